What follows belongs to an exercise in optimizing a design on an open flow for small area, a short achievable clock period and few clock cycles; a production flow would make more cautious choices.
At most, simulation tests tie the RTL to the original design; equivalence was not proved.
Order is by start time. A run may have started before the one above it ended, and the first run may already hold edits.
The series may have gaps, and a smaller design here may also do less where the tests do not look.
The RTL of run 2 was laid out without a check of its function.

[design/flow/design.v]
module rc_ramp #(
    parameter W   = 33,
    parameter SGN = 0
) (
    input  wire         clk,
    input  wire         cap,       
    input  wire         prep,      
    input  wire         dstep,     
    input  wire [5:0]   cnt,
    input  wire         fin,       
    input  wire         xfer,      
    input  wire         step,      
    input  wire [W-1:0] x0_in,
    input  wire [W-1:0] x1_in,
    input  wire [8:0]   R,
    input  wire [8:0]   n,
    output reg  [W-1:0] X
);
    reg [W-1:0] x0;      
    reg [W-1:0] sh;      
    reg [W-1:0] qp;      
    reg [7:0]   ra;      
    reg [9:0]   rb;      
    reg         neg;
    wire [W:0] x0e  = SGN ? {x0[W-1], x0} : {1'b0, x0};
    wire [W:0] x1e  = SGN ? {sh[W-1], sh} : {1'b0, sh};
    wire [W:0] diff = x1e - x0e;
    wire [W:0] mag  = diff[W] ? (~diff + 1'b1) : diff;
    wire       b     = sh[W-1];
    wire [8:0] ra2   = {ra, b};
    wire       qa    = (ra2 >= R);
    wire [8:0] ra_n  = qa ? (ra2 - R) : ra2;
    wire [9:0] rb2   = {rb[8:0], 1'b0} + (b ? {1'b0, n} : 10'd0);
    wire       ge2   = (rb2 >= {R, 1'b0});
    wire       ge1   = (rb2 >= {1'b0, R});
    wire [9:0] rb_n  = ge2 ? (rb2 - {R, 1'b0}) : (ge1 ? (rb2 - {1'b0, R}) : rb2);
    wire [1:0] dig   = ge2 ? 2'd2 : {1'b0, ge1};
    wire       c0r   = ({rb[8:0], 1'b0} >= {1'b0, R});
    wire [9:0] rem0  = c0r ? ({rb[8:0], 1'b0} - {1'b0, R}) : ({rb[8:0], 1'b0} + {1'b0, R});
    wire [W-1:0] xini = x0 + (neg ? ~qp : qp) + {{(W-1){1'b0}}, neg ^ c0r};
    always @(posedge clk) begin
        if (cap) begin
            x0 <= x0_in;
            sh <= x1_in;
        end else if (prep) begin
            sh  <= mag[W-1:0];
            neg <= diff[W];
            qp  <= {W{1'b0}};
            ra  <= 8'd0;
            rb  <= 10'd0;
        end else if (dstep && (cnt < W)) begin
            sh <= {sh[W-2:0], qa};
            ra <= ra_n[7:0];
            rb <= rb_n;
            qp <= {qp[W-2:0], 1'b0} + {{(W-2){1'b0}}, dig};
        end else if (fin) begin
            x0 <= xini;
            rb <= rem0;
        end
    end
    reg [W-1:0] qd;
    reg [9:0]   rem, rd2, tr;
    reg         aneg;
    wire [10:0] rem2 = {1'b0, rem} + {1'b0, rd2};
    wire        cy   = (rem2 >= {1'b0, tr});
    wire [10:0] rem3 = cy ? (rem2 - {1'b0, tr}) : rem2;
    always @(posedge clk) begin
        if (xfer) begin
            X    <= x0;
            qd   <= sh;
            rem  <= rb;
            rd2  <= {1'b0, ra, 1'b0};
            tr   <= {R, 1'b0};
            aneg <= neg;
        end else if (step) begin
            rem <= rem3[9:0];
            X   <= X + (aneg ? ~qd : qd) + {{(W-1){1'b0}}, aneg ^ cy};
        end
    end
endmodule
module render_contrib (
    input  wire        clk,
    input  wire        rst,
    input  wire        in_valid,
    output reg         in_ready,
    input  wire [23:0] g_start,     
    input  wire [23:0] g_target,    
    input  wire [32:0] d_start,     
    input  wire [32:0] d_target,    
    input  wire [15:0] a_start,     
    input  wire [15:0] a_target,    
    input  wire [27:0] y_in,        
    input  wire [8:0]  ramp_len,    
    input  wire [7:0]  j_first,     
    output wire        rd_en,
    output reg  [17:0] rd_age,
    input  wire [23:0] rd_data,
    output reg         out_valid,
    output reg  [42:0] out_p,       
    output wire [27:0] out_y        
);
    assign rd_en = 1'b1;
    reg [1:0] ph;
    wire ph0 = (ph == 2'd0);
    wire ph1 = (ph == 2'd1);
    wire ph2 = (ph == 2'd2);
    wire ph3 = (ph == 2'd3);
    localparam S_IDLE = 3'd0, S_PREP = 3'd1, S_DIV = 3'd2, S_FIN = 3'd3, S_RDY = 3'd4;
    reg [2:0]  st;
    reg [5:0]  cnt;
    reg [8:0]  s_r;
    reg [7:0]  s_jf;
    reg [8:0]  s_n;
    reg [7:0]  s_steps;
    reg [27:0] yin;
    reg        dx;           
    wire cap  = (st == S_IDLE) && in_valid;
    wire prep = (st == S_PREP);
    wire dstp = (st == S_DIV);
    wire fin  = (st == S_FIN);
    wire rdy  = (st == S_RDY);
    wire [8:0] jp1 = {1'b0, s_jf} + 9'd1;
    reg  [4:0] fcnt;         
    reg  [7:0] d_steps;      
    wire xfer_d = ph3 && fcnt[4] && rdy && !dx;
    wire emit   = ph0 && !fcnt[4];
    wire dostep = (d_steps != 8'd0);
    reg [5:0] sv, sf, ss;
    wire xfer_a = ph3 && sv[3] && sf[3];
    wire step_a = ph1 && sv[4] && ss[4];
    wire xfer_g = ph1 && sv[5] && sf[5];
    wire step_g = ph3 && sv[5] && ss[5];
    always @(posedge clk) begin
        if (rst) begin
            ph        <= 2'd0;
            st        <= S_IDLE;
            dx        <= 1'b0;
            fcnt      <= 5'd16;
            sv        <= 6'd0;
            in_ready  <= 1'b0;
            out_valid <= 1'b0;
        end else begin
            ph <= ph + 2'd1;
            case (st)
                S_IDLE: if (in_valid) begin
                    s_r  <= ramp_len;
                    s_jf <= j_first;
                    yin  <= y_in;
                    st   <= S_PREP;
                end
                S_PREP: begin
                    s_n     <= (jp1 < s_r) ? jp1 : s_r;
                    s_steps <= (jp1 < s_r) ? (s_r[7:0] - jp1[7:0]) : 8'd0;
                    cnt     <= 6'd0;
                    st      <= S_DIV;
                end
                S_DIV: begin
                    cnt <= cnt + 6'd1;
                    if (cnt == 6'd32)
                        st <= S_FIN;
                end
                S_FIN: st <= S_RDY;
                default: if (in_ready) begin
                    st <= S_IDLE;
                    dx <= 1'b0;
                end
            endcase
            if (xfer_d) begin
                dx      <= 1'b1;
                fcnt    <= 5'd0;
                d_steps <= s_steps;
            end
            if (emit) begin
                fcnt <= fcnt + 5'd1;
                if (dostep)
                    d_steps <= d_steps - 8'd1;
            end
            if (ph0) begin
                sv <= {sv[4:0], emit};
                sf <= {sf[4:0], fcnt == 5'd0};
                ss <= {ss[4:0], dostep};
            end
            in_ready  <= xfer_g;
            out_valid <= ph0 && sv[5];
        end
    end
    wire [32:0] xd;
    wire [23:0] xg;
    wire [15:0] xa;
    rc_ramp #(.W(33), .SGN(0)) u_rd (
        .clk(clk), .cap(cap), .prep(prep), .dstep(dstp), .cnt(cnt), .fin(fin),
        .xfer(xfer_d), .step(emit && dostep),
        .x0_in(d_start), .x1_in(d_target), .R(s_r), .n(s_n), .X(xd));
    rc_ramp #(.W(24), .SGN(1)) u_rg (
        .clk(clk), .cap(cap), .prep(prep), .dstep(dstp), .cnt(cnt), .fin(fin),
        .xfer(xfer_g), .step(step_g),
        .x0_in(g_start), .x1_in(g_target), .R(s_r), .n(s_n), .X(xg));
    rc_ramp #(.W(16), .SGN(0)) u_ra (
        .clk(clk), .cap(cap), .prep(prep), .dstep(dstp), .cnt(cnt), .fin(fin),
        .xfer(xfer_a), .step(step_a),
        .x0_in(a_start), .x1_in(a_target), .R(s_r), .n(s_n), .X(xa));
    wire [16:0] dint = xd[32:16];
    wire        dnz  = |dint;
    wire [16:0] e_w  = dint - {16'd0, dnz};
    wire [17:0] base = {1'b0, e_w} + {14'd0, 4'd15 - fcnt[3:0]};
    reg [16:0] m1, m1b;
    reg [17:0] base1, base1b;
    always @(posedge clk) begin
        if (ph0) begin
            m1     <= {dnz, xd[15:0]};
            base1  <= base;
            m1b    <= m1;
            base1b <= base1;
        end
    end
    reg  [35:0] dd;
    reg  [33:0] m2, m2b;
    reg  [34:0] cpo, cp1;
    wire [17:0] cmb = ph1 ? {1'b0, m1} : (ph3 ? dd[17:0] : dd[35:18]);
    wire [34:0] cmul = m1 * cmb;
    always @(posedge clk) begin
        cpo <= cmul;
        cp1 <= cpo;
        if (ph2)
            dd <= {2'b00, cpo[33:0]} - ({19'd0, m1} * 36'd393216) + 36'd47244640256;
        if (ph2)
            m2 <= cpo[33:0];
        if (ph0)
            m2b <= m2;
    end
    reg  signed [52:0] U;
    reg  signed [19:0] zz;
    wire signed [19:0] m1bs = {3'b000, m1b};
    always @(posedge clk) begin
        if (ph1)
            U <= $signed({18'd0, cp1}) + $signed({cpo, 18'd0}) - 53'sd1688849860263936;
        else
            U <= U + $signed({3'd0, m2b, 16'd0}) + $signed({zz, 32'd0});
        case (ph)
            2'd1:    zz <= 20'sd393216 - m1bs * 20'sd5;
            2'd2:    zz <= -(m1bs * 20'sd3);
            default: zz <= -m1bs;
        endcase
    end
    wire        r_d3  = ph2 | ph1;    
    wire [52:0] rcon  = r_d3 ? ((53'd3 << 50) + (53'd3 << 26))
                             : ((53'd1 << 50) + (53'd1 << 26));
    wire [52:0] t_raw = U + rcon - {52'd0, U[52]};
    reg  [25:0] tr;
    always @(posedge clk) tr <= t_raw[52:27];
    wire        a_d3  = ph3 | ph2;
    wire [12:0] thi   = tr[25:13];
    reg  [12:0] qhi, lo13;
    reg  [1:0]  rhi;
    always @(posedge clk) begin
        qhi  <= a_d3 ? thi / 13'd3 : thi;
        rhi  <= a_d3 ? thi % 13'd3 : 13'd0;
        lo13 <= tr[12:0];
    end
    wire        b_d3 = ph0 | ph3;
    wire [14:0] lo15 = {rhi, lo13};
    wire [14:0] qlo  = b_d3 ? lo15 / 15'd3 : lo15;
    wire [25:0] qq   = {qhi, qlo[12:0]};
    reg  signed [23:0] h;
    always @(posedge clk) h <= qq[23:0] ^ 24'h800000;
    reg [23:0] xr;
    always @(posedge clk) begin
        rd_age <= ph2 ? base1b : rd_age + 18'd1;
        xr     <= rd_data;
    end
    reg  signed [35:0] plo, phi;
    always @(posedge clk) begin
        plo <= h * $signed({1'b0, xr[11:0]});
        phi <= h * $signed(xr[23:12]);
    end
    reg  signed [49:0] acc;
    wire        msub  = ph2 | ph0;
    wire [49:0] acc0  = ph2 ? 50'd0 : acc;
    wire [49:0] plo_e = {{14{plo[35]}}, plo};
    wire [49:0] phi_e = {{2{phi[35]}}, phi, 12'd0};
    always @(posedge clk)
        acc <= acc0 + (msub ? ~plo_e : plo_e) + (msub ? ~phi_e : phi_e) + {48'd0, msub, 1'b0};
    function [27:0] sat28;
        input signed [31:0] x;
        begin
            if (x > 32'sd134217727)
                sat28 = 28'h7ffffff;
            else if (x < -32'sd134217728)
                sat28 = 28'h8000000;
            else
                sat28 = x[27:0];
        end
    endfunction
    wire signed [49:0] vsum = acc + 50'sd131072;
    reg  signed [27:0] v;
    reg  signed [27:0] y, yg;
    reg  signed [28:0] diff;
    always @(posedge clk) begin
        if (ph2)
            v <= sat28(vsum[49:18]);
        if (ph3)
            diff <= (sf[3] ? $signed({yin[27], yin}) : $signed({y[27], y})) - $signed({v[27], v});
    end
    reg  signed [24:0] ma;
    reg  signed [15:0] mb;
    always @(*) begin
        case (ph)
            2'd0: begin ma = {9'd0, xa}; mb = {1'b0, diff[14:0]}; end
            2'd1: begin ma = {9'd0, xa}; mb = {{2{diff[28]}}, diff[28:15]}; end
            2'd2: begin ma = {xg[23], xg}; mb = {2'b00, y[13:0]}; end
            default: begin ma = {xg[23], xg}; mb = {{2{yg[27]}}, yg[27:14]}; end
        endcase
    end
    reg  signed [40:0] pm, pl;
    always @(posedge clk) begin
        pm <= ma * mb;
        pl <= pm;
    end
    wire signed [45:0] airp = $signed({{5{pl[40]}}, pl}) + $signed({pm[30:0], 15'd0}) + 46'sd32768;
    wire signed [29:0] airt = airp[45:16];
    wire signed [30:0] ysum = $signed({v[27], v[27], v[27], v}) + $signed({airt[29], airt});
    wire signed [54:0] gp   = $signed({{14{pl[40]}}, pl}) + $signed({pm, 14'd0}) + 55'sd256;
    always @(posedge clk) begin
        if (ph2) begin
            y  <= sat28({ysum[30], ysum});
            yg <= y;
        end
        out_p <= gp[51:9];
    end
    assign out_y = yg;
endmodule
[design/flow/config.mk]
export PLATFORM = sky130hd
export DESIGN_NAME = render_contrib
export DESIGN_NICKNAME = render_contrib
export VERILOG_FILES = /design/flow/design.v
export SDC_FILE = /design/flow/constraint.sdc
export NUM_CORES = 4
export LEC_CHECK = 0
export CAP_MARGIN = 20
export CORE_MARGIN = 2
export CORE_UTILIZATION = 40
export SLEW_MARGIN = 20
[design/flow/constraint.sdc]
create_clock -name core_clock -period 20.0 [get_ports {clk}]
set_input_delay 4.0000 -clock core_clock [delete_from_list [all_inputs] [get_ports {clk}]]
set_output_delay 4.0000 -clock core_clock [all_outputs]
set_load 0.01 [all_outputs]
[design/flow/run.sh]
#!/bin/bash
# synth_recipe.tcl (not shown) runs the flow's synth.tcl, then flattens the netlist and writes it again
# the make line also repeats each setting of config.mk as NAME=value (left out here)
make -C /OpenROAD-flow-scripts/flow DESIGN_CONFIG=/design/flow/config.mk WORK_HOME=/design/flow/orfs CLKGATE_MAP_FILE= SYNTH_SCRIPT=/design/flow/synth_recipe.tcl finish
==> run_results.csv, run 1 <==
group,metric,value,unit
outcome,status,"no timing/DRC/antenna violations",
synth,yosysSeqAreaShare,27.6,%
place,port_buffers,308,
floorplan,rows,212,
worst_setup_path,cpLargestDelayFamily,"adder cells",
cells_and_area,drive_above_1_share,4.36,%
worst_setup_path,cp_common_cell,"fa_1",
clock_tree,cts_sinks,1398,
clock_tree,ctsLongestPathBuffers,4,
floorplan,io-pin-count,310,
flow_run,maxCapViolCount,0,
clock_tree,numCtsBuffers,170,
worst_setup_path,critPathKind,"reg2reg",
place,place_inst,18500,
floorplan,core_area,333000,sq um
floorplan,dieWidth,583,um
floorplan,initial_utilization,40.2,%
sta,finalSetupTns,0,ps
cells_and_area,final_cell_mix,"inv_1, nand2_1, ha_1",
synth,synth_area,134000,sq um
clock_tree,clkTransAtPathRegs,60,ps
global_routing,overflow,0,
worst_setup_path,r2r_setup_slack,9960,ps
cells_and_area,syn_to_final_growth,10.3,%
place,placed_area,142000,sq um
synth,syn_nets,16900,
drt,wire_per_inst,19.4,um
floorplan,die_h,583,um
synth,syn_avg_cell_area,9.47,sq um
sta,hold_viol_final,0,
synth,synthAdderAreaFrac,30.6,%
worst_setup_path,slowest_delay,750,ps
synth,syn_inst,14200,
sta,setup_violations,0,
cells_and_area,fin_nets,17100,
sta,rsz0062_at_grt,"no",
clock_tree,cts_setup_buffers,0,
synth,yosys.area_share.simple,13.3,%
global_routing,grt_pass1_vias,99700,
sta,fin_skew,37.4,ps
cells_and_area,final_common_cell,"inv_1",
worst_setup_path,crit_arrival,10810,ps
worst_setup_path,required,20770,ps
clock_tree,htree_levels,4,
place,dp_hpwl,285000,um
synth,dominantRegCellSynth,"edfxtp_1",
worst_setup_path,slowest_stage,"ha_4",
synth,muxShareOfSynthArea,1.17,%
worst_setup_path,endpoint_kind,"flop",
global_routing,grt_pass1_wl,576000,um
drt,wl,366000,um
sta,slew-limit-headroom,21.0,%
synth,synth_cell_types,117,
sta,fin_crit_sh,50.2,%
sta,fin_crit,10040,ps
clock_tree,cts_tree,"built",
global_routing,antenna_found_initial,13,
synth,synth_compound_area_share,12.9,%
clock_tree,cts_hold_buffers,0,
drt,vias_per_cell,5.30,
clock_tree,cts-resized-gates,0,
clock_tree,root_buffer,"clkbuf_16",
sta,whs,326,ps
synth,synth-edff-count,895,
drt,vias,99900,
clock_tree,clk-insertion-delay-late,850,ps
synth,ys_ff_latch,1398,
cells_and_area,finish.instance_area,148000,sq um
cells_and_area,fin_cells,18800,
drt,drtPass1Iterations,6,
global_routing,grt_max_degree,80,
hold_path,hold_path.class,"reg2reg",
synth,synthArstFlopShare,0,%
synth,synth_comb_area_leader,"adder cells",
worst_setup_path,crit_path_max_fanout,55,
global_routing,grtUsageTotal,21.5,%
sta,slew_viol_final,0,
drt,drc,0,
synth,yosysWarningCount,4,
drt,ant_nets,0,
worst_setup_path,path_buf_inv,5,
floorplan,die_area,340000,sq um
sta,tightest_slew,1180,ps
drt,drt_iter0_markers,7471,
synth,synth_xor_area_share,7.81,%
place,gp_congestion,0.914,
worst_setup_path,start_kind,"flop",
sta,max_freq,99.6,MHz
[logic make-up after synthesis]
kind of cell / Yosys count
multiplexers: 147
flip-flops: 1398
other: 1
adder cells (fa/ha/maj): 2530
XOR/XNOR: 1193
AND/OR/NAND/NOR: 3803
AO/OA/AOI/OAI: 2739
buffers and inverters: 2346
[registers in the layout, indices dropped and copies added (netlist names), 26 cells and up]
name / cells
U: 53
acc: 50
cp1: 35
cpo: 35
dd: 36
diff: 29
m2: 32
m2b: 34
out_p: 43
phi: 36
pl: 33
plo: 36
pm: 41
tr: 26
u_rd.X: 33
u_rd.qd: 33
u_rd.qp: 33
u_rd.sh: 33
u_rd.x0: 33
v: 28
y: 28
yg: 28
yin: 28
[Yosys cell counts (17+ instances only)]
cell type | n | area share, %
a211o_1 | 20 | 0.13
a211oi_1 | 107 | 0.60
a21boi_0 | 43 | 0.24
a21o_1 | 282 | 1.6
a21oi_1 | 821 | 3.1
a221oi_1 | 27 | 0.18
a22oi_1 | 79 | 0.44
a31oi_1 | 72 | 0.34
a41oi_1 | 20 | 0.13
and2_1 | 430 | 2.0
and3_1 | 82 | 0.38
and4_1 | 22 | 0.14
buf_1 | 41 | 0.11
clkbuf_1 | 391 | 1.1
dfxtp_1 | 503 | 7.5
edfxtp_1 | 895 | 20
fa_1 | 1238 | 18
ha_1 | 1292 | 12
inv_1 | 1881 | 5.3
mux2_2 | 63 | 0.53
mux2i_1 | 83 | 0.62
nand2_1 | 1384 | 3.9
nand2b_1 | 190 | 0.89
nand3_1 | 194 | 0.72
nand4_1 | 77 | 0.36
nor2_1 | 901 | 2.5
nor2b_1 | 130 | 0.61
nor3_1 | 167 | 0.62
nor4_1 | 27 | 0.13
o2111ai_1 | 18 | 0.12
o211ai_1 | 34 | 0.19
o21a_1 | 120 | 0.67
o21ai_0 | 628 | 2.3
o21bai_1 | 139 | 0.78
o22ai_1 | 47 | 0.22
o31a_1 | 17 | 0.11
o31ai_1 | 60 | 0.34
or2_2 | 49 | 0.23
or3_1 | 61 | 0.28
xnor2_1 | 675 | 4.4
xor2_1 | 516 | 3.4
[worst reg2reg max path: cells and delay by family, from the launching register on]
| family | cells | cell delay (ps) |
|---|---|---|
| AOI/OAI and AO/OA | 11 | 3240 |
| xor gates and xnor gates | 1 | 150 |
| adders and majority gates | 8 | 4190 |
| buffers and inverters | 5 | 1070 |
| DFF | 1 | 460 |
| muxes | 1 | 640 |
| and+or+nand+nor | 2 | 230 |
[routing by layer]
metal / share of wire, % / up-vias / wire [um] / GRT usage (%)
met5: 0.0025 / - / 9 / 0
met4: 2.5 / 2 / 9310 / 5.33
met1: 47 / 49200 / 173000 / 31.1
met2: 44 / 2536 / 163000 / 34.4
met3: 5.7 / 392 / 20700 / 2.39
li1: - / 47800 / - / -
[per-stage QoR]
stage	setup WS, ps	utilization [%]
2_1_floorplan	8320	-
3_3_place_gp	10070	42.6
3_5_place_dp	9970	42.6
4_1_cts	9930	44.3
5_1_grt	9260	44.3
6_report	9960	44.3
[layout make-up]
class	instances	area, sq um
diodes	1	2.50
clock buffers	216	4640
clock inverters	93	1020
fillers	32000	186000
inverters	1889	7090
multi-input cells	10400	88500
flip-flops and latches	1398	37000
well taps	4387	5490
repair buffers	448	4130
[worst paths after layout]
kind,startpoint,cells after the start,to
hold / removal,qhi[0],0,h[13]
setup / recovery,ph[0],28,pm[40]
setup reg to reg,ph[0],28,pm[40]
hold reg to reg,qhi[0],0,h[13]
Testbench counts, summed over its fixed seeds: cycles 25,064.
Power of run 1 is not shown: default switching activity piles up to over one toggle a cycle in this logic, so the estimate is an artifact.
==> inputs of run 2 (changes only) <==
--- a/design/flow/design.v
+++ b/design/flow/design.v
@@ -100,11 +100,11 @@
     output wire [27:0] out_y        
 );
     assign rd_en = 1'b1;
-    reg [1:0] ph;
-    wire ph0 = (ph == 2'd0);
-    wire ph1 = (ph == 2'd1);
-    wire ph2 = (ph == 2'd2);
-    wire ph3 = (ph == 2'd3);
+    reg  [3:0] phr;
+    wire ph0 = phr[0];
+    wire ph1 = phr[1];
+    wire ph2 = phr[2];
+    wire ph3 = phr[3];
     localparam S_IDLE = 3'd0, S_PREP = 3'd1, S_DIV = 3'd2, S_FIN = 3'd3, S_RDY = 3'd4;
     reg [2:0]  st;
     reg [5:0]  cnt;
@@ -126,13 +126,13 @@
     wire emit   = ph0 && !fcnt[4];
     wire dostep = (d_steps != 8'd0);
     reg [5:0] sv, sf, ss;
-    wire xfer_a = ph3 && sv[3] && sf[3];
-    wire step_a = ph1 && sv[4] && ss[4];
-    wire xfer_g = ph1 && sv[5] && sf[5];
-    wire step_g = ph3 && sv[5] && ss[5];
+    wire xfer_a = ph2 && sv[3] && sf[3];
+    wire step_a = ph0 && sv[3] && ss[3];
+    wire xfer_g = ph0 && sv[4] && sf[4];
+    wire step_g = ph2 && sv[5] && ss[5];
     always @(posedge clk) begin
         if (rst) begin
-            ph        <= 2'd0;
+            phr       <= 4'b0001;
             st        <= S_IDLE;
             dx        <= 1'b0;
             fcnt      <= 5'd16;
@@ -140,7 +140,7 @@
             in_ready  <= 1'b0;
             out_valid <= 1'b0;
         end else begin
-            ph <= ph + 2'd1;
+            phr <= {phr[2:0], phr[3]};
             case (st)
                 S_IDLE: if (in_valid) begin
                     s_r  <= ramp_len;
@@ -203,44 +203,51 @@
     wire        dnz  = |dint;
     wire [16:0] e_w  = dint - {16'd0, dnz};
     wire [17:0] base = {1'b0, e_w} + {14'd0, 4'd15 - fcnt[3:0]};
+    wire [16:0] m_w  = {dnz, xd[15:0]};
     reg [16:0] m1, m1b;
     reg [17:0] base1, base1b;
+    reg [33:0] m2, m2b;
     always @(posedge clk) begin
         if (ph0) begin
-            m1     <= {dnz, xd[15:0]};
+            m1     <= m_w;
             base1  <= base;
             m1b    <= m1;
             base1b <= base1;
+            m2b    <= m2;
         end
     end
+    reg  [17:0] cb;
     reg  [35:0] dd;
-    reg  [33:0] m2, m2b;
-    reg  [34:0] cpo, cp1;
-    wire [17:0] cmb = ph1 ? {1'b0, m1} : (ph3 ? dd[17:0] : dd[35:18]);
-    wire [34:0] cmul = m1 * cmb;
-    always @(posedge clk) begin
-        cpo <= cmul;
-        cp1 <= cpo;
-        if (ph2)
-            dd <= {2'b00, cpo[33:0]} - ({19'd0, m1} * 36'd393216) + 36'd47244640256;
-        if (ph2)
-            m2 <= cpo[33:0];
-        if (ph0)
-            m2b <= m2;
-    end
-    reg  signed [52:0] U;
-    reg  signed [19:0] zz;
-    wire signed [19:0] m1bs = {3'b000, m1b};
+    reg  [25:0] cpa, cpb;
+    reg  [34:0] cp1;
+    wire [34:0] cpsum = {9'd0, cpa} + {cpb, 9'd0};
+    wire [35:0] dd_w  = {10'd0, cpa} + {1'b0, cpb, 9'd0} - {1'b0, m1, 18'd0} - {2'b00, m1, 17'd0}
+                        + 36'd47244640256;
+    always @(posedge clk) begin
+        cpa <= m1 * cb[8:0];
+        cpb <= m1 * cb[17:9];
+        cp1 <= cpsum;
+        if (ph2) begin
+            m2 <= cpsum[33:0];
+            dd <= dd_w;
+        end
+        cb <= ph0 ? {1'b0, m_w} : (ph2 ? dd_w[17:0] : dd[35:18]);
+    end
+    reg  [52:0] U;
+    reg  [19:0] zz;
+    wire [19:0] m1bz = {3'b000, m1b};
+    wire [52:0] ua = ph1 ? {18'd0, cp1}          : U;
+    wire [52:0] ub = ph1 ? {9'd0, cpa, 18'd0}    : {3'd0, m2b, 16'd0};
+    wire [52:0] uc = ph1 ? {cpb, 27'd0}          : {{1{zz[19]}}, zz, 32'd0};
+    wire [52:0] ud = ph1 ? (53'd0 - (53'd6 << 48)) : 53'd0;
     always @(posedge clk) begin
+        U <= ua + ub + uc + ud;
         if (ph1)
-            U <= $signed({18'd0, cp1}) + $signed({cpo, 18'd0}) - 53'sd1688849860263936;
+            zz <= 20'd393216 - (m1bz + {m1bz[17:0], 2'b00});
+        else if (ph2)
+            zz <= 20'd0 - (m1bz + {m1bz[18:0], 1'b0});
         else
-            U <= U + $signed({3'd0, m2b, 16'd0}) + $signed({zz, 32'd0});
-        case (ph)
-            2'd1:    zz <= 20'sd393216 - m1bs * 20'sd5;
-            2'd2:    zz <= -(m1bs * 20'sd3);
-            default: zz <= -m1bs;
-        endcase
+            zz <= 20'd0 - m1bz;
     end
     wire        r_d3  = ph2 | ph1;    
     wire [52:0] rcon  = r_d3 ? ((53'd3 << 50) + (53'd3 << 26))
@@ -268,18 +275,21 @@
         rd_age <= ph2 ? base1b : rd_age + 18'd1;
         xr     <= rd_data;
     end
-    reg  signed [35:0] plo, phi;
+    reg  signed [31:0] q0, q1, q2;
     always @(posedge clk) begin
-        plo <= h * $signed({1'b0, xr[11:0]});
-        phi <= h * $signed(xr[23:12]);
-    end
-    reg  signed [49:0] acc;
-    wire        msub  = ph2 | ph0;
-    wire [49:0] acc0  = ph2 ? 50'd0 : acc;
-    wire [49:0] plo_e = {{14{plo[35]}}, plo};
-    wire [49:0] phi_e = {{2{phi[35]}}, phi, 12'd0};
+        q0 <= h * $signed({1'b0, xr[7:0]});
+        q1 <= h * $signed({1'b0, xr[15:8]});
+        q2 <= h * $signed(xr[23:16]);
+    end
+    reg  [49:0] acc;
+    wire        msub = ph2 | ph0;
+    wire [49:0] acc0 = ph2 ? 50'd0 : acc;
+    wire [49:0] q0e  = {{18{q0[31]}}, q0};
+    wire [49:0] q1e  = {{10{q1[31]}}, q1, 8'd0};
+    wire [49:0] q2e  = {{2{q2[31]}}, q2, 16'd0};
     always @(posedge clk)
-        acc <= acc0 + (msub ? ~plo_e : plo_e) + (msub ? ~phi_e : phi_e) + {48'd0, msub, 1'b0};
+        acc <= acc0 + (msub ? ~q0e : q0e) + (msub ? ~q1e : q1e) + (msub ? ~q2e : q2e)
+               + {48'd0, msub, msub};
     function [27:0] sat28;
         input signed [31:0] x;
         begin
@@ -291,41 +301,46 @@
                 sat28 = x[27:0];
         end
     endfunction
-    wire signed [49:0] vsum = acc + 50'sd131072;
-    reg  signed [27:0] v;
-    reg  signed [27:0] y, yg;
-    reg  signed [28:0] diff;
+    wire [49:0] vsum = acc + 50'd131072;
+    reg  [27:0] v;
+    reg  [27:0] y, yg;
+    reg  [28:0] diff;
+    wire [28:0] yprev  = sf[3] ? {yin[27], yin} : {y[27], y};
+    wire [28:0] diff_w = yprev - {v[27], v};
     always @(posedge clk) begin
         if (ph2)
             v <= sat28(vsum[49:18]);
         if (ph3)
-            diff <= (sf[3] ? $signed({yin[27], yin}) : $signed({y[27], y})) - $signed({v[27], v});
+            diff <= diff_w;
     end
-    reg  signed [24:0] ma;
-    reg  signed [15:0] mb;
-    always @(*) begin
-        case (ph)
-            2'd0: begin ma = {9'd0, xa}; mb = {1'b0, diff[14:0]}; end
-            2'd1: begin ma = {9'd0, xa}; mb = {{2{diff[28]}}, diff[28:15]}; end
-            2'd2: begin ma = {xg[23], xg}; mb = {2'b00, y[13:0]}; end
-            default: begin ma = {xg[23], xg}; mb = {{2{yg[27]}}, yg[27:14]}; end
+    reg  [24:0] am;
+    reg  [15:0] bm;
+    always @(posedge clk) begin
+        am <= (ph3 | ph0) ? {9'd0, xa} : {xg[23], xg};
+        case (1'b1)
+            ph3:     bm <= {1'b0, diff_w[14:0]};
+            ph0:     bm <= {{2{diff[28]}}, diff[28:15]};
+            ph1:     bm <= {2'b00, y[13:0]};
+            default: bm <= {{2{y[27]}}, y[27:14]};
         endcase
     end
-    reg  signed [40:0] pm, pl;
+    reg  signed [32:0] pma, pmb, pla, plb;
     always @(posedge clk) begin
-        pm <= ma * mb;
-        pl <= pm;
-    end
-    wire signed [45:0] airp = $signed({{5{pl[40]}}, pl}) + $signed({pm[30:0], 15'd0}) + 46'sd32768;
-    wire signed [29:0] airt = airp[45:16];
-    wire signed [30:0] ysum = $signed({v[27], v[27], v[27], v}) + $signed({airt[29], airt});
-    wire signed [54:0] gp   = $signed({{14{pl[40]}}, pl}) + $signed({pm, 14'd0}) + 55'sd256;
+        pma <= $signed(am) * $signed({1'b0, bm[7:0]});
+        pmb <= $signed(am) * $signed(bm[15:8]);
+        pla <= pma;
+        plb <= pmb;
+    end
+    wire signed [47:0] airs = $signed(pla) + ($signed(plb) <<< 8) + ($signed(pma) <<< 15)
+                              + ($signed(pmb) <<< 23) + ($signed(v) <<< 16) + 48'sd32768;
+    wire signed [54:0] gs   = $signed(pla) + ($signed(plb) <<< 8) + ($signed(pma) <<< 14)
+                              + ($signed(pmb) <<< 22) + 55'sd256;
     always @(posedge clk) begin
         if (ph2) begin
-            y  <= sat28({ysum[30], ysum});
+            y  <= sat28(airs[47:16]);
             yg <= y;
         end
-        out_p <= gp[51:9];
+        out_p <= gs[51:9];
     end
     assign out_y = yg;
 endmodule
==> run 2 against run 1 <==
Compared with the run above:
- die area increased by 3.2%
- non-clock buffer count decreased by 20
- critical path depth increased by 4
==> run_results.csv, run 2 <==
group,metric,value,unit
cells_and_area,final_cell_mix,"inv_1, ha_1, fa_1",
clock_tree,cts_setup_buffers,0,
place,gp_congestion,0.908,
global_routing,grt_pass1_vias,101000,
drt,drc,0,
synth,synth_cell_types,113,
sta,max_freq,135,MHz
sta,fin_crit,7390,ps
clock_tree,ctsLongestPathBuffers,4,
global_routing,grt_pass1_wl,585000,um
synth,synthArstFlopShare,0,%
drt,drtPass1Iterations,6,
synth,yosys-top-cells-count,"inv_1, ha_1, fa_1",
hold_path,hold_path.class,"reg2reg",
outcome,status,"no timing/DRC/antenna violations",
floorplan,rows,215,
cells_and_area,reg_top3,"acc x50, out_p x43, U x37",
cells_and_area,fillers,33000,
floorplan,die_area,351000,sq um
synth,synth_area,138000,sq um
drt,wire_per_inst,19.3,um
floorplan,initial_utilization,40.3,%
synth,syn_avg_cell_area,9.57,sq um
drt,drt_iter0_markers,7101,
cells_and_area,max_flop_register,"acc",
clock_tree,root_buffer,"clkbuf_16",
sta,slew_viol_final,0,
clock_tree,cts_hold_buffers,0,
floorplan,core_area,344000,sq um
clock_tree,numCtsBuffers,185,
drt,vias,101000,
cells_and_area,largest_reg_flops,50,
sta,tightest_slew,1140,ps
synth,synth-edff-count,863,
clock_tree,cts-resized-gates,0,
sta,finalSetupTns,0,ps
clock_tree,htree_levels,4,
synth,yosysWarningCount,4,
worst_setup_path,endpoint_kind,"flop",
worst_setup_path,crit_arrival,7940,ps
cells_and_area,drive_above_1_share,4.44,%
floorplan,die_h,592,um
clock_tree,clk-insertion-delay-late,970,ps
sta,setup_violations,0,
sta,hold_viol_final,0,
drt,vias_per_cell,5.22,
drt,wl,372000,um
synth,yosysMostFrequentCell,"inv_1",
global_routing,grtUsageTotal,21.2,%
clock_tree,cts_sinks,1515,
global_routing,grt_max_degree,104,
drt,ant_nets,0,
sta,fin_crit_sh,36.9,%
clock_tree,cts_tree,"built",
worst_setup_path,slowest_delay,430,ps
cells_and_area,final_common_cell,"inv_1",
synth,syn_inst,14500,
floorplan,io-pin-count,310,
place,dp_hpwl,289000,um
synth,dominantRegCellSynth,"edfxtp_1",
clock_tree,clkTransAtPathRegs,70,ps
synth,synth_area_leaders,"edfxtp_1, fa_1, ha_1",
place,port_buffers,308,
floorplan,dieWidth,592,um
worst_setup_path,cp_common_cell,"o21ai_0",
worst_setup_path,crit_path_max_fanout,17,
worst_setup_path,critPathKind,"reg2reg",
worst_setup_path,slowest_stage,"fa_1",
synth,synthDominantCellAreaShare,18.7,%
sta,fin_skew,144,ps
cells_and_area,syn_to_final_growth,10.3,%
synth,synth_area_leader_cell,"edfxtp_1",
synth,ys_ff_latch,1515,
worst_setup_path,start_kind,"flop",
worst_setup_path,required,20550,ps
sta,rsz0062_at_grt,"no",
flow_run,maxCapViolCount,0,
synth,yosysSeqAreaShare,28.2,%
global_routing,antenna_found_initial,13,
sta,slew-limit-headroom,23.9,%
synth,syn_nets,17300,
cells_and_area,fin_nets,17400,
global_routing,overflow,0,
[run 2: changes by cell type after synthesis, sizes merged, moves of 38 or more]
cell	previous run	this run
o21ai	644	682
nand2	1384	1174
dfxtp	503	652
fa	1238	1290
a21oi	821	776
xor2	517	477
and2	434	789
clkbuf	392	452
xnor2	676	725
[run 2: cells by family after synthesis]
group / after synthesis / synth area share (%)
xor+xnor: 1202 / 7.61
compound gates: 2638 / 12.0
fa+ha+maj: 2604 / 30.5
flops: 1515 / 28.2
simple gates: 3939 / 13.9
other cells: 1 / 0.00271
buf+inv: 2384 / 6.50
mux: 173 / 1.35
[run 2: path summary, 6_finish.rpt]
check	slack (ps)	cells past startpoint	from	endpoint
min reg2reg	310	0	pmb[30]	plb[30]
max reg2reg	12610	32	u_rg.rd2[1]	u_rg.X[22]
min	310	0	pmb[30]	plb[30]
max	12610	32	u_rg.rd2[1]	u_rg.X[22]
[run 2: cell type report]
type,instances,area [sq um],share of cell area (%)
Clock inverter,121,1350,0.887
Inverter,1884,7080,4.64
Sequential cell,1515,39000,25.5
Tap cell,4557,5700,3.74
Multi-Input combinational cell,10600,90500,59.3
Antenna cell,2,5.00,0.00328
Clock buffer,222,4970,3.26
Timing Repair Buffer,428,4020,2.63
[run 2: metal layers]
metal | up-vias | part of all wire, % | track usage, %
met2 | 2367 | 45 | 33.9
li1 | 48300 | - | -
met3 | 436 | 5.5 | 2.40
met4 | 2 | 2.7 | 5.58
met5 | - | 0.0022 | 0
met1 | 49500 | 47 | 30.4
[run 2: per-stage QoR]
step                      cells  cell area [sq um]  hold slack (ps)  util, %  setup WS, ps
final                     19300             153000              313     44.4         12610
after global routing      19300             153000              320     44.4         11750
after CTS                 19300             153000              302     44.4         12580
after detailed placement  18900             146000              315     42.6         12530
after global placement    18900             146000              313     42.6         12610
after floorplan           14500             138000              310        -         10530
[run 2: critical path, delay by kind of cell (launching register included)]
family                   cells  cell delay (ps)
flip-flops                   1              370
AO/OA/AOI/OAI               18             3240
AND/OR/NAND/NOR              6             1020
adder cells (fa/ha/maj)      5             1780
XOR/XNOR                     3              580
Power of run 2 is left out for the same reason.
==> inputs of run 3 (changes only) <==
--- a/design/flow/design.v
+++ b/design/flow/design.v
@@ -18,7 +18,6 @@
 );
     reg [W-1:0] x0;      
     reg [W-1:0] sh;      
-    reg [W-1:0] qp;      
     reg [7:0]   ra;      
     reg [9:0]   rb;      
     reg         neg;
@@ -37,7 +36,11 @@
     wire [1:0] dig   = ge2 ? 2'd2 : {1'b0, ge1};
     wire       c0r   = ({rb[8:0], 1'b0} >= {1'b0, R});
     wire [9:0] rem0  = c0r ? ({rb[8:0], 1'b0} - {1'b0, R}) : ({rb[8:0], 1'b0} + {1'b0, R});
-    wire [W-1:0] xini = x0 + (neg ? ~qp : qp) + {{(W-1){1'b0}}, neg ^ c0r};
+    wire [W:0]   oh   = {{W{1'b0}}, 1'b1} << (W - 1 - cnt);
+    wire [W-1:0] term = fin ? {{(W-1){1'b0}}, c0r}
+                            : ((dig[0] ? oh[W-1:0] : {W{1'b0}}) | (dig[1] ? {oh[W-2:0], 1'b0} : {W{1'b0}}));
+    wire [W:0]   xaw  = {x0, 1'b1} + {(neg ? ~term : term), neg};
+    wire [W-1:0] xacc = xaw[W:1];
     always @(posedge clk) begin
         if (cap) begin
             x0 <= x0_in;
@@ -45,25 +48,26 @@
         end else if (prep) begin
             sh  <= mag[W-1:0];
             neg <= diff[W];
-            qp  <= {W{1'b0}};
             ra  <= 8'd0;
             rb  <= 10'd0;
         end else if (dstep && (cnt < W)) begin
             sh <= {sh[W-2:0], qa};
             ra <= ra_n[7:0];
             rb <= rb_n;
-            qp <= {qp[W-2:0], 1'b0} + {{(W-2){1'b0}}, dig};
+            x0 <= xacc;
         end else if (fin) begin
-            x0 <= xini;
+            x0 <= xacc;
             rb <= rem0;
         end
     end
     reg [W-1:0] qd;
     reg [9:0]   rem, rd2, tr;
-    reg         aneg;
+    reg         aneg, cy;
     wire [10:0] rem2 = {1'b0, rem} + {1'b0, rd2};
-    wire        cy   = (rem2 >= {1'b0, tr});
     wire [10:0] rem3 = cy ? (rem2 - {1'b0, tr}) : rem2;
+    wire [10:0] rem4 = rem3 + {1'b0, rd2};
+    wire [10:0] rbx  = {1'b0, rb} + {2'b00, ra, 1'b0};
+    wire [W:0]  xs   = {X, 1'b1} + {(aneg ? ~qd : qd), aneg ^ cy};
     always @(posedge clk) begin
         if (xfer) begin
             X    <= x0;
@@ -72,9 +76,11 @@
             rd2  <= {1'b0, ra, 1'b0};
             tr   <= {R, 1'b0};
             aneg <= neg;
+            cy   <= (rbx >= {1'b0, R, 1'b0});
         end else if (step) begin
             rem <= rem3[9:0];
-            X   <= X + (aneg ? ~qd : qd) + {{(W-1){1'b0}}, aneg ^ cy};
+            cy  <= (rem4 >= {1'b0, tr});
+            X   <= xs[W:1];
         end
     end
 endmodule
@@ -250,9 +256,11 @@
             zz <= 20'd0 - m1bz;
     end
     wire        r_d3  = ph2 | ph1;    
-    wire [52:0] rcon  = r_d3 ? ((53'd3 << 50) + (53'd3 << 26))
-                             : ((53'd1 << 50) + (53'd1 << 26));
-    wire [52:0] t_raw = U + rcon - {52'd0, U[52]};
+    wire        rneg  = ph2 | ph0;    
+    wire        cneg  = rneg ? (~U[52] & (|U)) : U[52];
+    wire [52:0] rcon  = (r_d3 ? ((53'd3 << 50) + (53'd3 << 26)) : ((53'd1 << 50) + (53'd1 << 26)))
+                        + {52'd0, rneg} - {52'd0, cneg};
+    wire [52:0] t_raw = (rneg ? ~U : U) + rcon;
     reg  [25:0] tr;
     always @(posedge clk) tr <= t_raw[52:27];
     wire        a_d3  = ph3 | ph2;
@@ -282,14 +290,12 @@
         q2 <= h * $signed(xr[23:16]);
     end
     reg  [49:0] acc;
-    wire        msub = ph2 | ph0;
     wire [49:0] acc0 = ph2 ? 50'd0 : acc;
     wire [49:0] q0e  = {{18{q0[31]}}, q0};
     wire [49:0] q1e  = {{10{q1[31]}}, q1, 8'd0};
     wire [49:0] q2e  = {{2{q2[31]}}, q2, 16'd0};
     always @(posedge clk)
-        acc <= acc0 + (msub ? ~q0e : q0e) + (msub ? ~q1e : q1e) + (msub ? ~q2e : q2e)
-               + {48'd0, msub, msub};
+        acc <= acc0 + q0e + q1e + q2e;
     function [27:0] sat28;
         input signed [31:0] x;
         begin
@@ -320,8 +326,8 @@
         case (1'b1)
             ph3:     bm <= {1'b0, diff_w[14:0]};
             ph0:     bm <= {{2{diff[28]}}, diff[28:15]};
-            ph1:     bm <= {2'b00, y[13:0]};
-            default: bm <= {{2{y[27]}}, y[27:14]};
+            ph1:     bm <= {1'b0, y[14:0]};
+            default: bm <= {{3{y[27]}}, y[27:15]};
         endcase
     end
     reg  signed [32:0] pma, pmb, pla, plb;
@@ -331,16 +337,16 @@
         pla <= pma;
         plb <= pmb;
     end
-    wire signed [47:0] airs = $signed(pla) + ($signed(plb) <<< 8) + ($signed(pma) <<< 15)
-                              + ($signed(pmb) <<< 23) + ($signed(v) <<< 16) + 48'sd32768;
-    wire signed [54:0] gs   = $signed(pla) + ($signed(plb) <<< 8) + ($signed(pma) <<< 14)
-                              + ($signed(pmb) <<< 22) + 55'sd256;
+    wire signed [27:0] vz = ph2 ? $signed(v) : 28'sd0;
+    wire signed [54:0] cs = $signed(pla) + ($signed(plb) <<< 8) + ($signed(pma) <<< 15)
+                            + ($signed(pmb) <<< 23) + ($signed(vz) <<< 16)
+                            + (ph2 ? 55'sd32768 : 55'sd256);
     always @(posedge clk) begin
         if (ph2) begin
-            y  <= sat28(airs[47:16]);
+            y  <= sat28(cs[47:16]);
             yg <= y;
         end
-        out_p <= gs[51:9];
+        out_p <= cs[51:9];
     end
     assign out_y = yg;
 endmodule
==> run 3 against run 2 <==
Compared with the run above:
- still clean on timing, DRC and antenna
- synthesized area shrank 1.2%
- register-to-register slack got worse by 1000 ps
- first-iteration DRC count fell by 7.6%
- cell count increased by 0.19%
- critical path type unchanged
- highest routed layer unchanged
==> run_results.csv, run 3 <==
group,metric,value,unit
outcome,status,"no timing/DRC/antenna violations",
worst_setup_path,endpoint_kind,"flop",
floorplan,die_area,346000,sq um
worst_setup_path,critPathKind,"reg2reg",
sta,setup_ws,11570,ps
floorplan,dieWidth,589,um
floorplan,rows,214,
worst_setup_path,slowest_stage,"edfxtp_1",
synth,syn_avg_cell_area,9.42,sq um
synth,synth_area,137000,sq um
sta,finalSetupTns,0,ps
global_routing,grt_pass1_wl,588000,um
worst_setup_path,cp_num_cells,35,
place,port_buffers,308,
clock_tree,numCtsBuffers,178,
global_routing,antenna_found_initial,22,
worst_setup_path,crit_arrival,9080,ps
drt,drt_iter0_markers,6563,
worst_setup_path,crit_end,"u_rd.x0[32]",
cells_and_area,regArea,36900,sq um
clock_tree,cts_sinks,1445,
cells_and_area,syn_to_final_growth,10.4,%
global_routing,grtUsageTotal,21.6,%
global_routing,grt_max_degree,80,
sta,tightest_slew,1150,ps
clock_tree,cts-resized-gates,0,
cells_and_area,final_cell_mix,"inv_1, ha_1, fa_1",
synth,synth_cell_types,103,
cells_and_area,reg_top3,"acc x50, out_p x43, U x37",
sta,setup_violations,0,
sta,hold_viol_final,0,
sta,rsz0062_at_grt,"no",
place,dp_slack,11640,ps
worst_setup_path,crit_path_max_fanout,15,
sta,fin_crit_sh,42.1,%
flow_run,maxCapViolCount,0,
clock_tree,cts_hold_buffers,0,
sta,fin_crit,8430,ps
clock_tree,clk-insertion-delay-late,900,ps
cells_and_area,largest_reg_flops,50,
sta,slew_viol_final,0,
place,dp_hpwl,293000,um
drt,drc,0,
clock_tree,root_buffer,"clkbuf_16",
synth,ys_ff_latch,1445,
global_routing,overflow,0,
worst_setup_path,start_kind,"flop",
sta,fin_skew,87.8,ps
worst_setup_path,cpLargestDelayFamily,"compound AO/OA/AOI/OAI gates",
cells_and_area,max_flop_register,"acc",
clock_tree,ctsLongestPathBuffers,4,
worst_setup_path,crit_start,"u_rd.sh[32]",
drt,vias_per_cell,5.26,
drt,drtPass1Iterations,6,
synth,yosysSeqAreaShare,27.0,%
cells_and_area,fin_nets,17400,
synth,synth-edff-count,793,
drt,wl,378000,um
hold_path,hold_start,"pmb[30]",
clock_tree,clkTransAtPathRegs,60,ps
worst_setup_path,required,20650,ps
synth,synthArstFlopShare,0,%
synth,syn_inst,14500,
sta,max_freq,119,MHz
synth,yosys-top-cells-count,"inv_1, ha_1, fa_1",
clock_tree,htree_levels,4,
floorplan,die_h,589,um
cells_and_area,fillers,33000,
worst_setup_path,slowest_delay,650,ps
floorplan,io-pin-count,310,
cells_and_area,drive_above_1_share,4.56,%
synth,yosysWarningCount,4,
synth,synth_area_leader_cell,"fa_1",
drt,vias,102000,
worst_setup_path,r2r_setup_slack,11570,ps
worst_setup_path,path_buf_inv,0,
worst_setup_path,r2r_end,"u_rd.x0[32]",
cells_and_area,final_common_cell,"inv_1",
worst_setup_path,worst-r2r-cell-count,35,
synth,dominantRegCellSynth,"edfxtp_1",
clock_tree,cts_tree,"built",
sta,slew-limit-headroom,23.2,%
synth,syn_nets,17300,
global_routing,grt_pass1_vias,101000,
synth,synth_area_leaders,"fa_1, edfxtp_1, ha_1",
synth,yosysMostFrequentCell,"inv_1",
worst_setup_path,regToRegStartpoint,"u_rd.sh[32]",
floorplan,core_area,340000,sq um
clock_tree,cts_setup_buffers,0,
synth,synthDominantCellAreaShare,17.9,%
hold_path,hold_path.class,"reg2reg",
cells_and_area,multi_input_area,91300,sq um
drt,ant_nets,0,
drt,wire_per_inst,19.6,um
floorplan,initial_utilization,40.2,%
place,gp_congestion,0.901,
==> run 3: worst min path at each step <==
stage | end | slack (ps) | depth (start not counted)
2_1_floorplan | h[13] | 310 | 0
3_3_place_gp | lo13[4] | 310 | 0
3_5_place_dp | lo13[10] | 310 | 0
4_1_cts | plb[30] | 280 | 0
5_1_grt | plb[30] | 300 | 0
6_report | plb[30] | 270 | 0
==> run 3: area by class of cell <==
| type | instances | area share (%) |
|---|---|---|
| antenna | 16 | 0.0265 |
| clock inverter | 102 | 0.850 |
| timing repair buffer | 448 | 2.74 |
| multi-input combinational | 10800 | 60.5 |
| sequential | 1445 | 24.4 |
| inverter | 1782 | 4.43 |
| tap | 4536 | 3.76 |
| clock buffer | 227 | 3.28 |
==> run 3: metal layers <==
layer	up-vias	wire (um)	GRT usage [%]	share of wire, %
met4	6	10500	5.73	2.8
met5	-	34	0	0.0090
met2	2753	167000	34.2	44
met3	465	23400	3.07	6.2
met1	49600	177000	30.9	47
li1	48900	-	-	-
==> run 3: cells by family (layout without fill, tap and decap cells) <==
logic type	after synthesis	after routing	synth area share, %
simple gates	3992	3992	14.3
buf+inv	2301	2559	6.34
fa+ha+maj	2603	2603	30.5
flops	1445	1445	27.0
xor+xnor	1141	1141	7.32
mux	191	191	1.49
compound gates	2838	2838	13.1
other cells	1	17	0.00274
==> run 3: worst register-to-register path, delay by kind of cell (launching register included) <==
| kind | cells | cell delay (ps) |
|---|---|---|
| AND/OR/NAND/NOR | 11 | 2010 |
| XOR/XNOR | 3 | 480 |
| adder cells (fa/ha/maj) | 4 | 1270 |
| AO/OA/AOI/OAI | 17 | 3750 |
| flip-flops | 1 | 650 |
==> run 3: stage by stage <==
step	util (%)	instances	hold slack, ps	instance area (sq um)
after detailed placement	42.5	19000	313	145000
after floorplan	-	14500	310	137000
after CTS	44.4	19300	281	151000
after global routing	44.4	19300	304	151000
after global placement	42.5	19000	312	145000
final	44.4	19300	269	151000
Testbench counts for the RTL of run 3, summed over its fixed seeds: cycles 25,064.
Power of run 3 is left out for the same reason.
==> inputs of run 4 (changes only) <==
--- a/design/flow/design.v
+++ b/design/flow/design.v
@@ -8,6 +8,7 @@
     input  wire         dstep,     
     input  wire [5:0]   cnt,
     input  wire         fin,       
+    input  wire         fin2,      
     input  wire         xfer,      
     input  wire         step,      
     input  wire [W-1:0] x0_in,
@@ -21,6 +22,8 @@
     reg [7:0]   ra;      
     reg [9:0]   rb;      
     reg         neg;
+    reg [1:0]   dg;      
+    reg [5:0]   dpos;
     wire [W:0] x0e  = SGN ? {x0[W-1], x0} : {1'b0, x0};
     wire [W:0] x1e  = SGN ? {sh[W-1], sh} : {1'b0, sh};
     wire [W:0] diff = x1e - x0e;
@@ -29,16 +32,18 @@
     wire [8:0] ra2   = {ra, b};
     wire       qa    = (ra2 >= R);
     wire [8:0] ra_n  = qa ? (ra2 - R) : ra2;
-    wire [9:0] rb2   = {rb[8:0], 1'b0} + (b ? {1'b0, n} : 10'd0);
-    wire       ge2   = (rb2 >= {R, 1'b0});
-    wire       ge1   = (rb2 >= {1'b0, R});
-    wire [9:0] rb_n  = ge2 ? (rb2 - {R, 1'b0}) : (ge1 ? (rb2 - {1'b0, R}) : rb2);
-    wire [1:0] dig   = ge2 ? 2'd2 : {1'b0, ge1};
+    wire [10:0] bn   = b ? {2'b00, n} : 11'd0;
+    wire [10:0] rb2  = {1'b0, rb[8:0], 1'b0} + bn;
+    wire [10:0] rb2a = {1'b0, rb[8:0], 1'b0} + bn - {2'b00, R};
+    wire [10:0] rb2b = {1'b0, rb[8:0], 1'b0} + bn - {1'b0, R, 1'b0};
+    wire        ge2  = ~rb2b[10];
+    wire        ge1  = ~rb2a[10];
+    wire [9:0]  rb_n = ge2 ? rb2b[9:0] : (ge1 ? rb2a[9:0] : rb2[9:0]);
+    wire [1:0]  dig  = ge2 ? 2'd2 : {1'b0, ge1};
     wire       c0r   = ({rb[8:0], 1'b0} >= {1'b0, R});
     wire [9:0] rem0  = c0r ? ({rb[8:0], 1'b0} - {1'b0, R}) : ({rb[8:0], 1'b0} + {1'b0, R});
-    wire [W:0]   oh   = {{W{1'b0}}, 1'b1} << (W - 1 - cnt);
-    wire [W-1:0] term = fin ? {{(W-1){1'b0}}, c0r}
-                            : ((dig[0] ? oh[W-1:0] : {W{1'b0}}) | (dig[1] ? {oh[W-2:0], 1'b0} : {W{1'b0}}));
+    wire [W:0]   oh   = {{W{1'b0}}, 1'b1} << (W - 1 - dpos);
+    wire [W-1:0] term = (dg[0] ? oh[W-1:0] : {W{1'b0}}) | (dg[1] ? {oh[W-2:0], 1'b0} : {W{1'b0}});
     wire [W:0]   xaw  = {x0, 1'b1} + {(neg ? ~term : term), neg};
     wire [W-1:0] xacc = xaw[W:1];
     always @(posedge clk) begin
@@ -50,14 +55,25 @@
             neg <= diff[W];
             ra  <= 8'd0;
             rb  <= 10'd0;
-        end else if (dstep && (cnt < W)) begin
-            sh <= {sh[W-2:0], qa};
-            ra <= ra_n[7:0];
-            rb <= rb_n;
+            dg  <= 2'd0;
+        end else if (dstep) begin
             x0 <= xacc;
+            if (cnt < W) begin
+                sh   <= {sh[W-2:0], qa};
+                ra   <= ra_n[7:0];
+                rb   <= rb_n;
+                dg   <= dig;
+                dpos <= cnt;
+            end else begin
+                dg   <= 2'd0;
+            end
         end else if (fin) begin
-            x0 <= xacc;
-            rb <= rem0;
+            x0   <= xacc;
+            rb   <= rem0;
+            dg   <= {1'b0, c0r};
+            dpos <= W - 1;
+        end else if (fin2) begin
+            x0   <= xacc;
         end
     end
     reg [W-1:0] qd;
@@ -111,7 +127,7 @@
     wire ph1 = phr[1];
     wire ph2 = phr[2];
     wire ph3 = phr[3];
-    localparam S_IDLE = 3'd0, S_PREP = 3'd1, S_DIV = 3'd2, S_FIN = 3'd3, S_RDY = 3'd4;
+    localparam S_IDLE = 3'd0, S_PREP = 3'd1, S_DIV = 3'd2, S_FIN = 3'd3, S_FIN2 = 3'd5, S_RDY = 3'd4;
     reg [2:0]  st;
     reg [5:0]  cnt;
     reg [8:0]  s_r;
@@ -124,6 +140,7 @@
     wire prep = (st == S_PREP);
     wire dstp = (st == S_DIV);
     wire fin  = (st == S_FIN);
+    wire fin2 = (st == S_FIN2);
     wire rdy  = (st == S_RDY);
     wire [8:0] jp1 = {1'b0, s_jf} + 9'd1;
     reg  [4:0] fcnt;         
@@ -165,7 +182,8 @@
                     if (cnt == 6'd32)
                         st <= S_FIN;
                 end
-                S_FIN: st <= S_RDY;
+                S_FIN: st <= S_FIN2;
+                S_FIN2: st <= S_RDY;
                 default: if (in_ready) begin
                     st <= S_IDLE;
                     dx <= 1'b0;
@@ -194,15 +212,15 @@
     wire [23:0] xg;
     wire [15:0] xa;
     rc_ramp #(.W(33), .SGN(0)) u_rd (
-        .clk(clk), .cap(cap), .prep(prep), .dstep(dstp), .cnt(cnt), .fin(fin),
+        .clk(clk), .cap(cap), .prep(prep), .dstep(dstp), .cnt(cnt), .fin(fin), .fin2(fin2),
         .xfer(xfer_d), .step(emit && dostep),
         .x0_in(d_start), .x1_in(d_target), .R(s_r), .n(s_n), .X(xd));
     rc_ramp #(.W(24), .SGN(1)) u_rg (
-        .clk(clk), .cap(cap), .prep(prep), .dstep(dstp), .cnt(cnt), .fin(fin),
+        .clk(clk), .cap(cap), .prep(prep), .dstep(dstp), .cnt(cnt), .fin(fin), .fin2(fin2),
         .xfer(xfer_g), .step(step_g),
         .x0_in(g_start), .x1_in(g_target), .R(s_r), .n(s_n), .X(xg));
     rc_ramp #(.W(16), .SGN(0)) u_ra (
-        .clk(clk), .cap(cap), .prep(prep), .dstep(dstp), .cnt(cnt), .fin(fin),
+        .clk(clk), .cap(cap), .prep(prep), .dstep(dstp), .cnt(cnt), .fin(fin), .fin2(fin2),
         .xfer(xfer_a), .step(step_a),
         .x0_in(a_start), .x1_in(a_target), .R(s_r), .n(s_n), .X(xa));
     wire [16:0] dint = xd[32:16];
==> design/flow/flow/run.sh (new file) <==
#!/bin/bash
set -euo pipefail
bash standard.sh SETUP_SLACK_MARGIN=14.3 finish > standard_make.log 2>&1
==> design/flow/standard.sh (new file) <==
#!/bin/bash
# synth_recipe.tcl (not shown) runs the flow's synth.tcl, then flattens the netlist and writes it again
# the make line also repeats each setting of config.mk as NAME=value (left out here)
make -C /OpenROAD-flow-scripts/flow DESIGN_CONFIG=/design/flow/config.mk WORK_HOME=/design/flow/orfs CLKGATE_MAP_FILE= SYNTH_SCRIPT=/design/flow/synth_recipe.tcl "${@:-finish}"
removed: design/flow/run.sh
==> run 4 against run 3 <==
Compared with the run above:
- sequential cell count up 24
- first-iteration DRC count up 18%
- register-to-register slack better by 2700 ps
- critical path type unchanged
==> run_results.csv, run 4 <==
group,metric,value,unit
outcome,status,"no timing/DRC/antenna violations",
clock_tree,clkTransAtPathRegs,60,ps
worst_setup_path,worstPathCellList,"clkbuf_4, clkbuf_8, nand2_1, fa_1, fa_1, inv_1, fa_1, fa_1, ha_1, a21boi_2, o21ai_2, a21oi_4, a211oi_4, nor3b_4, o311ai_4, a2111oi_4, o21a_1, o21a_1, o41a_1, xor2_1",
place,gp_congestion,0.894,
worst_setup_path,worst-r2r-cell-count,20,
synth,synth_cell_types,101,
place,port_buffers,308,
worst_setup_path,r2r_setup_slack,14270,ps
drt,drt_iter0_markers,7731,
synth,yosysMostFrequentCell,"inv_1",
hold_path,hold_path.class,"reg2reg",
worst_setup_path,slowest_delay,530,ps
worst_setup_path,critPathKind,"reg2reg",
sta,hold_viol_final,0,
synth,synth_area_leader_cell,"edfxtp_1",
clock_tree,htree_levels,4,
drt,vias,105000,
global_routing,overflow,0,
cells_and_area,syn_to_final_growth,12.8,%
clock_tree,ctsLongestPathBuffers,4,
floorplan,initial_utilization,40.2,%
hold_path,whs_path_depth,0,
worst_setup_path,slowest_stage,"fa_1",
sta,slew-limit-headroom,29.3,%
flow_run,maxCapViolCount,0,
synth,dominantRegCellSynth,"edfxtp_1",
global_routing,antenna_found_initial,16,
cells_and_area,fillers,33000,
sta,slew_viol_final,0,
synth,syn_inst,14700,
cells_and_area,reg_top3,"acc x50, out_p x43, U x37",
clock_tree,numCtsBuffers,183,
sta,rsz0062_at_grt,"yes",
sta,setup_violations,0,
floorplan,io-pin-count,310,
worst_setup_path,required,20730,ps
worst_setup_path,endpoint_kind,"flop",
drt,wire_per_inst,20.1,um
synth,synth-edff-count,817,
clock_tree,cts_hold_buffers,0,
global_routing,grt_pass1_vias,102000,
hold_path,hold_start,"pmb[29]",
floorplan,die_h,592,um
floorplan,dieWidth,592,um
synth,synth_area,138000,sq um
clock_tree,clk-insertion-delay-late,960,ps
synth,ys_ff_latch,1469,
synth,synthArstFlopShare,0,%
worst_setup_path,crit_arrival,6460,ps
global_routing,grtUsageTotal,21.8,%
synth,yosysSeqAreaShare,27.2,%
drt,drtPass1Iterations,6,
synth,syn_nets,17500,
sta,max_freq,174,MHz
drt,vias_per_cell,5.32,
global_routing,grt_pass1_wl,598000,um
worst_setup_path,cp_common_cell,"fa_1",
sta,finalSetupTns,0,ps
global_routing,grt_max_degree,79,
drt,wl,394000,um
hold_path,min_to,"plb[29]",
place,dp_hpwl,297000,um
clock_tree,root_buffer,"clkbuf_16",
synth,yosys-top-cells-count,"inv_1, ha_1, fa_1",
clock_tree,cts_sinks,1469,
worst_setup_path,start_kind,"flop",
drt,ant_nets,0,
cells_and_area,largest_reg_flops,50,
sta,tightest_slew,1060,ps
floorplan,core_area,343000,sq um
worst_setup_path,r2r_end,"q1[30]",
floorplan,die_area,350000,sq um
synth,synthDominantCellAreaShare,17.8,%
synth,synth_area_leaders,"edfxtp_1, fa_1, ha_1",
synth,syn_avg_cell_area,9.41,sq um
cells_and_area,drive_above_1_share,7.30,%
synth,yosysWarningCount,4,
sta,fin_crit,5730,ps
cells_and_area,final_common_cell,"inv_1",
sta,fin_skew,140,ps
cells_and_area,final_cell_mix,"inv_1, ha_1, fa_1",
sta,fin_crit_sh,28.7,%
clock_tree,cts_tree,"built",
drt,drc,0,
cells_and_area,max_flop_register,"acc",
worst_setup_path,regToRegStartpoint,"xr[13]",
floorplan,rows,215,
cells_and_area,fin_nets,17700,
worst_setup_path,crit_path_max_fanout,12,
==> run 4: changes by cell type in the layout (fill, tap and decap cells not counted), moves of 40 or more <==
| cell | previous run | this run |
|---|---|---|
| a21oi_1 | 842 | 788 |
| dfxtp_1 | 646 | 544 |
| clkdlybuf4s50_1 | 307 | 217 |
| dfxtp_4 | 3 | 65 |
| nor2_1 | 939 | 882 |
| dfxtp_2 | 3 | 43 |
| a21o_1 | 306 | 227 |
| dlygate4sd2_1 | 0 | 77 |
| buf_4 | 140 | 199 |
==> run 4: how the worst max path moves through the flow <==
stage	startpoint	to	slack [ps]	cells after the start
4_1_cts	h[15]	q1[30]	14060	21
3_3_place_gp	in_valid	u_rd.sh[15]	12850	4
3_5_place_dp	in_valid	u_rd.sh[15]	12880	4
6_report	xr[13]	q1[30]	14270	20
2_1_floorplan	phr[2]	tr[22]	14160	27
5_1_grt	xr[13]	q1[30]	14090	20
==> run 4: metal layers <==
layer / GRT usage (%) / up-vias / routed length [um]
met5: 0 / - / 15
met4: 5.57 / 4 / 11200
met3: 2.39 / 478 / 21600
met2: 35.6 / 2675 / 179000
met1: 30.8 / 51400 / 182000
li1: - / 49900 / -
==> run 4: per-stage QoR <==
step / util [%] / area [sq um] / std cells / hold WS, ps / setup WS [ps]
after detailed placement: 42.6 / 146000 / 19100 / 312 / 12880
after CTS: 44.8 / 154000 / 19500 / 324 / 14060
after global placement: 42.6 / 146000 / 19100 / 311 / 12850
final: 45.4 / 156000 / 19600 / 322 / 14270
after floorplan: - / 139000 / 14700 / 310 / 14160
after global routing: 45.4 / 156000 / 19600 / 327 / 14090
==> run 4: final cells by class <==
| class | instances | area [sq um] | share of cell area (%) |
|---|---|---|---|
| tap | 4557 | 5700 | 3.66 |
| antenna | 17 | 42.5 | 0.0273 |
| clock inverter | 103 | 1340 | 0.861 |
| timing repair buffer | 594 | 6000 | 3.85 |
| inverter | 1796 | 6780 | 4.35 |
| clock buffer | 230 | 5080 | 3.26 |
| multi-input combinational | 10900 | 93100 | 59.7 |
| sequential | 1469 | 37900 | 24.3 |
==> run 4: timing repair <==
action / CTS / global route
setup buffers: 37 / 105
gates cloned: 2 / 14
pin swaps: 9 / 90
setup endpoints to repair: 355 / 99
gates resized for setup: 326 / 239
==> run 4: kinds of logic after synthesis <==
group,synth area share [%]
simple gates,14.6
buf+inv,6.34
flops,27.2
xor+xnor,7.08
mux,1.46
other cells,0.00271
compound gates,13.1
fa+ha+maj,30.2
==> run 4: critical path, delay by kind of cell (launching register included) <==
kind,cells,cell delay [ps]
adder cells (fa/ha/maj),5,2340
AO/OA/AOI/OAI,9,2020
buffers and inverters,3,470
flip-flops,1,400
AND/OR/NAND/NOR,2,190
XOR/XNOR,1,140
Testbench counts for the RTL of run 4, summed over its fixed seeds: cycles 25,064.
Power of run 4 is left out for the same reason.
==> inputs of run 5 (changes only) <==
--- a/design/flow/design.v
+++ b/design/flow/design.v
@@ -100,6 +100,176 @@
         end
     end
 endmodule
+module rc_act #(
+    parameter W = 24
+) (
+    input  wire         clk,
+    input  wire         xfer,
+    input  wire         step,
+    input  wire [W-1:0] x0,
+    input  wire [W-1:0] sh,
+    input  wire [7:0]   ra,
+    input  wire [9:0]   rb,
+    input  wire         neg,
+    input  wire [8:0]   R,
+    output reg  [W-1:0] X
+);
+    reg [W-1:0] qd;
+    reg [9:0]   rem, rd2, tr;
+    reg         aneg, cy;
+    wire [10:0] rem2 = {1'b0, rem} + {1'b0, rd2};
+    wire [10:0] rem3 = cy ? (rem2 - {1'b0, tr}) : rem2;
+    wire [10:0] rem4 = rem3 + {1'b0, rd2};
+    wire [10:0] rbx  = {1'b0, rb} + {2'b00, ra, 1'b0};
+    wire [W:0]  xs   = {X, 1'b1} + {(aneg ? ~qd : qd), aneg ^ cy};
+    always @(posedge clk) begin
+        if (xfer) begin
+            X    <= x0;
+            qd   <= sh;
+            rem  <= rb;
+            rd2  <= {1'b0, ra, 1'b0};
+            tr   <= {R, 1'b0};
+            aneg <= neg;
+            cy   <= (rbx >= {1'b0, R, 1'b0});
+        end else if (step) begin
+            rem <= rem3[9:0];
+            cy  <= (rem4 >= {1'b0, tr});
+            X   <= xs[W:1];
+        end
+    end
+endmodule
+module rc_setup_ga (
+    input  wire        clk,
+    input  wire        rst,
+    input  wire        cap,
+    input  wire [15:0] a0_in,
+    input  wire [15:0] a1_in,
+    input  wire [23:0] g0_in,
+    input  wire [23:0] g1_in,
+    input  wire [8:0]  R,
+    input  wire [8:0]  n,
+    output reg  [15:0] xa0,
+    output reg  [15:0] sha,
+    output reg  [7:0]  raa,
+    output reg  [9:0]  rba,
+    output reg         nega,
+    output reg  [23:0] xg0,
+    output reg  [23:0] shg,
+    output reg  [7:0]  rag,
+    output reg  [9:0]  rbg,
+    output reg         negg
+);
+    localparam G_IDLE = 3'd0, G_PREP = 3'd1, G_DIV = 3'd2, G_FIN = 3'd3, G_FIN2 = 3'd4;
+    reg [2:0] gst;
+    reg       sel;           
+    reg [4:0] gcnt;
+    reg [1:0] dg;
+    reg [4:0] dpos;
+    wire [4:0]  wm1  = sel ? 5'd23 : 5'd15;       
+    wire [23:0] x0s  = sel ? xg0 : {8'd0, xa0};
+    wire [24:0] x0e  = sel ? {xg0[23], xg0} : {9'd0, xa0};
+    wire [24:0] x1e  = sel ? {shg[23], shg} : {9'd0, sha};
+    wire [24:0] diff = x1e - x0e;
+    wire [24:0] mag  = diff[24] ? (~diff + 1'b1) : diff;
+    wire        negs = sel ? negg : nega;
+    wire [7:0]  ra   = sel ? rag : raa;
+    wire [9:0]  rb   = sel ? rbg : rba;
+    wire        b    = sel ? shg[23] : sha[15];
+    wire [8:0]  ra2  = {ra, b};
+    wire        qa   = (ra2 >= R);
+    wire [8:0]  ra_n = qa ? (ra2 - R) : ra2;
+    wire [10:0] bn   = b ? {2'b00, n} : 11'd0;
+    wire [10:0] rb2  = {1'b0, rb[8:0], 1'b0} + bn;
+    wire [10:0] rb2a = {1'b0, rb[8:0], 1'b0} + bn - {2'b00, R};
+    wire [10:0] rb2b = {1'b0, rb[8:0], 1'b0} + bn - {1'b0, R, 1'b0};
+    wire        ge2  = ~rb2b[10];
+    wire        ge1  = ~rb2a[10];
+    wire [9:0]  rb_n = ge2 ? rb2b[9:0] : (ge1 ? rb2a[9:0] : rb2[9:0]);
+    wire [1:0]  dig  = ge2 ? 2'd2 : {1'b0, ge1};
+    wire        c0r  = ({rb[8:0], 1'b0} >= {1'b0, R});
+    wire [9:0]  rem0 = c0r ? ({rb[8:0], 1'b0} - {1'b0, R}) : ({rb[8:0], 1'b0} + {1'b0, R});
+    wire [24:0] oh   = 25'd1 << (wm1 - dpos);
+    wire [23:0] term = (dg[0] ? oh[23:0] : 24'd0) | (dg[1] ? {oh[22:0], 1'b0} : 24'd0);
+    wire [24:0] xaw  = {x0s, 1'b1} + {(negs ? ~term : term), negs};
+    wire [23:0] xacc = xaw[24:1];
+    wire prep = (gst == G_PREP);
+    wire dv   = (gst == G_DIV);
+    wire acc  = dv || (gst == G_FIN) || (gst == G_FIN2);
+    always @(posedge clk) begin
+        if (rst)
+            gst <= G_IDLE;
+        else if (cap) begin
+            gst <= G_PREP;
+            sel <= 1'b0;
+        end else case (gst)
+            G_PREP: begin
+                gst  <= G_DIV;
+                gcnt <= 5'd0;
+            end
+            G_DIV: begin
+                gcnt <= gcnt + 5'd1;
+                if (gcnt == wm1)
+                    gst <= G_FIN;
+            end
+            G_FIN: gst <= G_FIN2;
+            G_FIN2: begin
+                if (sel)
+                    gst <= G_IDLE;
+                else begin
+                    sel <= 1'b1;
+                    gst <= G_PREP;
+                end
+            end
+            default: ;
+        endcase
+        if (prep)
+            dg <= 2'd0;
+        else if (dv) begin
+            dg   <= dig;
+            dpos <= gcnt;
+        end else if (gst == G_FIN) begin
+            dg   <= {1'b0, c0r};
+            dpos <= wm1;
+        end
+        if (cap) begin
+            xa0 <= a0_in;
+            sha <= a1_in;
+            xg0 <= g0_in;
+            shg <= g1_in;
+        end else begin
+            if (prep && !sel) begin
+                sha  <= mag[15:0];
+                nega <= diff[24];
+                raa  <= 8'd0;
+                rba  <= 10'd0;
+            end
+            if (prep && sel) begin
+                shg  <= mag[23:0];
+                negg <= diff[24];
+                rag  <= 8'd0;
+                rbg  <= 10'd0;
+            end
+            if (dv && !sel) begin
+                sha <= {sha[14:0], qa};
+                raa <= ra_n[7:0];
+                rba <= rb_n;
+            end
+            if (dv && sel) begin
+                shg <= {shg[22:0], qa};
+                rag <= ra_n[7:0];
+                rbg <= rb_n;
+            end
+            if (gst == G_FIN && !sel)
+                rba <= rem0;
+            if (gst == G_FIN && sel)
+                rbg <= rem0;
+            if (acc && !sel)
+                xa0 <= xacc[15:0];
+            if (acc && sel)
+                xg0 <= xacc;
+        end
+    end
+endmodule
 module render_contrib (
     input  wire        clk,
     input  wire        rst,
@@ -131,7 +301,6 @@
     reg [2:0]  st;
     reg [5:0]  cnt;
     reg [8:0]  s_r;
-    reg [7:0]  s_jf;
     reg [8:0]  s_n;
     reg [7:0]  s_steps;
     reg [27:0] yin;
@@ -142,7 +311,7 @@
     wire fin  = (st == S_FIN);
     wire fin2 = (st == S_FIN2);
     wire rdy  = (st == S_RDY);
-    wire [8:0] jp1 = {1'b0, s_jf} + 9'd1;
+    wire [8:0] jp1 = {1'b0, j_first} + 9'd1;
     reg  [4:0] fcnt;         
     reg  [7:0] d_steps;      
     wire xfer_d = ph3 && fcnt[4] && rdy && !dx;
@@ -167,13 +336,12 @@
             case (st)
                 S_IDLE: if (in_valid) begin
                     s_r  <= ramp_len;
-                    s_jf <= j_first;
-                    yin  <= y_in;
+                    yin     <= y_in;
+                    s_n     <= (jp1 < ramp_len) ? jp1 : ramp_len;
+                    s_steps <= (jp1 < ramp_len) ? (ramp_len[7:0] - jp1[7:0]) : 8'd0;
                     st   <= S_PREP;
                 end
                 S_PREP: begin
-                    s_n     <= (jp1 < s_r) ? jp1 : s_r;
-                    s_steps <= (jp1 < s_r) ? (s_r[7:0] - jp1[7:0]) : 8'd0;
                     cnt     <= 6'd0;
                     st      <= S_DIV;
                 end
@@ -215,14 +383,26 @@
         .clk(clk), .cap(cap), .prep(prep), .dstep(dstp), .cnt(cnt), .fin(fin), .fin2(fin2),
         .xfer(xfer_d), .step(emit && dostep),
         .x0_in(d_start), .x1_in(d_target), .R(s_r), .n(s_n), .X(xd));
-    rc_ramp #(.W(24), .SGN(1)) u_rg (
-        .clk(clk), .cap(cap), .prep(prep), .dstep(dstp), .cnt(cnt), .fin(fin), .fin2(fin2),
-        .xfer(xfer_g), .step(step_g),
-        .x0_in(g_start), .x1_in(g_target), .R(s_r), .n(s_n), .X(xg));
-    rc_ramp #(.W(16), .SGN(0)) u_ra (
-        .clk(clk), .cap(cap), .prep(prep), .dstep(dstp), .cnt(cnt), .fin(fin), .fin2(fin2),
-        .xfer(xfer_a), .step(step_a),
-        .x0_in(a_start), .x1_in(a_target), .R(s_r), .n(s_n), .X(xa));
+    wire [15:0] ga_x0, ga_sh;
+    wire [7:0]  ga_ra;
+    wire [9:0]  ga_rb;
+    wire        ga_neg;
+    wire [23:0] gg_x0, gg_sh;
+    wire [7:0]  gg_ra;
+    wire [9:0]  gg_rb;
+    wire        gg_neg;
+    rc_setup_ga u_sga (
+        .clk(clk), .rst(rst), .cap(cap),
+        .a0_in(a_start), .a1_in(a_target), .g0_in(g_start), .g1_in(g_target),
+        .R(s_r), .n(s_n),
+        .xa0(ga_x0), .sha(ga_sh), .raa(ga_ra), .rba(ga_rb), .nega(ga_neg),
+        .xg0(gg_x0), .shg(gg_sh), .rag(gg_ra), .rbg(gg_rb), .negg(gg_neg));
+    rc_act #(.W(24)) u_rg (
+        .clk(clk), .xfer(xfer_g), .step(step_g),
+        .x0(gg_x0), .sh(gg_sh), .ra(gg_ra), .rb(gg_rb), .neg(gg_neg), .R(s_r), .X(xg));
+    rc_act #(.W(16)) u_ra (
+        .clk(clk), .xfer(xfer_a), .step(step_a),
+        .x0(ga_x0), .sh(ga_sh), .ra(ga_ra), .rb(ga_rb), .neg(ga_neg), .R(s_r), .X(xa));
     wire [16:0] dint = xd[32:16];
     wire        dnz  = |dint;
     wire [16:0] e_w  = dint - {16'd0, dnz};
@@ -251,10 +431,9 @@
         cpa <= m1 * cb[8:0];
         cpb <= m1 * cb[17:9];
         cp1 <= cpsum;
-        if (ph2) begin
+        dd <= dd_w;
+        if (ph2)
             m2 <= cpsum[33:0];
-            dd <= dd_w;
-        end
         cb <= ph0 ? {1'b0, m_w} : (ph2 ? dd_w[17:0] : dd[35:18]);
     end
     reg  [52:0] U;
@@ -308,7 +487,7 @@
         q2 <= h * $signed(xr[23:16]);
     end
     reg  [49:0] acc;
-    wire [49:0] acc0 = ph2 ? 50'd0 : acc;
+    wire [49:0] acc0 = ph2 ? 50'd131072 : acc;    
     wire [49:0] q0e  = {{18{q0[31]}}, q0};
     wire [49:0] q1e  = {{10{q1[31]}}, q1, 8'd0};
     wire [49:0] q2e  = {{2{q2[31]}}, q2, 16'd0};
@@ -325,7 +504,6 @@
                 sat28 = x[27:0];
         end
     endfunction
-    wire [49:0] vsum = acc + 50'd131072;
     reg  [27:0] v;
     reg  [27:0] y, yg;
     reg  [28:0] diff;
@@ -333,9 +511,8 @@
     wire [28:0] diff_w = yprev - {v[27], v};
     always @(posedge clk) begin
         if (ph2)
-            v <= sat28(vsum[49:18]);
-        if (ph3)
-            diff <= diff_w;
+            v <= sat28(acc[49:18]);
+        diff <= diff_w;
     end
     reg  [24:0] am;
     reg  [15:0] bm;
==> design/flow/flow/run.sh (replaced) <==
#!/bin/bash
set -euo pipefail
bash standard.sh SETUP_SLACK_MARGIN=14.4 "BUFFER_PORTS_ARGS=-buffer_cell sky130_fd_sc_hd__buf_2" finish > standard_make.log 2>&1
==> run 5 against run 4 <==
Compared with the run above:
- core utilization is essentially flat
- critical path depth up 2
- worst hold slack worse by 3.5 ps
- via count fell by 3.1%
- critical path type unchanged
- design area shrank 2.7%
- sequential cell count down 8
==> run_results.csv, run 5 <==
group,metric,value,unit
drt,ant_nets,0,
drt,drtPass1Iterations,6,
sta,fin_skew,102,ps
floorplan,core_area,334000,sq um
floorplan,die_area,340000,sq um
synth,syn_nets,16900,
synth,yosys-top-cells-count,"inv_1, ha_1, fa_1",
drt,wl,386000,um
cells_and_area,drive_above_1_share,11.2,%
place,gp_congestion,0.896,
drt,drc,0,
sta,max_freq,177,MHz
synth,synthDominantCellAreaShare,18.1,%
global_routing,grt_pass1_vias,99900,
cells_and_area,largest_reg_flops,50,
synth,syn_avg_cell_area,9.44,sq um
sta,fin_crit,5660,ps
global_routing,grt_max_degree,146,
worst_setup_path,critPathKind,"reg2reg",
sta,tightest_slew,1080,ps
synth,synth_cell_types,102,
synth,ys_ff_latch,1461,
worst_setup_path,required,20800,ps
worst_setup_path,start_kind,"flop",
clock_tree,numCtsBuffers,178,
cells_and_area,final_cell_mix,"inv_1, ha_1, nand2_1",
clock_tree,cts_sinks,1461,
floorplan,io-pin-count,310,
cells_and_area,reg_top3,"acc x50, out_p x43, U x37",
synth,yosysWarningCount,5,
drt,vias_per_cell,5.31,
floorplan,die_h,583,um
synth,synthArstFlopShare,0,%
synth,yosysSeqAreaShare,27.6,%
outcome,status,"no timing/DRC/antenna violations",
synth,synth_area_leaders,"fa_1, edfxtp_1, ha_1",
sta,finalSetupTns,0,ps
sta,fin_crit_sh,28.3,%
synth,synth_area,134000,sq um
synth,synth-edff-count,772,
cells_and_area,max_flop_register,"acc",
clock_tree,cts_hold_buffers,0,
floorplan,initial_utilization,40.2,%
synth,synth_area_leader_cell,"fa_1",
sta,slew_viol_final,0,
worst_setup_path,crit_arrival,6460,ps
clock_tree,clkTransAtPathRegs,60,ps
sta,rsz0062_at_grt,"yes",
drt,drt_iter0_markers,7411,
synth,dominantRegCellSynth,"edfxtp_1",
global_routing,grtUsageTotal,22.2,%
place,dp_hpwl,287000,um
flow_run,maxCapViolCount,0,
synth,yosysMostFrequentCell,"inv_1",
floorplan,rows,212,
cells_and_area,fillers,31800,
synth,syn_inst,14200,
cells_and_area,final_common_cell,"inv_1",
drt,wire_per_inst,20.2,um
global_routing,antenna_found_initial,38,
worst_setup_path,crit_path_max_fanout,12,
drt,vias,101000,
place,port_buffers,308,
global_routing,grt_pass1_wl,588000,um
hold_path,hold_path.class,"reg2reg",
sta,setup_violations,0,
floorplan,dieWidth,583,um
clock_tree,clk-insertion-delay-late,920,ps
clock_tree,htree_levels,4,
worst_setup_path,endpoint_kind,"flop",
clock_tree,ctsLongestPathBuffers,4,
global_routing,overflow,0,
cells_and_area,syn_to_final_growth,13.1,%
sta,slew-limit-headroom,27.7,%
sta,hold_viol_final,0,
clock_tree,cts_tree,"built",
cells_and_area,fin_nets,17300,
clock_tree,root_buffer,"clkbuf_16",
run 5: changes by cell type after synthesis, sizes merged, moves of 45 or more:
cell    delta
a21oi     -70
edfxtp    -45
ha        -84
inv       -48
nand2     +48
o21ai     -71
xnor2     -59
xor2      -46
run 5: cell families after synthesis:
kind of cell               Yosys count  synth area share, %
other                                1              0.00280
buffers and inverters             2274                 6.38
DFF                               1461                 27.6
muxes                              254                 2.03
AOI/OAI and AO/OA                 2644                 12.4
and+or+nand+nor                   4055                 14.7
xor gates and xnor gates          1013                 6.64
adders and majority gates         2512                 30.2
run 5: worst max-delay path, cell delays in order, from the launching register on:
cell and delay, ps:
dfxtp_4 400, buf_12 180, nand2_1 80, fa_1 490, inv_1 60, fa_1 500
inv_1 50, fa_1 470, inv_1 60, fa_2 580, ha_4 230, a21o_1 170
a21o_1 220, nor4_4 240, nor3_1 70, a311o_1 300, or4_4 510, and3_4 190
o31ai_4 250, buf_4 180, o21bai_1 60, a21oi_1 170, xnor2_1 130
run 5: final timing paths:
kind	endpoint	slack, ps	start	depth (start not counted)
setup / recovery	q0[29]	14340	h[11]	22
hold / removal	lo13[4]	320	tr[4]	0
setup reg to reg	q0[29]	14340	h[11]	22
hold reg to reg	lo13[4]	320	tr[4]	0
run 5: routing by layer:
layer  routed length [um]  GRT usage (%)  up-vias
met5                   21              0        -
met4                 9400           5.05        4
met3                24600           2.79      449
met2               176000           36.0     2766
met1               176000           31.4    49800
li1                     -              -    48300
run 5: what timing repair did:
action	4_1_cts	5_1_grt
pin swaps	152	211
setup endpoints to repair	238	170
cloned	17	11
gates resized for setup	397	276
setup buffers	147	110
run 5: area by class of cell:
| cell class | count | area, sq um | area share, % |
|---|---|---|---|
| flip-flops and latches | 1461 | 37300 | 24.6 |
| clock buffers | 218 | 4820 | 3.18 |
| repair buffers | 700 | 5720 | 3.77 |
| diodes | 5 | 12.5 | 0.00825 |
| well taps | 4387 | 5490 | 3.62 |
| clock inverters | 104 | 1030 | 0.679 |
| multi-input cells | 10500 | 90800 | 59.8 |
| inverters | 1741 | 6570 | 4.33 |
run 5: through the flow:
step	area, sq um	setup WS, ps	utilization, %	hold WS, ps	cells
finish	152000	14340	45.5	319	19100
global route	152000	14170	45.5	330	19100
CTS	149000	14240	44.7	321	19000
detailed placement	140000	13000	42.1	313	18500
global placement	140000	13000	42.1	312	18500
floorplan	135000	13880	-	310	14200
Testbench counts for the RTL of run 5, summed over its fixed seeds: cycles 25,064.
Power of run 5 is left out for the same reason.
==> inputs of run 6 (changes only) <==
--- a/design/flow/config.mk
+++ b/design/flow/config.mk
@@ -7,5 +7,5 @@
 export LEC_CHECK = 0
 export CAP_MARGIN = 20
 export CORE_MARGIN = 2
-export CORE_UTILIZATION = 40
+export CORE_UTILIZATION = 50
 export SLEW_MARGIN = 20
==> run 6 against run 5 <==
Compared with the run above:
- global-route usage up 6.3 points
- sequential share of layout area rose by 0.20 points
- setup slack improved by 4.8 ps
- non-clock buffer count is 51 lower
- critical path type unchanged
- core utilization up 11 points
- highest routed layer unchanged
- via count up 1.9%
==> run_results.csv, run 6 <==
group,metric,value,unit
worst_setup_path,r2r_setup_slack,14350,ps
synth,yosysSeqAreaShare,27.6,%
clock_tree,clk-insertion-delay-late,870,ps
clock_tree,clkTransAtPathRegs,70,ps
floorplan,dieWidth,522,um
global_routing,grt_pass1_vias,104000,
cells_and_area,reg_top3,"acc x50, out_p x43, U x37",
worst_setup_path,slowest_delay,520,ps
clock_tree,cts_hold_buffers,0,
worst_setup_path,required,20720,ps
cells_and_area,fin_nets,17200,
place,port_buffers,308,
drt,wire_per_inst,21.7,um
drt,drc,0,
worst_setup_path,slowest_stage,"fa_1",
sta,max_freq,177,MHz
synth,synthDominantCellAreaShare,18.1,%
sta,fin_crit,5650,ps
drt,drt_iter0_markers,7478,
cells_and_area,final_cell_mix,"inv_1, ha_1, fa_1",
worst_setup_path,path_buf_inv,4,
cells_and_area,syn_to_final_growth,12.1,%
cells_and_area,multi_input_area,90800,sq um
synth,yosys-top-cells-count,"inv_1, ha_1, fa_1",
global_routing,grt_pass1_wl,604000,um
synth,dominantRegCellSynth,"edfxtp_1",
synth,syn_inst,14200,
floorplan,io-pin-count,310,
synth,synth_cell_types,102,
hold_path,hold_path.class,"reg2reg",
worst_setup_path,worstPathCellList,"buf_4, clkbuf_16, and2_4, fa_2, inv_2, fa_1, fa_1, fa_1, inv_2, ha_4, nor2b_4, o21ai_4, a21boi_4, o21ai_2, a21oi_2, o21ai_2, a21oi_2, o41ai_2, o21ai_2, o31a_1, a41o_1, or4_4, a2111o_1, o311ai_1",
worst_setup_path,critPathKind,"reg2reg",
worst_setup_path,cpLargestDelayFamily,"compound AO/OA/AOI/OAI gates",
flow_run,maxCapViolCount,0,
synth,syn_nets,16900,
place,gp_congestion,0.921,
cells_and_area,final_common_cell,"inv_1",
floorplan,core_area,267000,sq um
floorplan,die_h,522,um
sta,slew-limit-headroom,20.8,%
drt,wl,395000,um
place,dp_hpwl,297000,um
synth,yosysWarningCount,5,
cells_and_area,regArea,37200,sq um
worst_setup_path,crit_path_max_fanout,4,
sta,fin_crit_sh,28.3,%
drt,vias,103000,
floorplan,rows,190,
worst_setup_path,crit_arrival,6370,ps
outcome,status,"no timing/DRC/antenna violations",
clock_tree,root_buffer,"clkbuf_16",
synth,synth_area_leaders,"fa_1, edfxtp_1, ha_1",
drt,drtPass1Iterations,7,
cells_and_area,largest_reg_flops,50,
worst_setup_path,start_kind,"flop",
clock_tree,cts_sinks,1461,
sta,rsz0062_at_grt,"yes",
global_routing,grtUsageTotal,28.5,%
synth,yosysMostFrequentCell,"inv_1",
sta,tightest_slew,1170,ps
synth,synth-edff-count,772,
drt,vias_per_cell,5.67,
sta,fin_skew,101,ps
cells_and_area,drive_above_1_share,10.9,%
floorplan,die_area,272000,sq um
cells_and_area,max_flop_register,"acc",
synth,synth_area_leader_cell,"fa_1",
synth,ys_ff_latch,1461,
sta,hold_viol_final,0,
global_routing,grt_max_degree,131,
floorplan,initial_utilization,50.2,%
worst_setup_path,endpoint_kind,"flop",
global_routing,overflow,0,
cells_and_area,fillers,23700,
synth,synth_area,134000,sq um
sta,setup_violations,0,
synth,synthArstFlopShare,0,%
clock_tree,htree_levels,4,
sta,slew_viol_final,0,
sta,finalSetupTns,0,ps
global_routing,antenna_found_initial,28,
clock_tree,numCtsBuffers,181,
clock_tree,cts_tree,"built",
synth,syn_avg_cell_area,9.44,sq um
drt,ant_nets,0,
clock_tree,ctsLongestPathBuffers,4,
-- run 6: cell counts after synthesis --
Identical to the previous run, type by type.
-- run 6: what timing repair did --
item,4_1_cts,5_1_grt
setup buffers,128,86
pin swaps,132,225
cloned,14,7
resized for setup,392,276
endpoints found under the setup margin,352,259
-- run 6: metal layers --
layer | wire, um | vias up | global-route usage, %
met4 | 16800 | 14 | 10.5
met3 | 24500 | 691 | 4.16
met5 | 90 | - | 0
met2 | 187000 | 3012 | 47.8
li1 | - | 48200 | -
met1 | 167000 | 51400 | 37.4
-- run 6: path summary, 6_finish.rpt --
kind / startpoint / endpoint / depth (start not counted)
worst max-delay path: h[3] / q2[30] / 24
worst min-delay path: pmb[18] / plb[18] / 0
worst max register to register: h[3] / q2[30] / 24
worst min register to register: pmb[18] / plb[18] / 0
-- run 6: cell type report --
type                    instances  area share, %
diodes                         17         0.0283
clock buffers                 238           3.32
clock inverters                88          0.655
inverters                    1741           4.38
multi-input cells           10500           60.4
flip-flops and latches       1461           24.8
well taps                    3552           2.96
repair buffers                649           3.46
-- run 6: through the flow --
| step | hold WS, ps | setup WS [ps] | util, % | instances | instance area [sq um] |
|---|---|---|---|---|---|
| global placement | 310 | 12870 | 52.1 | 17600 | 139000 |
| finish | 300 | 14350 | 56.2 | 18200 | 150000 |
| global route | 326 | 14130 | 56.2 | 18200 | 150000 |
| detailed placement | 313 | 12930 | 52.1 | 17600 | 139000 |
| CTS | 304 | 14130 | 55.4 | 18100 | 148000 |
| floorplan | 310 | 13880 | - | 14200 | 135000 |
-- run 6: cell families after synthesis --
kind of cell,Yosys count,share of synthesized area [%]
muxes,254,2.03
buffers and inverters,2274,6.38
adders and majority gates,2512,30.2
and+or+nand+nor,4055,14.7
other,1,0.00280
xor gates and xnor gates,1013,6.64
DFF,1461,27.6
AOI/OAI and AO/OA,2644,12.4
Power of run 6 is left out for the same reason.
==> inputs of run 7 (changes only) <==
--- a/design/flow/config.mk
+++ b/design/flow/config.mk
@@ -5,7 +5,8 @@
 export SDC_FILE = /design/flow/constraint.sdc
 export NUM_CORES = 4
 export LEC_CHECK = 0
+export ABC_AREA = 1
 export CAP_MARGIN = 20
 export CORE_MARGIN = 2
-export CORE_UTILIZATION = 50
+export CORE_UTILIZATION = 40
 export SLEW_MARGIN = 20
==> run 7 against run 6 <==
Compared with the run above:
- synthesized cell count up 9.6%
- setup slack better by 5.2 ps
- maximum frequency about the same
- design area up 0.42%
- via count about the same
- critical path depth up 5
- sequential cell count unchanged
- non-clock buffer count up 178
- count of clock-buffer cells in the layout down 7
- global-route usage down 6.2 points
- critical path type unchanged
- critical endpoint is now q1[27]
- highest routed layer unchanged
==> run_results.csv, run 7 <==
group,metric,value,unit
worst_setup_path,cp_common_cell,"nand2_2",
synth,yosysSeqAreaShare,28.1,%
synth,synth_area_leader_cell,"fa_1",
worst_setup_path,start_kind,"flop",
global_routing,grt_pass1_wl,578000,um
place,dp_hpwl,287000,um
floorplan,die_h,577,um
floorplan,die_area,333000,sq um
synth,yosysMostFrequentCell,"nand2_1",
synth,ys_ff_latch,1461,
flow_run,maxCapViolCount,0,
clock_tree,cts_hold_buffers,0,
clock_tree,htree_levels,4,
worst_setup_path,r2r_setup_slack,14350,ps
cells_and_area,regArea,37200,sq um
drt,wire_per_inst,18.5,um
outcome,status,"no timing/DRC/antenna violations",
cells_and_area,max_flop_register,"acc",
synth,synthArstFlopShare,0,%
worst_setup_path,endpoint_kind,"flop",
clock_tree,cts_sinks,1461,
floorplan,io-pin-count,310,
clock_tree,root_buffer,"clkbuf_16",
drt,ant_nets,0,
worst_setup_path,crit_path_max_fanout,7,
synth,dominantRegCellSynth,"edfxtp_1",
cells_and_area,fillers,31300,
cells_and_area,fin_cells,20600,
synth,syn_inst,15600,
drt,drc,0,
worst_setup_path,slowest_delay,530,ps
synth,yosys-top-cells-count,"nand2_1, inv_1, ha_1",
clock_tree,cts_tree,"built",
sta,fin_skew,122,ps
synth,syn_nets,18300,
sta,fin_crit_sh,28.2,%
sta,finalSetupTns,0,ps
place,gp_congestion,0.923,
global_routing,antenna_found_initial,30,
hold_path,hold_path.class,"reg2reg",
sta,max_freq,177,MHz
floorplan,rows,210,
cells_and_area,syn_to_final_growth,14.9,%
synth,yosysWarningCount,5,
clock_tree,ctsLongestPathBuffers,4,
sta,tightest_slew,1120,ps
place,place_inst,19900,
global_routing,overflow,0,
sta,setup_violations,0,
drt,drtPass1Iterations,6,
drt,vias,103000,
sta,slew_viol_final,0,
cells_and_area,fin_util,46.1,%
sta,slew-limit-headroom,25.2,%
sta,fin_crit,5650,ps
worst_setup_path,crit_arrival,6330,ps
cells_and_area,largest_reg_flops,50,
drt,drt_iter0_markers,7495,
cells_and_area,final_cell_mix,"nand2_1, inv_1, ha_1",
floorplan,dieWidth,577,um
synth,syn_avg_cell_area,8.43,sq um
synth,synth_area_leaders,"fa_1, edfxtp_1, ha_1",
global_routing,grt_max_degree,99,
drt,wl,382000,um
place,port_buffers,308,
clock_tree,clk-insertion-delay-late,940,ps
global_routing,grt_pass1_vias,100000,
floorplan,initial_utilization,40.2,%
clock_tree,numCtsBuffers,176,
cells_and_area,multi_input_area,83100,sq um
sta,hold_viol_final,0,
synth,synthDominantCellAreaShare,18.5,%
synth,synth_cell_types,81,
sta,rsz0062_at_grt,"yes",
cells_and_area,drive_above_1_share,11.4,%
drt,vias_per_cell,5.00,
cells_and_area,reg_top3,"acc x50, out_p x43, U x37",
worst_setup_path,critPathKind,"reg2reg",
worst_setup_path,slowest_stage,"fa_1",
clock_tree,clkTransAtPathRegs,60,ps
synth,synth_area,131000,sq um
cells_and_area,final_common_cell,"nand2_1",
global_routing,grtUsageTotal,22.3,%
synth,synth-edff-count,772,
floorplan,core_area,327000,sq um
cells_and_area,fin_nets,18900,
worst_setup_path,required,20680,ps
==> run 7: cell types whose count changed in the layout (fill, tap and decap cells not counted), moves of 180 or more <==
| cell | before | now |
|---|---|---|
| nand2_1 | 1200 | 3172 |
| o21ai_0 | 558 | 738 |
| xor2_1 | 388 | 641 |
| inv_1 | 1705 | 3158 |
| a21o_1 | 252 | 29 |
| nor2b_1 | 200 | 0 |
| and2_1 | 778 | 6 |
| xnor2_1 | 608 | 230 |
| nand2b_1 | 188 | 1 |
==> run 7: area by class of cell <==
class / count / area share [%]
repair inverters: 2 / 0.00995
repair buffers: 827 / 4.64
clock buffers: 231 / 3.29
inverters: 3235 / 8.08
clock inverters: 90 / 0.711
diodes: 6 / 0.00995
multi-input cells: 10500 / 55.0
flip-flops and latches: 1461 / 24.6
well taps: 4346 / 3.60
==> run 7: final timing paths <==
path | end | cells past startpoint | start
min reg2reg | h[17] | 0 | qhi[4]
min | h[17] | 0 | qhi[4]
max reg2reg | q1[27] | 29 | h[5]
max | q1[27] | 29 | h[5]
==> run 7: repair_timing <==
| item | CTS | global route |
|---|---|---|
| setup endpoints to repair | 229 | 204 |
| pin swaps | 151 | 367 |
| setup buffers | 197 | 166 |
| cloned | 18 | 16 |
| gates resized for setup | 364 | 446 |
==> run 7: kinds of logic after synthesis <==
group	count (synthesis)	synth area share, %
XOR/XNOR	891	5.97
buffers and inverters	3675	10.6
AO/OA/AOI/OAI	2340	10.0
AND/OR/NAND/NOR	4692	14.4
adder cells (fa/ha/maj)	2511	30.9
other	1	0.00285
flip-flops	1461	28.1
multiplexers	9	0.0695
==> run 7: layer usage <==
layer / track usage [%] / up-vias / routed length [um]
met3: 3.20 / 558 / 25900
met4: 6.57 / 10 / 12300
met2: 35.9 / 3085 / 172000
li1: - / 50100 / -
met1: 31.2 / 49500 / 172000
met5: 0 / - / 63
==> run 7: worst max-delay path: cells and delay by family (launching register included) <==
kind	cells	cell delay (ps)
AO/OA/AOI/OAI	4	610
adder cells (fa/ha/maj)	5	2340
buffers and inverters	8	780
XOR/XNOR	1	480
flip-flops	1	360
AND/OR/NAND/NOR	11	890
==> run 7: stage by stage <==
step	hold slack [ps]	cell area (sq um)	setup slack, ps
after detailed placement	312	138000	12230
after floorplan	310	132000	14060
after global routing	335	151000	14050
after CTS	324	147000	14290
after global placement	312	138000	12290
final	323	151000	14350
Power of run 7 is left out for the same reason.
==> inputs of run 8 (changes only) <==
--- a/design/flow/config.mk
+++ b/design/flow/config.mk
@@ -8,5 +8,5 @@
 export ABC_AREA = 1
 export CAP_MARGIN = 20
 export CORE_MARGIN = 2
-export CORE_UTILIZATION = 40
+export CORE_UTILIZATION = 50
 export SLEW_MARGIN = 20
==> run 8 against run 7 <==
Compared with the run above:
- maximum frequency about the same
- worst hold slack got worse by 8.7 ps
- register-to-register slack is essentially flat
- global-route usage increased by 4.9 points
- count of clock-buffer cells in the layout is 12 higher
- critical path type unchanged
- critical endpoint is now pmb[30]
==> run_results.csv, run 8 <==
group,metric,value,unit
cells_and_area,final_cell_mix,"nand2_1, inv_1, ha_1",
worst_setup_path,critPathKind,"reg2reg",
cells_and_area,final_common_cell,"nand2_1",
floorplan,core_area,262000,sq um
global_routing,grt_pass1_vias,101000,
global_routing,antenna_found_initial,11,
global_routing,grtUsageTotal,27.2,%
outcome,status,"no timing/DRC/antenna violations",
global_routing,grt_pass1_wl,566000,um
cells_and_area,fin_util,57.0,%
drt,vias,102000,
synth,synth_area,131000,sq um
cells_and_area,reg_top3,"acc x50, out_p x43, U x37",
sta,fin_crit_sh,28.2,%
hold_path,hold_path.class,"reg2reg",
sta,slew-limit-headroom,29.6,%
cells_and_area,largest_reg_flops,50,
sta,slew_viol_final,0,
synth,synthDominantCellAreaShare,18.5,%
clock_tree,numCtsBuffers,183,
worst_setup_path,path_buf_inv,4,
floorplan,initial_utilization,50.2,%
global_routing,overflow,0,
synth,synthArstFlopShare,0,%
synth,syn_inst,15600,
place,port_buffers,308,
clock_tree,cts_sinks,1461,
clock_tree,clk-insertion-delay-late,860,ps
synth,dominantRegCellSynth,"edfxtp_1",
synth,yosysWarningCount,5,
drt,ant_nets,0,
clock_tree,cts_tree,"built",
worst_setup_path,slowest_stage,"fa_1",
synth,synth-edff-count,772,
cells_and_area,fillers,23800,
worst_setup_path,slowest_delay,560,ps
synth,ys_ff_latch,1461,
clock_tree,cts_hold_buffers,0,
sta,whs,315,ps
drt,drc,0,
synth,syn_nets,18300,
synth,yosys-top-cells-count,"nand2_1, inv_1, ha_1",
place,dp_hpwl,280000,um
clock_tree,clkTransAtPathRegs,60,ps
worst_setup_path,required,20730,ps
floorplan,die_area,267000,sq um
synth,synth_area_leader_cell,"fa_1",
sta,finalSetupTns,0,ps
synth,yosysMostFrequentCell,"nand2_1",
clock_tree,ctsLongestPathBuffers,4,
cells_and_area,syn_to_final_growth,13.6,%
drt,vias_per_cell,5.15,
sta,tightest_slew,1060,ps
drt,wire_per_inst,18.6,um
cells_and_area,multi_input_area,82700,sq um
flow_run,maxCapViolCount,0,
drt,drt_iter0_markers,6889,
sta,setup_violations,0,
global_routing,grt_max_degree,91,
worst_setup_path,cpLargestDelayFamily,"adder cells",
synth,syn_avg_cell_area,8.43,sq um
worst_setup_path,start_kind,"flop",
clock_tree,root_buffer,"clkbuf_16",
drt,wl,369000,um
sta,fin_crit,5650,ps
sta,max_freq,177,MHz
floorplan,rows,188,
cells_and_area,fin_nets,18800,
floorplan,die_h,517,um
sta,fin_skew,61.7,ps
worst_setup_path,crit_path_max_fanout,24,
sta,setup_ws,14350,ps
cells_and_area,regArea,37100,sq um
synth,synth_area_leaders,"fa_1, edfxtp_1, ha_1",
clock_tree,htree_levels,4,
sta,hold_viol_final,0,
worst_setup_path,crit_arrival,6380,ps
place,dp_slack,13440,ps
cells_and_area,max_flop_register,"acc",
sta,rsz0062_at_grt,"yes",
synth,synth_cell_types,81,
cells_and_area,drive_above_1_share,10.8,%
floorplan,dieWidth,517,um
floorplan,io-pin-count,310,
synth,yosysSeqAreaShare,28.1,%
place,gp_congestion,0.929,
drt,drtPass1Iterations,7,
worst_setup_path,endpoint_kind,"flop",
run 8: logic make-up after synthesis:
family	after synthesis	synth area share, %
flip-flops	1461	28.1
multiplexers	9	0.0695
buffers and inverters	3675	10.6
other	1	0.00285
XOR/XNOR	891	5.97
adder cells (fa/ha/maj)	2511	30.9
AO/OA/AOI/OAI	2340	10.0
AND/OR/NAND/NOR	4692	14.4
run 8: layer usage:
layer | share of wire (%) | global-route usage, %
met1 | 43 | 35.6
met2 | 48 | 46.5
met3 | 5.5 | 3.37
met4 | 3.8 | 9.17
met5 | 0.012 | 0
run 8: worst register-to-register path, delay by kind of cell (launching register included):
kind	cells	cell delay, ps
xor gates and xnor gates	1	130
DFF	1	350
buffers and inverters	4	410
adders and majority gates	5	2350
and+or+nand+nor	13	1220
AOI/OAI and AO/OA	9	1050
run 8: path summary, 6_finish.rpt:
| check | from | endpoint | slack (ps) | cells past startpoint |
|---|---|---|---|---|
| max | bm[9] | pmb[30] | 14350 | 32 |
| min | tr[5] | lo13[5] | 310 | 0 |
| max reg2reg | bm[9] | pmb[30] | 14350 | 32 |
| min reg2reg | tr[5] | lo13[5] | 310 | 0 |
run 8: final cells by class:
type / count / area share, %
multi-input combinational: 10500 / 55.4
clock buffer: 243 / 3.37
sequential: 1461 / 24.9
inverter: 3235 / 8.19
timing repair inverter: 3 / 0.0143
tap: 3515 / 2.95
clock inverter: 82 / 0.651
antenna: 7 / 0.0117
timing repair buffer: 784 / 4.51
run 8: metrics by stage:
step                      std cells  cell area, sq um
final                         19800            149000
after global routing          19800            149000
after CTS                     19600            146000
after detailed placement      19100            137000
after global placement        19100            137000
after floorplan               15600            132000
run 8: repair_timing:
item	4_1_cts	5_1_grt
setup buffers	139	163
cloned	21	19
endpoints found under the setup margin	192	209
resized for setup	350	395
pin swaps	134	335
Power of run 8 is left out for the same reason.
==> inputs of run 9 (changes only) <==
--- a/design/flow/config.mk
+++ b/design/flow/config.mk
@@ -9,4 +9,5 @@
 export CAP_MARGIN = 20
 export CORE_MARGIN = 2
 export CORE_UTILIZATION = 50
+export PLACE_DENSITY = 0.7
 export SLEW_MARGIN = 20
==> run 9 against run 8 <==
Compared with the run above:
- first-iteration DRC count increased by 28%
- setup slack got worse by 77 ps
- via count rose by 2.5%
- sequential cell count unchanged
- wire length is 0.30% higher
- global-route usage shrank 0.26 points
- cell count fell by 0.22%
- critical path type unchanged
==> run_results.csv, run 9 <==
group,metric,value,unit
synth,ys_ff_latch,1461,
worst_setup_path,r2r_end,"q1[30]",
drt,vias_per_cell,5.29,
synth,synthDominantCellAreaShare,18.5,%
synth,yosysSeqAreaShare,28.1,%
worst_setup_path,worst-r2r-cell-count,28,
clock_tree,numCtsBuffers,176,
worst_setup_path,cpLargestDelayFamily,"adder cells",
drt,wl,370000,um
cells_and_area,reg_top3,"acc x50, out_p x43, U x37",
worst_setup_path,endpoint_kind,"flop",
synth,syn_inst,15600,
hold_path,whs_path_depth,0,
worst_setup_path,critPathKind,"reg2reg",
global_routing,overflow,0,
clock_tree,root_buffer,"clkbuf_16",
floorplan,io-pin-count,310,
sta,fin_skew,84.5,ps
floorplan,die_h,517,um
worst_setup_path,required,20700,ps
clock_tree,ctsLongestPathBuffers,4,
clock_tree,cts_sinks,1461,
synth,syn_nets,18300,
place,port_buffers,308,
worst_setup_path,path_buf_inv,2,
cells_and_area,fin_nets,18800,
global_routing,antenna_found_initial,25,
cells_and_area,max_flop_register,"acc",
cells_and_area,final_common_cell,"nand2_1",
worst_setup_path,cp_common_cell,"fa_1",
sta,fin_crit,5730,ps
drt,ant_nets,0,
clock_tree,cts_tree,"built",
synth,synth-edff-count,772,
synth,syn_avg_cell_area,8.43,sq um
cells_and_area,final_cell_mix,"nand2_1, inv_1, ha_1",
cells_and_area,fin_cells,19700,
cells_and_area,syn_to_final_growth,13.3,%
floorplan,initial_utilization,50.2,%
floorplan,core_area,262000,sq um
global_routing,grt_pass1_vias,102000,
sta,max_freq,175,MHz
worst_setup_path,crit_arrival,6420,ps
synth,synthArstFlopShare,0,%
global_routing,grt_max_degree,126,
drt,drtPass1Iterations,6,
sta,finalSetupTns,0,ps
synth,yosysWarningCount,5,
synth,synth_area_leaders,"fa_1, edfxtp_1, ha_1",
worst_setup_path,cp_num_cells,28,
synth,dominantRegCellSynth,"edfxtp_1",
cells_and_area,finish.instance_area,149000,sq um
synth,yosysMostFrequentCell,"nand2_1",
sta,setup_violations,0,
global_routing,grt_pass1_wl,562000,um
worst_setup_path,slowest_stage,"fa_1",
drt,vias,104000,
sta,rsz0062_at_grt,"yes",
worst_setup_path,regToRegStartpoint,"h[6]",
flow_run,maxCapViolCount,0,
sta,hold_viol_final,0,
floorplan,dieWidth,517,um
worst_setup_path,start_kind,"flop",
clock_tree,clk-insertion-delay-late,900,ps
worst_setup_path,r2r_setup_slack,14270,ps
worst_setup_path,slowest_delay,530,ps
place,place_inst,19100,
place,gp_congestion,0.954,
sta,slew-limit-headroom,23.0,%
place,placed_area,137000,sq um
sta,tightest_slew,1150,ps
global_routing,grtUsageTotal,26.9,%
floorplan,die_area,267000,sq um
clock_tree,htree_levels,4,
synth,yosys-top-cells-count,"nand2_1, inv_1, ha_1",
floorplan,rows,188,
drt,wire_per_inst,18.7,um
hold_path,min_to,"h[14]",
drt,drc,0,
place,dp_hpwl,275000,um
synth,synth_area,131000,sq um
synth,synth_area_leader_cell,"fa_1",
worst_setup_path,crit_path_max_fanout,5,
sta,slew_viol_final,0,
clock_tree,clkTransAtPathRegs,60,ps
hold_path,hold_path.class,"reg2reg",
sta,fin_crit_sh,28.6,%
drt,drt_iter0_markers,8850,
synth,synth_cell_types,81,
hold_path,hold_start,"qhi[1]",
cells_and_area,drive_above_1_share,10.6,%
outcome,status,"no timing/DRC/antenna violations",
cells_and_area,largest_reg_flops,50,
[run 9: cell counts after synthesis]
No cell type changed its count.
[run 9: worst reg2reg max path: cells and delay by family, from the launching register on]
kind / cells / cell delay [ps]
adders and majority gates: 5 / 2270
xor gates and xnor gates: 1 / 130
DFF: 1 / 400
buffers and inverters: 2 / 190
and+or+nand+nor: 6 / 470
AOI/OAI and AO/OA: 14 / 2200
[run 9: layer usage]
| layer | wire length (um) | share of wire, % | track usage (%) |
|---|---|---|---|
| met5 | 69 | 0.019 | 0 |
| met4 | 13200 | 3.6 | 8.83 |
| met3 | 32900 | 8.9 | 4.30 |
| met2 | 168000 | 45 | 43.1 |
| met1 | 156000 | 42 | 37.2 |
[run 9: cells by family (layout without fill, tap and decap cells)]
group | after synthesis | count (layout) | share of synthesized area [%]
XOR/XNOR | 891 | 891 | 5.97
buffers and inverters | 3675 | 4302 | 10.6
flip-flops | 1461 | 1461 | 28.1
other | 1 | 13 | 0.00285
AO/OA/AOI/OAI | 2340 | 2343 | 10.0
multiplexers | 9 | 9 | 0.0695
adder cells (fa/ha/maj) | 2511 | 2511 | 30.9
AND/OR/NAND/NOR | 4692 | 4693 | 14.4
[run 9: through the flow]
step / hold slack, ps / setup slack (ps) / utilization (%)
floorplan: 310 / 14060 / -
global placement: 312 / 13390 / 52.3
detailed placement: 313 / 13320 / 52.3
CTS: 309 / 14370 / 55.6
global route: 316 / 14010 / 56.8
finish: 320 / 14270 / 56.8
[run 9: what timing repair did]
item                                    in CTS  in global routing
cloned                                      15                 12
setup buffers                              152                134
hold buffers                                 0                  0
resized for setup                          309                454
pin swaps                                  124                346
hold endpoints to repair                     0                  0
endpoints found under the setup margin     192                200
[run 9: cell type report]
class / instances / area [sq um]
repair buffers: 751 / 6210
fillers: 22700 / 113000
clock buffers: 230 / 4990
clock inverters: 84 / 978
diodes: 12 / 30.0
flip-flops and latches: 1461 / 37200
multi-input cells: 10400 / 82800
well taps: 3515 / 4400
inverters: 3235 / 12200
repair inverters: 2 / 12.5
[run 9: worst max path at each step]
| stage | end | from |
|---|---|---|
| after global routing | q1[30] | h[6] |
| after detailed placement | pma[31] | bm[2] |
| after CTS | q2[30] | xr[23] |
| after global placement | pma[32] | bm[2] |
| final | q1[30] | h[6] |
| after floorplan | s_n[4] | j_first[0] |
Power of run 9 is left out for the same reason.
==> inputs of run 10 (changes only) <==
--- a/design/flow/config.mk
+++ b/design/flow/config.mk
@@ -9,5 +9,6 @@
 export CAP_MARGIN = 20
 export CORE_MARGIN = 2
 export CORE_UTILIZATION = 50
-export PLACE_DENSITY = 0.7
+export CTS_CLUSTER_DIAMETER = 120
+export CTS_CLUSTER_SIZE = 20
 export SLEW_MARGIN = 20
==> run 10 against run 9 <==
Compared with the run above:
- still clean on timing, DRC and antenna
- sequential cell count is the same
- global-route usage is essentially flat
- count of clock-buffer cells in the layout shrank 98
- cell count shrank 0.69%
- design area shrank 1.8%
- die area is the same
- register-to-register slack gained 90 ps
- sequential share of layout area grew 0.44 points
- synthesized cell count is the same
- critical endpoint is now q2[31]
==> run_results.csv, run 10 <==
group,metric,value,unit
global_routing,grt_pass1_vias,100000,
synth,yosys-top-cells-count,"nand2_1, inv_1, ha_1",
drt,ant_nets,0,
drt,drc,0,
sta,tightest_slew,1040,ps
drt,vias_per_cell,5.17,
clock_tree,cts_tree,"built",
place,port_buffers,308,
sta,setup_violations,0,
global_routing,grt_max_degree,91,
cells_and_area,largest_reg_flops,50,
worst_setup_path,slowest_stage,"fa_1",
synth,ys_ff_latch,1461,
place,gp_congestion,0.929,
drt,vias,101000,
drt,drtPass1Iterations,7,
synth,syn_inst,15600,
worst_setup_path,required,20650,ps
clock_tree,cts_hold_buffers,0,
cells_and_area,final_cell_mix,"nand2_1, inv_1, ha_1",
floorplan,core_area,262000,sq um
worst_setup_path,crit_arrival,6280,ps
place,place_inst,19100,
floorplan,initial_utilization,50.2,%
worst_setup_path,start_kind,"flop",
sta,max_freq,177,MHz
global_routing,overflow,0,
synth,synthArstFlopShare,0,%
synth,synth_area,131000,sq um
floorplan,dieWidth,517,um
cells_and_area,fin_nets,18700,
synth,synthDominantCellAreaShare,18.5,%
flow_run,maxCapViolCount,0,
cells_and_area,reg_top3,"acc x50, out_p x43, U x37",
synth,synth_cell_types,81,
global_routing,antenna_found_initial,14,
cells_and_area,fin_cells,19600,
synth,synth_area_leaders,"fa_1, edfxtp_1, ha_1",
synth,dominantRegCellSynth,"edfxtp_1",
synth,synth-edff-count,772,
sta,finalSetupTns,0,ps
sta,setup_ws,14360,ps
drt,drt_iter0_markers,6894,
sta,fin_crit_sh,28.2,%
outcome,status,"no timing/DRC/antenna violations",
synth,yosysWarningCount,5,
place,dp_hpwl,280000,um
worst_setup_path,slowest_delay,510,ps
worst_setup_path,critPathKind,"reg2reg",
synth,synth_area_leader_cell,"fa_1",
cells_and_area,max_flop_register,"acc",
place,dp_slack,13440,ps
floorplan,rows,188,
clock_tree,ctsLongestPathBuffers,3,
cells_and_area,drive_above_1_share,10.0,%
cells_and_area,syn_to_final_growth,11.3,%
clock_tree,root_buffer,"clkbuf_16",
global_routing,grt_pass1_wl,561000,um
sta,rsz0062_at_grt,"yes",
cells_and_area,final_common_cell,"nand2_1",
synth,yosysSeqAreaShare,28.1,%
synth,syn_avg_cell_area,8.43,sq um
worst_setup_path,crit_path_max_fanout,3,
synth,yosysMostFrequentCell,"nand2_1",
sta,fin_skew,58.6,ps
global_routing,grtUsageTotal,27.0,%
clock_tree,clk-insertion-delay-late,790,ps
clock_tree,cts_sinks,1461,
floorplan,die_h,517,um
floorplan,die_area,267000,sq um
floorplan,io-pin-count,310,
clock_tree,numCtsBuffers,88,
hold_path,hold_path.class,"reg2reg",
clock_tree,htree_levels,3,
sta,slew_viol_final,0,
drt,wire_per_inst,18.7,um
sta,fin_crit,5640,ps
clock_tree,clkTransAtPathRegs,80,ps
sta,slew-limit-headroom,30.5,%
drt,wl,366000,um
synth,syn_nets,18300,
sta,hold_viol_final,0,
worst_setup_path,endpoint_kind,"flop",
cells_and_area,fin_util,55.8,%
-- run 10: layer usage --
layer  GRT usage (%)  share of wire (%)  wire length [um]  vias up
li1                -                  -                 -    49800
met1            35.6                 43            158000    48700
met2            46.4                 48            176000     2346
met3            2.97                5.0             18300      469
met4            8.42                3.6             13300        2
met5               0             0.0035                13        -
-- run 10: final cells by class --
type                            instances  area, sq um
Fill cell                           24100       116000
Timing Repair inverter                  2         10.0
Clock inverter                         18          256
Inverter                             3235        12200
Clock buffer                          132         2440
Multi-Input combinational cell      10500        83000
Antenna cell                            7         17.5
Tap cell                             3515         4400
Timing Repair Buffer                  780         6720
Sequential cell                      1461        37200
-- run 10: cells by family after synthesis --
logic type,after synthesis,synth area share [%]
and+or+nand+nor,4692,14.4
adders and majority gates,2511,30.9
other,1,0.00285
buffers and inverters,3675,10.6
DFF,1461,28.1
xor gates and xnor gates,891,5.97
muxes,9,0.0695
AOI/OAI and AO/OA,2340,10.0
-- run 10: stage by stage --
stage / hold slack (ps) / area (sq um)
floorplan: 310 / 132000
global placement: 312 / 137000
detailed placement: 312 / 137000
CTS: 333 / 142000
global route: 336 / 146000
finish: 331 / 146000
-- run 10: path summary, 6_finish.rpt --
path | slack (ps) | to | depth (start not counted) | from
worst max register to register | 14360 | q2[31] | 31 | xr[23]
worst min register to register | 330 | lo13[1] | 0 | tr[1]
worst min-delay path | 330 | lo13[1] | 0 | tr[1]
worst max-delay path | 14360 | q2[31] | 31 | xr[23]
-- run 10: what timing repair did --
action | 4_1_cts | 5_1_grt
cloned | 22 | 21
endpoints found under the setup margin | 193 | 206
pin swaps | 123 | 368
setup buffers | 119 | 175
endpoints found under the hold margin | 0 | 0
resized for setup | 350 | 465
-- run 10: critical path: cells and delay by family (launching register included) --
kind | cells | cell delay (ps)
simple gates | 11 | 1220
flops | 1 | 360
fa+ha+maj | 5 | 2250
compound gates | 10 | 1170
xor+xnor | 1 | 130
buf+inv | 4 | 390
Power of run 10 is left out for the same reason.
==> inputs of run 11 (changes only) <==
--- a/design/flow/config.mk
+++ b/design/flow/config.mk
@@ -8,7 +8,7 @@
 export ABC_AREA = 1
 export CAP_MARGIN = 20
 export CORE_MARGIN = 2
-export CORE_UTILIZATION = 50
+export CORE_UTILIZATION = 58
 export CTS_CLUSTER_DIAMETER = 120
 export CTS_CLUSTER_SIZE = 20
 export SLEW_MARGIN = 20
==> run 11 against run 10 <==
Compared with the run above:
- worst hold slack worse by 7.2 ps
- first-iteration DRC count up 17%
- non-clock buffer count shrank 24
- highest routed layer unchanged
==> run_results.csv, run 11 <==
group,metric,value,unit
worst_setup_path,crit_arrival,6430,ps
drt,ant_nets,0,
sta,fin_skew,43.1,ps
sta,setup_violations,0,
synth,syn_nets,18300,
synth,yosysWarningCount,5,
global_routing,antenna_found_initial,35,
sta,whs,324,ps
cells_and_area,fin_nets,18700,
hold_path,hold_path.class,"reg2reg",
floorplan,die_area,230000,sq um
floorplan,rows,174,
worst_setup_path,start_kind,"flop",
worst_setup_path,endpoint_kind,"flop",
global_routing,grtUsageTotal,33.3,%
drt,vias_per_cell,5.52,
drt,drc,0,
floorplan,core_area,225000,sq um
synth,synth_cell_types,81,
floorplan,dieWidth,480,um
worst_setup_path,required,20700,ps
drt,wire_per_inst,20.6,um
clock_tree,root_buffer,"clkbuf_16",
cells_and_area,largest_reg_flops,50,
sta,rsz0062_at_grt,"yes",
clock_tree,htree_levels,3,
clock_tree,numCtsBuffers,86,
cells_and_area,max_flop_register,"acc",
synth,syn_avg_cell_area,8.43,sq um
cells_and_area,drive_above_1_share,10.0,%
sta,slew_viol_final,0,
clock_tree,clk-insertion-delay-late,800,ps
floorplan,io-pin-count,310,
place,gp_congestion,0.944,
worst_setup_path,crit_path_max_fanout,6,
sta,tightest_slew,1050,ps
global_routing,grt_pass1_vias,106000,
drt,wl,392000,um
cells_and_area,reg_top3,"acc x50, out_p x43, U x37",
global_routing,grt_max_degree,118,
global_routing,grt_pass1_wl,594000,um
flow_run,maxCapViolCount,0,
sta,max_freq,175,MHz
synth,syn_inst,15600,
synth,synth_area,131000,sq um
sta,slew-limit-headroom,29.7,%
cells_and_area,syn_to_final_growth,10.3,%
clock_tree,cts_tree,"built",
synth,yosys-top-cells-count,"nand2_1, inv_1, ha_1",
clock_tree,cts_hold_buffers,0,
sta,fin_crit,5730,ps
place,dp_hpwl,301000,um
drt,vias,105000,
outcome,status,"no timing/DRC/antenna violations",
worst_setup_path,critPathKind,"reg2reg",
synth,yosysMostFrequentCell,"nand2_1",
place,port_buffers,308,
synth,synth_area_leaders,"fa_1, edfxtp_1, ha_1",
drt,drtPass1Iterations,9,
clock_tree,clkTransAtPathRegs,100,ps
worst_setup_path,slowest_stage,"fa_1",
drt,drt_iter0_markers,8043,
clock_tree,cts_sinks,1461,
global_routing,overflow,0,
worst_setup_path,slowest_delay,540,ps
synth,synth-edff-count,772,
synth,dominantRegCellSynth,"edfxtp_1",
clock_tree,ctsLongestPathBuffers,3,
synth,yosysSeqAreaShare,28.1,%
sta,hold_viol_final,0,
synth,synthDominantCellAreaShare,18.5,%
synth,synth_area_leader_cell,"fa_1",
synth,ys_ff_latch,1461,
cells_and_area,fin_util,64.4,%
floorplan,die_h,480,um
cells_and_area,final_cell_mix,"inv_1, nand2_1, ha_1",
floorplan,initial_utilization,58.4,%
sta,finalSetupTns,0,ps
synth,synthArstFlopShare,0,%
sta,fin_crit_sh,28.6,%
==> run 11: cell count changes in the layout (fill, tap and decap cells not counted), moves of 9 or more <==
cell,previous run,this run
a21oi_2,90,76
buf_12,51,32
buf_6,54,39
dfxtp_4,48,60
dfxtp_1,628,616
buf_4,324,341
clkbuf_16,108,99
diode_2,7,30
==> run 11: path summary, 6_finish.rpt <==
check             depth (start not counted)    from     end  slack (ps)
setup / recovery                         28  xr[23]  q2[30]       14270
hold / removal                            0  qhi[1]   h[14]         320
setup reg to reg                         28  xr[23]  q2[30]       14270
hold reg to reg                           0  qhi[1]   h[14]         320
==> run 11: layer usage <==
metal	track usage (%)	up-vias	part of all wire, %
li1	-	49700	-
met1	43.1	51200	41
met2	56.2	3661	48
met3	4.38	757	7.0
met4	13.8	8	4.6
met5	0.373	-	0.011
==> run 11: cells by family (layout without fill, tap and decap cells) <==
logic type                 after synthesis  after routing  synth area share, %
AOI/OAI and AO/OA                     2340           2343                 10.0
xor gates and xnor gates               891            891                 5.97
adders and majority gates             2511           2511                 30.9
buffers and inverters                 3675           4139                 10.6
DFF                                   1461           1461                 28.1
muxes                                    9              9               0.0695
other                                    1             31              0.00285
and+or+nand+nor                       4692           4697                 14.4
==> run 11: final cells by class <==
type	instances	area, sq um
tap	2992	3740
clock buffer	131	2360
timing repair buffer	756	5960
clock inverter	15	251
antenna	30	75.1
multi-input combinational	10500	83100
timing repair inverter	2	12.5
inverter	3235	12200
fill	18900	80000
sequential	1461	37200
==> run 11: worst max-delay path: cells and delay by family (launching register included) <==
kind / cells / cell delay, ps
and+or+nand+nor: 4 / 540
buffers and inverters: 3 / 280
DFF: 1 / 370
adders and majority gates: 5 / 2240
AOI/OAI and AO/OA: 15 / 2020
xor gates and xnor gates: 1 / 180
==> run 11: repair_timing <==
| item | in CTS | in global routing |
|---|---|---|
| endpoints found under the setup margin | 267 | 194 |
| gates cloned | 10 | 16 |
| pin swaps | 108 | 348 |
| resized for setup | 324 | 466 |
| setup buffers | 151 | 164 |
==> run 11: metrics by stage <==
| stage | setup slack, ps | area (sq um) | std cells |
|---|---|---|---|
| finish | 14270 | 145000 | 19100 |
| global route | 14000 | 145000 | 19100 |
| CTS | 14160 | 141000 | 18900 |
| detailed placement | 13300 | 136000 | 18600 |
| global placement | 13040 | 136000 | 18600 |
| floorplan | 14060 | 132000 | 15600 |
Power of run 11 is left out for the same reason.

afterwards: timing with drivers on the ports:
How much do the figures lean on ideal ports? The routed layouts below were timed once more, with nothing changed but the port constraints. Step 1, drivers: a clkbuf_16 drives clk and a buf_2 each remaining input, both assumed. Step 2 times the ports against the registers' clock, not the clock port: input delays grow and output delays shrink by t, the midpoint of the rising clock arrivals with the driver on. Three values: ideal, step 1, step 2; two values: the first two.
run | t (ns) | slack for setup (ns) | hold WS [ns] | worst setup path after step 2
run 1 | 0.942 | 9.964 / 9.964 / 9.964 | 0.326 / 0.326 / 0.326 | register to register
run 2 | 1.002 | 12.611 / 12.611 / 12.592 | 0.313 / 0.313 / 0.313 | input to register
run 3 | 0.983 | 11.571 / 11.571 / 11.571 | 0.269 / 0.269 / 0.269 | register to register
run 4 | 0.998 | 14.267 / 14.267 / 13.469 | 0.322 / 0.322 / 0.322 | input to register
run 5 | 0.972 | 14.342 / 14.342 / 13.541 | 0.319 / 0.319 / 0.319 | input to register
run 6 | 0.923 | 14.347 / 14.347 / 13.514 | 0.300 / 0.300 / 0.300 | input to register
run 7 | 0.983 | 14.352 / 14.352 / 13.448 | 0.323 / 0.323 / 0.323 | input to register
run 8 | 0.933 | 14.351 / 14.351 / 13.667 | 0.315 / 0.315 / 0.315 | input to register
run 9 | 0.939 | 14.274 / 14.274 / 13.641 | 0.320 / 0.320 / 0.320 | input to register
run 10 | 0.869 | 14.361 / 14.338 / 13.694 | 0.331 / 0.331 / 0.331 | input to register
run 11 | 0.891 | 14.271 / 14.271 / 13.630 | 0.324 / 0.324 / 0.324 | input to register
After both steps every run listed still meets setup and hold. For run 7, which loses most, drivers alone change the setup slack by 0.000 ns; drivers and shift together by -0.904 ns.
